From an optimization exercise on the open Yosys and OpenROAD flow, aimed at small area, a short achievable clock period and few clock cycles; shortcuts taken in it are not production practice.
Where RTL was checked, it was by simulation tests only, not by an equivalence proof against the original.
Runs are listed by start time; runs that overlapped did not see each other's results, and the first one shown may already differ from the original design.
Some runs may be left out. An edit can pass the tests and still lose a function that they never use.
Function not checked in run 2: the RTL went through the layout flow alone.

[flow/constraint.sdc]
create_clock -name core_clock -period 16.0 [get_ports {clk}]
set_input_delay 3.2000 -clock core_clock [delete_from_list [all_inputs] [get_ports {clk}]]
set_output_delay 3.2000 -clock core_clock [all_outputs]
set_load 0.01 [all_outputs]
[flow/design.v]
module zrs_dec (
    input  wire        clk,
    input  wire        rst,           
    input  wire        start,
    output wire        start_ready,
    input  wire        cfg_dynamic,   
    input  wire [2:0]  cfg_table,     
    input  wire [1:0]  cfg_width,     
    input  wire [1:0]  cfg_pred,      
    input  wire [16:0] cfg_elems,     
    input  wire [15:0] cfg_nbytes,    
    input  wire        in_valid,
    output wire        in_ready,
    input  wire [31:0] in_data,
    output reg         out_valid,
    input  wire        out_ready,
    output reg  [63:0] out_data,
    output wire        done,
    output wire        err
);
    localparam S_IDLE  = 4'd0,
               S_TABLE = 4'd1,
               S_COUNT = 4'd2,
               S_NEXT  = 4'd3,
               S_ASSIGN= 4'd4,
               S_DEC   = 4'd5,
               S_CHECK = 4'd6,
               S_DRAIN = 4'd7,
               S_DONE  = 4'd8;
    localparam NSYM = 65;
    reg  [3:0]   state;
    reg  [1:0]   width_r;
    reg  [1:0]   pred_r;
    reg  [16:0]  elems_r;
    reg  [14:0]  words_left;
    reg  [1:0]   last_bytes_m1;
    reg  [127:0] bbuf;
    reg  [7:0]   cnt;
    reg  [3:0]   lens  [0:NSYM-1];
    reg  [6:0]   sorted_sym [0:NSYM-1];
    reg  [6:0]   bl_count   [1:15];
    reg  [14:0]  first_code [1:15];
    reg  [6:0]   base       [1:15];
    reg  [6:0]   ptr        [1:15];
    reg  [20:0]  kraft;
    reg  [6:0]   sidx;
    reg  [16:0]  elem_cnt;
    reg  [63:0]  x1, x2;
    reg          err_r;
    integer i;
    wire [6:0]  nbits_w = 7'd8 << width_r;           
    wire [6:0]  nsym_w  = nbits_w + 7'd1;            
    wire [5:0]  tbytes  = {width_r == 2'd3, width_r == 2'd2, width_r == 2'd1,
                           width_r == 2'd0, 2'b00} + 6'd1;  
    wire [63:0] vmask   = (width_r == 2'd3) ? 64'hFFFF_FFFF_FFFF_FFFF
                                            : ((64'd1 << nbits_w) - 64'd1);
    wire        all_loaded = (words_left == 15'd0);
    wire        busy_in    = (state != S_IDLE) && (state != S_DONE);
    assign in_ready = busy_in && !all_loaded && ((state == S_DRAIN) || (cnt <= 8'd96));
    wire        take_word = in_valid && in_ready;
    wire [2:0]  word_bytes = (words_left == 15'd1) ? ({1'b0, last_bytes_m1} + 3'd1) : 3'd4;
    wire [31:0] word_mask  = (word_bytes == 3'd4) ? 32'hFFFF_FFFF :
                             (word_bytes == 3'd3) ? 32'hFFFF_FF00 :
                             (word_bytes == 3'd2) ? 32'hFFFF_0000 : 32'hFF00_0000;
    wire [31:0] word_m     = in_data & word_mask;
    wire [5:0]  word_bits  = {word_bytes, 3'b000};
    wire [14:0] win = bbuf[127:113];
    reg  [6:0]  idx;
    reg  [3:0]  sym_len;
    reg         hit_any;
    reg  [14:0] cl, dl;
    always @* begin
        idx = 7'd0;
        sym_len = 4'd0;
        hit_any = 1'b0;
        for (i = 1; i <= 15; i = i + 1) begin
            cl = win >> (15 - i);
            dl = cl - first_code[i];
            if ((i[7:0] <= cnt) && (cl >= first_code[i]) && (dl < {8'd0, bl_count[i]})) begin
                idx = idx | (base[i] + dl[6:0]);
                sym_len = sym_len | i[3:0];
                hit_any = 1'b1;
            end
        end
    end
    wire [6:0]  sym = sorted_sym[idx];
    wire [5:0]  n_extra  = (sym > 7'd1) ? (sym[5:0] - 6'd1) : 6'd0;
    wire [6:0]  need     = {3'd0, sym_len} + {1'b0, n_extra};
    wire [78:0] top_sh   = bbuf[127:49] << sym_len;
    wire [63:0] after_code = top_sh[78:15];
    wire [63:0] extra    = (n_extra == 6'd0) ? 64'd0 : (after_code >> (7'd64 - {1'b0, n_extra}));
    wire [63:0] zval     = (sym == 7'd0) ? 64'd0 : ((64'd1 << (sym - 7'd1)) | extra);
    wire [63:0] rval     = (zval >> 1) ^ (64'd0 - {63'd0, zval[0]});
    reg  [63:0] pval;
    always @* begin
        case (pred_r)
            2'd1:    pval = (elem_cnt == 17'd0) ? 64'd0 : x1;
            2'd2:    pval = (elem_cnt == 17'd0) ? 64'd0 :
                            (elem_cnt == 17'd1) ? x1 : ((x1 << 1) - x2);
            default: pval = 64'd0;
        endcase
    end
    wire [63:0] xval = (pval + rval) & vmask;
    wire enough_bits = (cnt >= 8'd78) || all_loaded;
    wire out_free    = !out_valid || out_ready;
    wire dec_try     = (state == S_DEC) && enough_bits && out_free;
    wire dec_ok      = dec_try && hit_any && ({1'b0, need} <= cnt);
    wire dec_fail    = dec_try && !(hit_any && ({1'b0, need} <= cnt));
    wire tbl_take    = (state == S_TABLE) && (cnt >= 8'd8);
    wire tbl_fail    = (state == S_TABLE) && (cnt < 8'd8) && all_loaded;
    wire [6:0] consume = dec_ok ? need : (tbl_take ? 7'd8 : 7'd0);
    wire [127:0] buf_c = bbuf << consume;
    wire [7:0]   cnt_c = cnt - {1'b0, consume};
    reg [3:0] c_t;
    always @* begin
        case (cfg_table)
            3'd0: c_t = 4'd0;  3'd1: c_t = 4'd1;  3'd2: c_t = 4'd2;  3'd3: c_t = 4'd3;
            3'd4: c_t = 4'd4;  3'd5: c_t = 4'd6;  3'd6: c_t = 4'd8;  default: c_t = 4'd12;
        endcase
    end
    wire [6:0] start_nbits = 7'd8 << cfg_width;
    function [3:0] static_len(input [6:0] s, input [3:0] c);
        reg [6:0] d;
        begin
            d = (s >= {3'd0, c}) ? (s - {3'd0, c}) : ({3'd0, c} - s);
            static_len = (d >= 7'd13) ? 4'd15 : (d[3:0] + 4'd2);
        end
    endfunction
    reg [15:0] nc  [1:15];
    reg [6:0]  off [1:15];
    always @* begin
        nc[1] = 16'd0;
        off[1] = 7'd0;
        for (i = 2; i <= 15; i = i + 1) begin
            nc[i]  = (nc[i-1] + {9'd0, bl_count[i-1]}) << 1;
            off[i] = off[i-1] + bl_count[i-1];
        end
    end
    assign start_ready = (state == S_IDLE);
    assign done = (state == S_DONE) && !out_valid;
    assign err  = err_r;
    wire [3:0] cur_len = lens[sidx];
    wire [7:0] tbyte   = bbuf[127:120];
    always @(posedge clk) begin
        if (rst) begin
            state     <= S_IDLE;
            out_valid <= 1'b0;
            err_r     <= 1'b0;
            words_left <= 15'd0;
            cnt       <= 8'd0;
            bbuf      <= 128'd0;
        end else begin
            if (out_valid && out_ready)
                out_valid <= 1'b0;
            if (take_word) begin
                bbuf <= buf_c | ({word_m, 96'd0} >> cnt_c);
                cnt  <= cnt_c + {2'd0, word_bits};
                words_left <= words_left - 15'd1;
            end else begin
                bbuf <= buf_c;
                cnt  <= cnt_c;
            end
            case (state)
                S_IDLE: begin
                    if (start) begin
                        width_r  <= cfg_width;
                        pred_r   <= cfg_pred;
                        elems_r  <= cfg_elems;
                        words_left <= cfg_nbytes[15:2] + {14'd0, cfg_nbytes[1:0] != 2'd0};
                        last_bytes_m1 <= cfg_nbytes[1:0] - 2'd1;
                        bbuf     <= 128'd0;
                        cnt      <= 8'd0;
                        err_r    <= 1'b0;
                        elem_cnt <= 17'd0;
                        sidx     <= 7'd0;
                        kraft    <= 21'd0;
                        for (i = 1; i <= 15; i = i + 1)
                            bl_count[i] <= 7'd0;
                        for (i = 0; i < NSYM; i = i + 1) begin
                            if (!cfg_dynamic && i[6:0] <= start_nbits)
                                lens[i] <= static_len(i[6:0], c_t);
                            else
                                lens[i] <= 4'd0;
                        end
                        state <= cfg_dynamic ? S_TABLE : S_COUNT;
                    end
                end
                S_TABLE: begin
                    if (tbl_take) begin
                        lens[{sidx[5:0], 1'b0}] <= tbyte[3:0];
                        if (sidx[5:0] == tbytes - 6'd1) begin
                            if (tbyte[7:4] != 4'd0) begin
                                err_r <= 1'b1;
                                state <= S_DRAIN;
                            end else begin
                                sidx  <= 7'd0;
                                state <= S_COUNT;
                            end
                        end else begin
                            lens[{sidx[5:0], 1'b1}] <= tbyte[7:4];
                            sidx <= sidx + 7'd1;
                        end
                    end else if (tbl_fail) begin
                        err_r <= 1'b1;
                        state <= S_DRAIN;
                    end
                end
                S_COUNT: begin
                    if (cur_len != 4'd0) begin
                        bl_count[cur_len] <= bl_count[cur_len] + 7'd1;
                        kraft <= kraft + (21'd1 << (4'd15 - cur_len));
                    end
                    if (sidx == nsym_w - 7'd1) begin
                        sidx  <= 7'd0;
                        state <= S_NEXT;
                    end else begin
                        sidx <= sidx + 7'd1;
                    end
                end
                S_NEXT: begin
                    if (kraft == 21'd0 || kraft > 21'd32768) begin
                        err_r <= 1'b1;
                        state <= S_DRAIN;
                    end else begin
                        for (i = 1; i <= 15; i = i + 1) begin
                            first_code[i] <= nc[i][14:0];
                            base[i] <= off[i];
                            ptr[i]  <= off[i];
                        end
                        state <= S_ASSIGN;
                    end
                end
                S_ASSIGN: begin
                    if (cur_len != 4'd0) begin
                        sorted_sym[ptr[cur_len]] <= sidx;
                        ptr[cur_len] <= ptr[cur_len] + 7'd1;
                    end
                    if (sidx == nsym_w - 7'd1) begin
                        state <= (elems_r == 17'd0) ? S_CHECK : S_DEC;
                    end else begin
                        sidx <= sidx + 7'd1;
                    end
                end
                S_DEC: begin
                    if (dec_ok) begin
                        out_valid <= 1'b1;
                        out_data  <= xval;
                        x2 <= x1;
                        x1 <= xval;
                        elem_cnt <= elem_cnt + 17'd1;
                        if (elem_cnt + 17'd1 == elems_r)
                            state <= S_CHECK;
                    end else if (dec_fail) begin
                        err_r <= 1'b1;
                        state <= S_DRAIN;
                    end
                end
                S_CHECK: begin
                    if (cnt >= 8'd8 || bbuf[127:120] != 8'd0) begin
                        err_r <= 1'b1;
                        state <= S_DRAIN;
                    end else if (all_loaded) begin
                        state <= S_DONE;
                    end
                end
                S_DRAIN: begin
                    if (all_loaded || (take_word && words_left == 15'd1))
                        state <= S_DONE;
                end
                S_DONE: begin
                    if (!out_valid)
                        state <= S_IDLE;
                end
                default: state <= S_IDLE;
            endcase
        end
    end
endmodule
[flow/config.mk]
export PLATFORM = sky130hd
export DESIGN_NAME = zrs_dec
export DESIGN_NICKNAME = zrs_dec
export VERILOG_FILES = /design/flow/design.v
export SDC_FILE = /design/flow/constraint.sdc
export NUM_CORES = 4
export LEC_CHECK = 0
export CAP_MARGIN = 20
export CORE_MARGIN = 2
export CORE_UTILIZATION = 30
export SETUP_SLACK_MARGIN = 0.3
export SLEW_MARGIN = 20
[flow/run.sh]
#!/bin/bash
# synth_recipe.tcl (not shown) runs the flow's synth.tcl, then flattens the netlist and writes it again
# the make line also repeats each setting of config.mk as NAME=value (left out here)
make -C /OpenROAD-flow-scripts/flow DESIGN_CONFIG=/design/flow/config.mk WORK_HOME=/design/flow/orfs CLKGATE_MAP_FILE= SYNTH_SCRIPT=/design/flow/synth_recipe.tcl finish
==> out/qor.yml, run 1 <==
synth_top_cell_by_area: "sky130_fd_sc_hd__edfxtp_1"
rrSetupSlack_ns: 1.01
tns_ns: 0
report.final.setup_viol: 0
worstReg2RegStart: "bbuf[123]$_SDFF_PP0_"
num_rows: 234
yosys.area_share.xor_xnor_pct: 4.37
worstSetupStartpoint: "bbuf[123]$_SDFF_PP0_"
max_clock_freq_mhz: 66.7
layout_common_cells: "sky130_fd_sc_hd__edfxtp_1 (1658), sky130_fd_sc_hd__nor2_1 (1222), sky130_fd_sc_hd__nand2_1 (1171), sky130_fd_sc_hd__mux2i_1 (958), sky130_fd_sc_hd__a21oi_1 (681)"
post-dp-hpwl_um: 330000
slew-limit-headroom_pct: 14.2
cts_inserted_buffers: 202
drive_above_1_share_pct: 9.67
stdcell_count: 17500
globalRoute.totalOverflow: 0
critPathArrivalTime_ns: 15.73
synthTopCellsByArea: "sky130_fd_sc_hd__edfxtp_1 (41%), sky130_fd_sc_hd__mux2i_1 (7.9%), sky130_fd_sc_hd__ha_1 (6.7%)"
io_buffers: 146
timing.final.hold_violations: 0
design.core.area_um2: 406000
cp_max_fo: 20
timing.critical_path.mode_cell: "sky130_fd_sc_hd__nand2_1"
finish.utilization_pct: 33.9
worst-endpoint-required_ns: 16.74
maxSlewViolCount: 0
critical_path.slowest_cell: "sky130_fd_sc_hd__a2111oi_0"
outcome: "timing/DRC/antenna clean"
routability_cong: 1.01
worst_path_largest_cell_delay_ns: 0.58
synth-compound-area-share_pct: 13.8
post-route-min-period_ns: 14.99
grt_pass1_vias: 93000
grtUsageTotal_pct: 20.6
max_cap_violations: 0
postSynth.asyncResetShare_pct: 0
fill_cells: 41000
synthDominantCellAreaShare_pct: 40.7
num_io_pins: 147
synth-simple-area-share_pct: 13.0
timing_worst_slew_pin_value_ns: 1.28
yosys_most_used_dff: "sky130_fd_sc_hd__edfxtp_1"
detailedRoute.firstIterationViolations: 12200
critical_path.n_buffers_inverters: 6
design.final.nets: 12700
clock_insertion_delay_worst_skew_ns: 0.95
critPathCapture: "out_data[63]$_DFFE_PP_"
cts_tree: "built"
r2r-end: "out_data[63]$_DFFE_PP_"
drt_pass1_iterations: 7
route.detailed.vias_per_inst: 5.52
synth_warn: 6
dpl.cell_count: 17100
worst_r2r_path_depth: 62
root_buffer: "sky130_fd_sc_hd__clkbuf_16"
syn_inst: 11900
clkSinkCount: 1822
ys_ff_latch: 1822
grt_max_degree: 129
synth_enable_flop_cells: 1658
floorplan.die.width_um: 643
synth.cell_area_um2: 122000
worstHoldPathType: "reg2reg"
synth_sequential_area_ratio_pct: 43.3
cts-hold-fix-buffers: 0
worst_setup_path_end_kind: "flip-flop"
crit_family: "compound AO/OA/AOI/OAI gates"
antenna_violating_nets_post_route: 0
layout.cells.most_common: "sky130_fd_sc_hd__edfxtp_1"
skew_ns: 0.115
post_synth_mux_area_share_pct: 13.4
effective_utilization_at_floorplan_pct: 30.1
critical_path_class: "reg2reg"
aggregate_routed_wire_length_um: 444000
synth_cell_types: 131
routed_wire_length_per_instance_um: 25.3
clock_path_buffers: 4
worst-path-stages: 62
drc: 0
finalHoldWorstSlack_ns: 0.459
cts.clk_slew.worst_paths_ns: 0.06
dieHeight_um: 643
initial_antenna_violation_count: 22
synthesis.area_per_instance_um2: 10.3
global_route_wire_length_before_repair_um: 641000
final.period_utilization_pct: 93.7
worstSetupStartpointType: "flip-flop"
floorplan_die_area_um2: 413000
syn2layout_area_growth_pct: 12.6
yosys.area_share.adder_pct: 7.68
rsz0062_at_grt: "false"
synth_comb_area_leader: "compound AO/OA/AOI/OAI gates"
total_via_count_after_detailed_routing: 96900
htreeDepth: 4
-- timing repair --
action	CTS	global route
endpoints found under the setup margin	0	56
setup buffers	0	18
hold endpoints to repair	0	0
resized for setup	0	37
-- final cells by class --
| class | count | area, um^2 | share of cell area, % |
|---|---|---|---|
| Multi-Input combinational cell | 8774 | 64600 | 46.9 |
| Sequential cell | 1822 | 53100 | 38.5 |
| Tap cell | 5428 | 6790 | 4.93 |
| Clock buffer | 252 | 5370 | 3.89 |
| Timing Repair Buffer | 452 | 4020 | 2.91 |
| Inverter | 656 | 2480 | 1.80 |
| Clock inverter | 119 | 1390 | 1.01 |
| Antenna cell | 39 | 97.6 | 0.0708 |
-- state kept, by name, summed over array words and instances, names as in the netlist, 21 cells and up, named ones only --
register	cells
sorted_sym	455
out_data	64
first_code	173
ptr	112
base	98
lens	512
bl_count	112
kraft	21
bbuf	128
x2	64
-- cells by family (layout without fill, tap and decap cells) --
group	after synthesis	after routing
simple gates	3537	3537
xor+xnor	603	603
flops	1822	1822
other cells	1	57
buf+inv	1333	1479
fa+ha+maj	716	716
compound gates	2575	2575
mux	1325	1325
-- synthesized netlist by cell type (231+ instances only) --
cell type and instances:
sky130_fd_sc_hd__inv_1 639, sky130_fd_sc_hd__nor2_1 1231, sky130_fd_sc_hd__edfxtp_1 1658, sky130_fd_sc_hd__a21oi_1 685
sky130_fd_sc_hd__nand3_1 277, sky130_fd_sc_hd__mux4_2 231, sky130_fd_sc_hd__xnor2_1 395, sky130_fd_sc_hd__o21ai_0 489
sky130_fd_sc_hd__nand2_1 1178, sky130_fd_sc_hd__mux2i_1 963, sky130_fd_sc_hd__clkbuf_1 481, sky130_fd_sc_hd__ha_1 656
-- per-layer routing --
layer | wire (um) | part of all wire [%] | global-route usage, %
met5 | 47 | 0.011 | 0
met4 | 22700 | 5.1 | 8.88
met3 | 37800 | 8.5 | 3.37
met2 | 197000 | 44 | 32.3
met1 | 187000 | 42 | 28.0
-- worst min-delay path by stage --
stage,startpoint,endpoint,cells after the start
2_1_floorplan,bl_count[1][6]$_SDFFCE_PN0P_,base[2][6]$_DFFE_PP_,0
3_3_place_gp,words_left[14]$_SDFF_PP0_,words_left[14]$_SDFF_PP0_,2
3_5_place_dp,words_left[14]$_SDFF_PP0_,words_left[14]$_SDFF_PP0_,2
4_1_cts,words_left[14]$_SDFF_PP0_,words_left[14]$_SDFF_PP0_,2
5_1_grt,words_left[14]$_SDFF_PP0_,words_left[14]$_SDFF_PP0_,2
6_report,words_left[14]$_SDFF_PP0_,words_left[14]$_SDFF_PP0_,2
-- worst reg2reg max path: cells and delay by family (launching register included) --
| family | cells | cell delay [ns] |
|---|---|---|
| AO/OA/AOI/OAI | 26 | 6.63 |
| AND/OR/NAND/NOR | 20 | 3.42 |
| adder cells (fa/ha/maj) | 5 | 1.67 |
| buffers and inverters | 6 | 1.26 |
| multiplexers | 4 | 1.10 |
| flip-flops | 1 | 0.57 |
| XOR/XNOR | 1 | 0.19 |
-- per-stage QoR --
stage	setup slack [ns]	instance area (um^2)
final	1.01	138000
after global routing	0.281	138000
after detailed placement	0.614	131000
after global placement	0.280	131000
after floorplan	0.375	123000
after CTS	0.538	137000
Testbench counts, summed over its fixed seeds: cycles 203,430.
Power of run 1 is left out: the tool's default activity adds up to more than one toggle a clock period on the data nets, which glitch-free logic cannot reach.
==> run 2: changes to the inputs <==
==> flow/design.v (replaced) <==
module zrs_dec (
    input  wire        clk,
    input  wire        rst,           
    input  wire        start,
    output wire        start_ready,
    input  wire        cfg_dynamic,   
    input  wire [2:0]  cfg_table,     
    input  wire [1:0]  cfg_width,     
    input  wire [1:0]  cfg_pred,      
    input  wire [16:0] cfg_elems,     
    input  wire [15:0] cfg_nbytes,    
    input  wire        in_valid,
    output wire        in_ready,
    input  wire [31:0] in_data,
    output reg         out_valid,
    input  wire        out_ready,
    output reg  [63:0] out_data,
    output wire        done,
    output wire        err
);
    localparam S_IDLE  = 3'd0,
               S_TABLE = 3'd1,
               S_FIN   = 3'd2,
               S_DEC   = 3'd3,
               S_CHECK = 3'd4,
               S_DRAIN = 3'd5,
               S_DONE  = 3'd6;
    localparam BW = 112;             
    localparam NSYM = 65;
    integer i;
    reg  [2:0]   state;
    reg  [1:0]   width_r;
    reg  [1:0]   pred_r;
    reg          dyn_r;
    reg  [3:0]   c_r;
    reg  [16:0]  elems_left;
    reg  [14:0]  words_left;
    reg          all_loaded;
    reg  [1:0]   last_bytes_m1;
    reg  [BW-1:0] bbuf;
    reg  [6:0]   cnt;
    reg  [6:0]   srt [0:NSYM-1];     
    reg  [6:0]   cum [1:15];         
    reg  [6:0]   sidx;
    reg          kovf;
    reg  [1:0]   lim1;
    reg  [2:0]   lim2;
    reg  [3:0]   lim3;
    reg  [4:0]   lim4;
    reg  [5:0]   lim5;
    reg  [6:0]   lim6;
    reg  [7:0]   lim7;
    reg  [8:0]   lim8;
    reg  [9:0]   lim9;
    reg  [10:0]  lim10;
    reg  [11:0]  lim11;
    reg  [12:0]  lim12;
    reg  [13:0]  lim13;
    reg  [14:0]  lim14;
    reg  [15:0]  lim15;
    reg          s1_v;
    reg  [62:0]  s1_cons;
    reg  [6:0]   s1_s;
    reg          first;
    reg  [63:0]  dd;
    reg          err_r;
    wire [6:0]  last_sym = 7'd8 << width_r;          
    wire [63:0] vmask    = (width_r == 2'd3) ? 64'hFFFF_FFFF_FFFF_FFFF :
                           (width_r == 2'd2) ? 64'h0000_0000_FFFF_FFFF :
                           (width_r == 2'd1) ? 64'h0000_0000_0000_FFFF :
                                               64'h0000_0000_0000_00FF;
    wire        busy_in   = (state != S_IDLE) && (state != S_DONE);
    assign in_ready = busy_in && !all_loaded && ((state == S_DRAIN) || (cnt <= 7'd80));
    wire        take_word = in_valid && in_ready;
    wire        last_word = (words_left == 15'd1);
    wire [2:0]  word_bytes = last_word ? ({1'b0, last_bytes_m1} + 3'd1) : 3'd4;
    wire [31:0] word_mask  = (word_bytes == 3'd4) ? 32'hFFFF_FFFF :
                             (word_bytes == 3'd3) ? 32'hFFFF_FF00 :
                             (word_bytes == 3'd2) ? 32'hFFFF_0000 : 32'hFF00_0000;
    wire [31:0] word_m     = in_data & word_mask;
    wire [5:0]  word_bits  = {word_bytes, 3'b000};
    wire [BW-1:0] ins      = take_word ? ({word_m, {(BW-32){1'b0}}} >> cnt) : {BW{1'b0}};
    wire [BW-1:0] bbuf_m   = bbuf | ins;
    wire [14:0] win = bbuf[BW-1 -: 15];
    wire [15:1] t;
    assign t[1]  = {1'b0, win[14 -: 1]}  < lim1;
    assign t[2]  = {1'b0, win[14 -: 2]}  < lim2;
    assign t[3]  = {1'b0, win[14 -: 3]}  < lim3;
    assign t[4]  = {1'b0, win[14 -: 4]}  < lim4;
    assign t[5]  = {1'b0, win[14 -: 5]}  < lim5;
    assign t[6]  = {1'b0, win[14 -: 6]}  < lim6;
    assign t[7]  = {1'b0, win[14 -: 7]}  < lim7;
    assign t[8]  = {1'b0, win[14 -: 8]}  < lim8;
    assign t[9]  = {1'b0, win[14 -: 9]}  < lim9;
    assign t[10] = {1'b0, win[14 -: 10]} < lim10;
    assign t[11] = {1'b0, win[14 -: 11]} < lim11;
    assign t[12] = {1'b0, win[14 -: 12]} < lim12;
    assign t[13] = {1'b0, win[14 -: 13]} < lim13;
    assign t[14] = {1'b0, win[14 -: 14]} < lim14;
    assign t[15] = {1'b0, win[14 -: 15]} < lim15;
    wire        hit = t[15];
    reg  [6:0]  idx_l [1:15];
    always @* begin
        idx_l[1] = {6'd0, win[14]};
        for (i = 2; i <= 15; i = i + 1)
            idx_l[i] = (win >> (15 - i)) + cum[i-1];
    end
    reg  [6:0]  idx;
    reg  [3:0]  clen;
    always @* begin
        idx  = 7'd0;
        clen = 4'd0;
        for (i = 1; i <= 15; i = i + 1) begin
            if (t[i] && (i == 1 || !t[i-1])) begin
                idx  = idx | idx_l[i];
                clen = clen | i[3:0];
            end
        end
    end
    wire [6:0]  sym   = srt[idx];
    wire [5:0]  n_ext = (sym > 7'd1) ? (sym[5:0] - 6'd1) : 6'd0;
    wire [6:0]  tot   = {3'd0, clen} + {1'b0, n_ext};
    wire        s1_adv  = s1_v && (!out_valid || out_ready);
    wire        s1_free = !s1_v || s1_adv;
    wire        dec_st   = (state == S_DEC);
    wire        dec_fits = hit && (tot <= cnt);
    wire        dec_go   = dec_st && dec_fits && s1_free;
    wire        dec_fail = dec_st && !dec_fits &&
                           (all_loaded || (!hit && cnt >= 7'd15));
    wire [6:0]  st_d   = (sidx >= {3'd0, c_r}) ? (sidx - {3'd0, c_r}) : ({3'd0, c_r} - sidx);
    wire [3:0]  st_len = (st_d >= 7'd13) ? 4'd15 : (st_d[3:0] + 4'd2);
    wire        tbl_st   = (state == S_TABLE);
    wire        byte_ok  = (cnt >= 7'd8);
    wire        tbl_wait = dyn_r && !byte_ok;
    wire        tbl_last = (sidx == last_sym);
    wire        tbl_step = tbl_st && !tbl_wait;
    wire [3:0]  d_len    = sidx[0] ? bbuf[BW-1 -: 4] : bbuf[BW-5 -: 4];
    wire [3:0]  t_len    = dyn_r ? d_len : st_len;
    wire        tbl_eat  = tbl_step && dyn_r && (sidx[0] || tbl_last);
    wire        sh_en  = dec_go || tbl_eat;
    wire [6:0]  sh_amt = tbl_st ? 7'd8 : tot;
    wire [BW+62:0] sh_r = {63'd0, bbuf_m} << sh_amt;
    wire [6:0]  cnt_in = take_word ? {1'b0, word_bits} : 7'd0;
    wire [63:0] xmask = (64'd1 << (s1_s - 7'd1)) - 64'd1;    
    wire [63:0] zval  = (s1_s == 7'd0) ? 64'd0 :
                        ((64'd1 << (s1_s - 7'd1)) | ({1'b0, s1_cons} & xmask));
    wire [63:0] rval  = (zval >> 1) ^ (64'd0 - {63'd0, zval[0]});
    wire [63:0] dd_n  = ((pred_r == 2'd2) ? dd : 64'd0) + rval;
    wire [63:0] xval  = (((pred_r == 2'd0) ? 64'd0 : out_data) + dd_n) & vmask;
    assign start_ready = (state == S_IDLE);
    assign done = (state == S_DONE) && !out_valid && !s1_v;
    assign err  = err_r;
    wire [6:0]  ins_pos = cum[t_len];
    wire        ins_en  = tbl_step && (t_len != 4'd0);
    wire [16:0] k_inc   = 17'd1 << (4'd15 - t_len);
    wire [16:0] k_new   = {1'b0, lim15} + k_inc;
    always @(posedge clk) begin
        if (rst) begin
            state     <= S_IDLE;
            out_valid <= 1'b0;
            s1_v      <= 1'b0;
            err_r     <= 1'b0;
            all_loaded <= 1'b1;
            cnt       <= 7'd0;
            bbuf      <= {BW{1'b0}};
        end else begin
            if (sh_en)
                bbuf <= sh_r[BW-1:0];
            else
                bbuf <= bbuf_m;
            cnt <= cnt - (sh_en ? sh_amt : 7'd0) + cnt_in;
            if (take_word) begin
                words_left <= words_left - 15'd1;
                all_loaded <= last_word;
            end
            if (s1_adv) begin
                out_valid <= 1'b1;
                out_data  <= xval;
                dd        <= first ? 64'd0 : dd_n;
                first     <= 1'b0;
            end else if (out_ready) begin
                out_valid <= 1'b0;
            end
            if (dec_go) begin
                s1_v    <= 1'b1;
                s1_cons <= sh_r[BW+62:BW];
                s1_s    <= sym;
            end else if (s1_adv) begin
                s1_v    <= 1'b0;
            end
            if (ins_en) begin
                for (i = 0; i < NSYM; i = i + 1) begin
                    if (i[6:0] == ins_pos)
                        srt[i] <= sidx;
                    else if (i > 0 && i[6:0] > ins_pos)
                        srt[i] <= srt[i-1];
                end
                for (i = 1; i <= 15; i = i + 1)
                    if (i >= t_len)
                        cum[i] <= cum[i] + 7'd1;
                if (t_len <= 4'd1)  lim1  <= lim1  + (2'd1  << (4'd1  - t_len));
                if (t_len <= 4'd2)  lim2  <= lim2  + (3'd1  << (4'd2  - t_len));
                if (t_len <= 4'd3)  lim3  <= lim3  + (4'd1  << (4'd3  - t_len));
                if (t_len <= 4'd4)  lim4  <= lim4  + (5'd1  << (4'd4  - t_len));
                if (t_len <= 4'd5)  lim5  <= lim5  + (6'd1  << (4'd5  - t_len));
                if (t_len <= 4'd6)  lim6  <= lim6  + (7'd1  << (4'd6  - t_len));
                if (t_len <= 4'd7)  lim7  <= lim7  + (8'd1  << (4'd7  - t_len));
                if (t_len <= 4'd8)  lim8  <= lim8  + (9'd1  << (4'd8  - t_len));
                if (t_len <= 4'd9)  lim9  <= lim9  + (10'd1 << (4'd9  - t_len));
                if (t_len <= 4'd10) lim10 <= lim10 + (11'd1 << (4'd10 - t_len));
                if (t_len <= 4'd11) lim11 <= lim11 + (12'd1 << (4'd11 - t_len));
                if (t_len <= 4'd12) lim12 <= lim12 + (13'd1 << (4'd12 - t_len));
                if (t_len <= 4'd13) lim13 <= lim13 + (14'd1 << (4'd13 - t_len));
                if (t_len <= 4'd14) lim14 <= lim14 + (15'd1 << (4'd14 - t_len));
                lim15 <= k_new[15:0];
                if (k_new > 17'd32768)
                    kovf <= 1'b1;
            end
            case (state)
                S_IDLE: begin
                    if (start) begin
                        width_r  <= cfg_width;
                        pred_r   <= cfg_pred;
                        dyn_r    <= cfg_dynamic;
                        case (cfg_table)
                            3'd0: c_r <= 4'd0;  3'd1: c_r <= 4'd1;
                            3'd2: c_r <= 4'd2;  3'd3: c_r <= 4'd3;
                            3'd4: c_r <= 4'd4;  3'd5: c_r <= 4'd6;
                            3'd6: c_r <= 4'd8;  default: c_r <= 4'd12;
                        endcase
                        elems_left <= cfg_elems;
                        words_left <= cfg_nbytes[15:2] + {14'd0, cfg_nbytes[1:0] != 2'd0};
                        all_loaded <= (cfg_nbytes == 16'd0);
                        last_bytes_m1 <= cfg_nbytes[1:0] - 2'd1;
                        bbuf     <= {BW{1'b0}};
                        cnt      <= 7'd0;
                        err_r    <= 1'b0;
                        sidx     <= 7'd0;
                        kovf     <= 1'b0;
                        for (i = 1; i <= 15; i = i + 1)
                            cum[i] <= 7'd0;
                        lim1 <= 0;  lim2 <= 0;  lim3 <= 0;  lim4 <= 0;  lim5 <= 0;
                        lim6 <= 0;  lim7 <= 0;  lim8 <= 0;  lim9 <= 0;  lim10 <= 0;
                        lim11 <= 0; lim12 <= 0; lim13 <= 0; lim14 <= 0; lim15 <= 0;
                        first    <= 1'b1;
                        out_data <= 64'd0;
                        dd       <= 64'd0;
                        state    <= S_TABLE;
                    end
                end
                S_TABLE: begin
                    if (tbl_step) begin
                        sidx <= sidx + 7'd1;
                        if (tbl_last) begin
                            if (dyn_r && bbuf[BW-1 -: 4] != 4'd0) begin
                                err_r <= 1'b1;
                                state <= S_DRAIN;
                            end else begin
                                state <= S_FIN;
                            end
                        end
                    end else if (all_loaded) begin
                        err_r <= 1'b1;
                        state <= S_DRAIN;
                    end
                end
                S_FIN: begin
                    cum[1]  <= cum[1]  - {lim1[5:0],  1'b0};
                    cum[2]  <= cum[2]  - {lim2[5:0],  1'b0};
                    cum[3]  <= cum[3]  - {lim3[5:0],  1'b0};
                    cum[4]  <= cum[4]  - {lim4[5:0],  1'b0};
                    cum[5]  <= cum[5]  - {lim5[5:0],  1'b0};
                    cum[6]  <= cum[6]  - {lim6[5:0],  1'b0};
                    cum[7]  <= cum[7]  - {lim7[5:0],  1'b0};
                    cum[8]  <= cum[8]  - {lim8[5:0],  1'b0};
                    cum[9]  <= cum[9]  - {lim9[5:0],  1'b0};
                    cum[10] <= cum[10] - {lim10[5:0], 1'b0};
                    cum[11] <= cum[11] - {lim11[5:0], 1'b0};
                    cum[12] <= cum[12] - {lim12[5:0], 1'b0};
                    cum[13] <= cum[13] - {lim13[5:0], 1'b0};
                    cum[14] <= cum[14] - {lim14[5:0], 1'b0};
                    if (kovf || lim15 == 16'd0) begin
                        err_r <= 1'b1;
                        state <= S_DRAIN;
                    end else begin
                        state <= (elems_left == 17'd0) ? S_CHECK : S_DEC;
                    end
                end
                S_DEC: begin
                    if (dec_go) begin
                        elems_left <= elems_left - 17'd1;
                        if (elems_left == 17'd1)
                            state <= S_CHECK;
                    end else if (dec_fail) begin
                        err_r <= 1'b1;
                        state <= S_DRAIN;
                    end
                end
                S_CHECK: begin
                    if (cnt >= 7'd8 || bbuf[BW-1 -: 8] != 8'd0) begin
                        err_r <= 1'b1;
                        state <= S_DRAIN;
                    end else if (all_loaded) begin
                        state <= S_DONE;
                    end
                end
                S_DRAIN: begin
                    if (all_loaded || (take_word && last_word))
                        state <= S_DONE;
                end
                S_DONE: begin
                    if (!out_valid && !s1_v)
                        state <= S_IDLE;
                end
                default: state <= S_IDLE;
            endcase
        end
    end
endmodule
==> out/qor.yml, run 2 <==
final.period_utilization_pct: 85.8
ys_top_cells_by_count: "sky130_fd_sc_hd__nor2_1 (1066), sky130_fd_sc_hd__nand2_1 (1043), sky130_fd_sc_hd__edfxtp_1 (945), sky130_fd_sc_hd__a21oi_1 (670), sky130_fd_sc_hd__ha_1 (549)"
route.detailed.vias_per_inst: 5.88
effective_utilization_at_floorplan_pct: 30.2
synthDominantCellAreaShare_pct: 32.0
design.core.area_um2: 294000
synthTopCellsByArea: "sky130_fd_sc_hd__edfxtp_1 (32%), sky130_fd_sc_hd__ha_1 (7.7%), sky130_fd_sc_hd__mux2_2 (5.8%)"
root_buffer: "sky130_fd_sc_hd__clkbuf_16"
worst_setup_path_end_kind: "flip-flop"
timing.critical_path.mode_cell: "sky130_fd_sc_hd__ha_1"
synth.cell_area_um2: 88800
num_rows: 199
cts_tree: "built"
syn2layout_area_growth_pct: 12.3
max_clock_freq_mhz: 72.9
critical_path_class: "reg2reg"
largest_register_ffs: 455
drive_above_1_share_pct: 10.8
synth_sequential_area_ratio_pct: 34.8
total_via_count_after_detailed_routing: 81400
ctsResizeCount: 0
rsz0062_at_grt: "false"
postCtsSetupRepairBufs: 0
cp_max_fo: 24
antenna_violating_nets_post_route: 0
clock_insertion_delay_worst_skew_ns: 0.84
detailedRoute.firstIterationViolations: 10300
floorplan.die.width_um: 548
initial_antenna_violation_count: 26
rrSetupSlack_ns: 2.28
worst_hold_path_ep: "bbuf[86]$_SDFF_PP0_"
top_register: "srt"
floorplan_die_area_um2: 300000
globalRoute.totalOverflow: 0
stdcell_count: 13800
grt_max_degree: 108
worstReg2RegStart: "bbuf[111]$_SDFF_PP0_"
syn_inst: 9868
global_route_wire_length_before_repair_um: 565000
ys_ff_latch: 1071
post-dp-hpwl_um: 305000
htreeDepth: 4
layout_common_cells: "sky130_fd_sc_hd__nor2_1 (1050), sky130_fd_sc_hd__nand2_1 (1036), sky130_fd_sc_hd__edfxtp_1 (945), sky130_fd_sc_hd__a21oi_1 (664), sky130_fd_sc_hd__ha_1 (549)"
routed_wire_length_per_instance_um: 28.9
num_io_pins: 147
worst_path_largest_cell_delay_ns: 0.93
critPathArrivalTime_ns: 14.46
timing.final.hold_violations: 0
clock_path_buffers: 3
slew-limit-headroom_pct: 14.6
worstHoldPathCells: 2
hp-start: "bbuf[86]$_SDFF_PP0_"
cts_inserted_buffers: 139
skew_ns: 0.0453
postSynth.asyncResetShare_pct: 0
tns_ns: 0
yosys.cell_count.top_type: "sky130_fd_sc_hd__nor2_1"
layout.cells.most_common: "sky130_fd_sc_hd__nor2_1"
outcome: "timing/DRC/antenna clean"
synth_warn: 16
synth_top_cell_by_area: "sky130_fd_sc_hd__edfxtp_1"
synth_cell_types: 114
worstHoldPathType: "reg2reg"
grt_pass1_vias: 75500
worstSetupStartpointType: "flip-flop"
max_cap_violations: 0
dpl.cell_count: 13600
synth_enable_flop_cells: 945
routability_cong: 1.05
critical_path.slowest_cell: "sky130_fd_sc_hd__dfxtp_2"
clkSinkCount: 1071
yosys_most_used_dff: "sky130_fd_sc_hd__edfxtp_1"
dieHeight_um: 548
drt_pass1_iterations: 9
worst_r2r_path_depth: 44
worst-endpoint-required_ns: 16.74
drc: 0
synthesis.area_per_instance_um2: 9.00
io_buffers: 146
grtUsageTotal_pct: 25.6
cts-hold-fix-buffers: 0
r2r-end: "cnt[6]$_SDFF_PP0_"
report.final.setup_viol: 0
cts.clk_slew.worst_paths_ns: 0.06
aggregate_routed_wire_length_um: 400000
timing_worst_slew_pin_value_ns: 1.28
maxSlewViolCount: 0
post-route-min-period_ns: 13.72
design.final.nets: 10500
## run 2: worst max path at each step
stage	from	end	slack (ns)	cells after the start
final	bbuf[111]$_SDFF_PP0_	cnt[6]$_SDFF_PP0_	2.28	44
after CTS	bbuf[111]$_SDFF_PP0_	cnt[6]$_SDFF_PP0_	2.67	40
after detailed placement	bbuf[111]$_SDFF_PP0_	cnt[6]$_SDFF_PP0_	2.72	40
after global placement	bbuf[111]$_SDFF_PP0_	cnt[6]$_SDFF_PP0_	2.74	40
after floorplan	rst	srt[12][0]$_DFFE_PP_	2.20	7
after global routing	bbuf[111]$_SDFF_PP0_	cnt[6]$_SDFF_PP0_	1.82	43
## run 2: logic make-up after synthesis
kind of cell               after synthesis  synth area share [%]
adders and majority gates              596                  8.80
xor gates and xnor gates               528                  5.21
buffers and inverters                  973                  4.32
muxes                                  888                  10.9
and+or+nand+nor                       3153                  16.0
AOI/OAI and AO/OA                     2659                  19.9
DFF                                   1071                  34.8
## run 2: cell type report
class                      instances  area, um^2
fill                           30300      194000
antenna                           16        40.0
sequential                      1071       30900
clock buffer                     168        3660
clock inverter                    85        1020
inverter                         380        1430
multi-input combinational       7824       54400
tap                             3919        4900
timing repair buffer             372        3230
## run 2: critical path, delay by kind of cell (launching register included)
kind | cells | cell delay (ns)
AOI/OAI and AO/OA | 14 | 4.42
DFF | 1 | 0.93
adders and majority gates | 5 | 1.70
xor gates and xnor gates | 1 | 0.09
buffers and inverters | 7 | 1.44
and+or+nand+nor | 17 | 4.93
## run 2: through the flow
stage               hold WS, ns  instance area [um^2]  setup slack, ns  utilization, %
floorplan                 0.424                 88800             2.20               -
global placement          0.482                 94800             2.74            32.3
detailed placement        0.496                 94900             2.72            32.3
CTS                       0.511                 99600             2.67            33.9
global route              0.536                 99600             1.82            33.9
finish                    0.525                 99600             2.28            33.9
## run 2: routing by layer
| metal | up-vias | part of all wire [%] | global-route usage [%] |
|---|---|---|---|
| li1 | 36400 | - | - |
| met1 | 39700 | 43 | 35.4 |
| met2 | 4356 | 42 | 37.9 |
| met3 | 862 | 9.5 | 5.64 |
| met4 | 18 | 5.2 | 11.8 |
| met5 | - | 0.026 | 0.0791 |
Power of run 2 is left out for the same reason.
==> run 3: changes to the inputs <==
--- a/flow/design.v
+++ b/flow/design.v
@@ -39,8 +39,8 @@
     reg  [1:0]   last_bytes_m1;
     reg  [BW-1:0] bbuf;
     reg  [6:0]   cnt;
-    reg  [6:0]   srt [0:NSYM-1];     
-    reg  [6:0]   cum [1:15];         
+    reg  [8*NSYM-1:0] srt;
+    reg  [7*15-1:0]   cum;           
     reg  [6:0]   sidx;
     reg          kovf;
     reg  [1:0]   lim1;
@@ -60,7 +60,8 @@
     reg  [15:0]  lim15;
     reg          s1_v;
     reg  [62:0]  s1_cons;
-    reg  [6:0]   s1_s;
+    reg  [5:0]   s1_e;
+    reg          s1_zf;
     reg          first;
     reg  [63:0]  dd;
     reg          err_r;
@@ -82,7 +83,8 @@
     wire [BW-1:0] ins      = take_word ? ({word_m, {(BW-32){1'b0}}} >> cnt) : {BW{1'b0}};
     wire [BW-1:0] bbuf_m   = bbuf | ins;
     wire [14:0] win = bbuf[BW-1 -: 15];
-    wire [15:1] t;
+    wire [15:0] t;
+    assign t[0]  = 1'b0;
     assign t[1]  = {1'b0, win[14 -: 1]}  < lim1;
     assign t[2]  = {1'b0, win[14 -: 2]}  < lim2;
     assign t[3]  = {1'b0, win[14 -: 3]}  < lim3;
@@ -99,11 +101,12 @@
     assign t[14] = {1'b0, win[14 -: 14]} < lim14;
     assign t[15] = {1'b0, win[14 -: 15]} < lim15;
     wire        hit = t[15];
-    reg  [6:0]  idx_l [1:15];
+    reg  [7*16-1:0] idx_l;
     always @* begin
-        idx_l[1] = {6'd0, win[14]};
+        idx_l[6:0]  = 7'd0;
+        idx_l[13:7] = {6'd0, win[14]};
         for (i = 2; i <= 15; i = i + 1)
-            idx_l[i] = (win >> (15 - i)) + cum[i-1];
+            idx_l[7*i +: 7] = (win >> (15 - i)) + cum[7*(i-2) +: 7];
     end
     reg  [6:0]  idx;
     reg  [3:0]  clen;
@@ -111,15 +114,15 @@
         idx  = 7'd0;
         clen = 4'd0;
         for (i = 1; i <= 15; i = i + 1) begin
-            if (t[i] && (i == 1 || !t[i-1])) begin
-                idx  = idx | idx_l[i];
+            if (t[i] && !t[i-1]) begin
+                idx  = idx | idx_l[7*i +: 7];
                 clen = clen | i[3:0];
             end
         end
     end
-    wire [6:0]  sym   = srt[idx];
-    wire [5:0]  n_ext = (sym > 7'd1) ? (sym[5:0] - 6'd1) : 6'd0;
-    wire [6:0]  tot   = {3'd0, clen} + {1'b0, n_ext};
+    wire [7:0]  ent   = srt[8*idx +: 8];
+    wire [6:0]  tot   = ent[6:0];
+    wire [5:0]  n_ext = tot[5:0] - {2'd0, clen};
     wire        s1_adv  = s1_v && (!out_valid || out_ready);
     wire        s1_free = !s1_v || s1_adv;
     wire        dec_st   = (state == S_DEC);
@@ -134,24 +137,33 @@
     wire        tbl_wait = dyn_r && !byte_ok;
     wire        tbl_last = (sidx == last_sym);
     wire        tbl_step = tbl_st && !tbl_wait;
-    wire [3:0]  d_len    = sidx[0] ? bbuf[BW-1 -: 4] : bbuf[BW-5 -: 4];
+    wire [3:0]  nib_hi   = bbuf[BW-1 -: 4];
+    wire [3:0]  nib_lo   = bbuf[BW-5 -: 4];
+    wire        lo_zero  = (nib_lo == 4'd0);
+    wire        pair     = !sidx[0] && !tbl_last && (lo_zero || nib_hi == 4'd0);
+    wire        use_hi   = sidx[0] || (!tbl_last && lo_zero);
+    wire [3:0]  d_len    = use_hi ? nib_hi : nib_lo;
+    wire [6:0]  t_sym    = (dyn_r && !sidx[0] && !tbl_last && lo_zero) ? {sidx[6:1], 1'b1} : sidx;
     wire [3:0]  t_len    = dyn_r ? d_len : st_len;
-    wire        tbl_eat  = tbl_step && dyn_r && (sidx[0] || tbl_last);
+    wire        tbl_eat  = tbl_step && dyn_r && (sidx[0] || tbl_last || pair);
     wire        sh_en  = dec_go || tbl_eat;
     wire [6:0]  sh_amt = tbl_st ? 7'd8 : tot;
     wire [BW+62:0] sh_r = {63'd0, bbuf_m} << sh_amt;
     wire [6:0]  cnt_in = take_word ? {1'b0, word_bits} : 7'd0;
-    wire [63:0] xmask = (64'd1 << (s1_s - 7'd1)) - 64'd1;    
-    wire [63:0] zval  = (s1_s == 7'd0) ? 64'd0 :
-                        ((64'd1 << (s1_s - 7'd1)) | ({1'b0, s1_cons} & xmask));
+    wire [6:0]  cnt_add = cnt + cnt_in;
+    wire [6:0]  cnt_sub = cnt_add - sh_amt;
+    wire [63:0] xmask = (64'd1 << s1_e) - 64'd1;
+    wire [63:0] zval  = !s1_zf ? 64'd0 : ((64'd1 << s1_e) | ({1'b0, s1_cons} & xmask));
     wire [63:0] rval  = (zval >> 1) ^ (64'd0 - {63'd0, zval[0]});
     wire [63:0] dd_n  = ((pred_r == 2'd2) ? dd : 64'd0) + rval;
     wire [63:0] xval  = (((pred_r == 2'd0) ? 64'd0 : out_data) + dd_n) & vmask;
     assign start_ready = (state == S_IDLE);
     assign done = (state == S_DONE) && !out_valid && !s1_v;
     assign err  = err_r;
-    wire [6:0]  ins_pos = cum[t_len];
+    wire [7*16-1:0] cumx = {cum, 7'd0};
+    wire [6:0]  ins_pos = cumx[7*t_len +: 7];
     wire        ins_en  = tbl_step && (t_len != 4'd0);
+    wire [7:0]  ins_ent = {t_sym != 7'd0, {3'd0, t_len} + ((t_sym > 7'd1) ? (t_sym - 7'd1) : 7'd0)};
     wire [16:0] k_inc   = 17'd1 << (4'd15 - t_len);
     wire [16:0] k_new   = {1'b0, lim15} + k_inc;
     always @(posedge clk) begin
@@ -168,7 +180,7 @@
                 bbuf <= sh_r[BW-1:0];
             else
                 bbuf <= bbuf_m;
-            cnt <= cnt - (sh_en ? sh_amt : 7'd0) + cnt_in;
+            cnt <= sh_en ? cnt_sub : cnt_add;
             if (take_word) begin
                 words_left <= words_left - 15'd1;
                 all_loaded <= last_word;
@@ -184,20 +196,23 @@
             if (dec_go) begin
                 s1_v    <= 1'b1;
                 s1_cons <= sh_r[BW+62:BW];
-                s1_s    <= sym;
+                s1_e    <= n_ext;
+                s1_zf   <= ent[7];
             end else if (s1_adv) begin
                 s1_v    <= 1'b0;
             end
             if (ins_en) begin
-                for (i = 0; i < NSYM; i = i + 1) begin
+                if (ins_pos == 7'd0)
+                    srt[7:0] <= ins_ent;
+                for (i = 1; i < NSYM; i = i + 1) begin
                     if (i[6:0] == ins_pos)
-                        srt[i] <= sidx;
-                    else if (i > 0 && i[6:0] > ins_pos)
-                        srt[i] <= srt[i-1];
+                        srt[8*i +: 8] <= ins_ent;
+                    else if (i[6:0] > ins_pos)
+                        srt[8*i +: 8] <= srt[8*(i-1) +: 8];
                 end
                 for (i = 1; i <= 15; i = i + 1)
                     if (i >= t_len)
-                        cum[i] <= cum[i] + 7'd1;
+                        cum[7*(i-1) +: 7] <= cum[7*(i-1) +: 7] + 7'd1;
                 if (t_len <= 4'd1)  lim1  <= lim1  + (2'd1  << (4'd1  - t_len));
                 if (t_len <= 4'd2)  lim2  <= lim2  + (3'd1  << (4'd2  - t_len));
                 if (t_len <= 4'd3)  lim3  <= lim3  + (4'd1  << (4'd3  - t_len));
@@ -237,8 +252,7 @@
                         err_r    <= 1'b0;
                         sidx     <= 7'd0;
                         kovf     <= 1'b0;
-                        for (i = 1; i <= 15; i = i + 1)
-                            cum[i] <= 7'd0;
+                        cum      <= {7*15{1'b0}};
                         lim1 <= 0;  lim2 <= 0;  lim3 <= 0;  lim4 <= 0;  lim5 <= 0;
                         lim6 <= 0;  lim7 <= 0;  lim8 <= 0;  lim9 <= 0;  lim10 <= 0;
                         lim11 <= 0; lim12 <= 0; lim13 <= 0; lim14 <= 0; lim15 <= 0;
@@ -250,7 +264,7 @@
                 end
                 S_TABLE: begin
                     if (tbl_step) begin
-                        sidx <= sidx + 7'd1;
+                        sidx <= sidx + ((dyn_r && pair) ? 7'd2 : 7'd1);
                         if (tbl_last) begin
                             if (dyn_r && bbuf[BW-1 -: 4] != 4'd0) begin
                                 err_r <= 1'b1;
@@ -265,20 +279,20 @@
                     end
                 end
                 S_FIN: begin
-                    cum[1]  <= cum[1]  - {lim1[5:0],  1'b0};
-                    cum[2]  <= cum[2]  - {lim2[5:0],  1'b0};
-                    cum[3]  <= cum[3]  - {lim3[5:0],  1'b0};
-                    cum[4]  <= cum[4]  - {lim4[5:0],  1'b0};
-                    cum[5]  <= cum[5]  - {lim5[5:0],  1'b0};
-                    cum[6]  <= cum[6]  - {lim6[5:0],  1'b0};
-                    cum[7]  <= cum[7]  - {lim7[5:0],  1'b0};
-                    cum[8]  <= cum[8]  - {lim8[5:0],  1'b0};
-                    cum[9]  <= cum[9]  - {lim9[5:0],  1'b0};
-                    cum[10] <= cum[10] - {lim10[5:0], 1'b0};
-                    cum[11] <= cum[11] - {lim11[5:0], 1'b0};
-                    cum[12] <= cum[12] - {lim12[5:0], 1'b0};
-                    cum[13] <= cum[13] - {lim13[5:0], 1'b0};
-                    cum[14] <= cum[14] - {lim14[5:0], 1'b0};
+                    cum[0 +: 7] <= cum[0 +: 7] - {4'd0, lim1, 1'b0};
+                    cum[7 +: 7] <= cum[7 +: 7] - {3'd0, lim2, 1'b0};
+                    cum[14 +: 7] <= cum[14 +: 7] - {2'd0, lim3, 1'b0};
+                    cum[21 +: 7] <= cum[21 +: 7] - {1'd0, lim4, 1'b0};
+                    cum[28 +: 7] <= cum[28 +: 7] - {lim5[5:0], 1'b0};
+                    cum[35 +: 7] <= cum[35 +: 7] - {lim6[5:0], 1'b0};
+                    cum[42 +: 7] <= cum[42 +: 7] - {lim7[5:0], 1'b0};
+                    cum[49 +: 7] <= cum[49 +: 7] - {lim8[5:0], 1'b0};
+                    cum[56 +: 7] <= cum[56 +: 7] - {lim9[5:0], 1'b0};
+                    cum[63 +: 7] <= cum[63 +: 7] - {lim10[5:0], 1'b0};
+                    cum[70 +: 7] <= cum[70 +: 7] - {lim11[5:0], 1'b0};
+                    cum[77 +: 7] <= cum[77 +: 7] - {lim12[5:0], 1'b0};
+                    cum[84 +: 7] <= cum[84 +: 7] - {lim13[5:0], 1'b0};
+                    cum[91 +: 7] <= cum[91 +: 7] - {lim14[5:0], 1'b0};
                     if (kovf || lim15 == 16'd0) begin
                         err_r <= 1'b1;
                         state <= S_DRAIN;
--- a/flow/config.mk
+++ b/flow/config.mk
@@ -8,5 +8,5 @@
 export CAP_MARGIN = 20
 export CORE_MARGIN = 2
 export CORE_UTILIZATION = 30
-export SETUP_SLACK_MARGIN = 0.3
+export SETUP_SLACK_MARGIN = 5
 export SLEW_MARGIN = 20
==> out/qor.yml, run 3 <==
grtUsageTotal_pct: 26.2
synthesis.area_per_instance_um2: 8.87
drive_above_1_share_pct: 11.1
tns_ns: 0
ys_top_cells_by_count: "sky130_fd_sc_hd__nand2_1 (1152), sky130_fd_sc_hd__nor2_1 (1098), sky130_fd_sc_hd__edfxtp_1 (1010), sky130_fd_sc_hd__a21oi_1 (817), sky130_fd_sc_hd__ha_1 (573)"
cts.clk_slew.worst_paths_ns: 0.06
report.final.setup_viol: 0
grt_pass1_vias: 82900
route.detailed.vias_per_inst: 5.95
yosys.cell_count.top_type: "sky130_fd_sc_hd__nand2_1"
worstReg2RegStart: "bbuf[110]$_SDFF_PP0_"
worst_r2r_path_depth: 26
cts_tree: "built"
cts-hold-fix-buffers: 0
worst_hold_path_ep: "srt[474]$_DFFE_PP_"
rrSetupSlack_ns: 5.06
worstHoldPathType: "reg2reg"
yosys_most_used_dff: "sky130_fd_sc_hd__edfxtp_1"
timing_worst_slew_pin_value_ns: 1.32
dieHeight_um: 565
postSynth.asyncResetShare_pct: 0
synth_enable_flop_cells: 1010
num_rows: 205
drt_pass1_iterations: 7
layout.cells.most_common: "sky130_fd_sc_hd__nand2_1"
worstSetupStartpointType: "flip-flop"
skew_ns: 0.0929
dpl_cell_area_um2: 101000
rsz0062_at_grt: "true"
synthDominantCellAreaShare_pct: 32.2
ys_ff_latch: 1136
critical_path_class: "reg2reg"
total_via_count_after_detailed_routing: 88200
max_clock_freq_mhz: 91.4
finalHoldWorstSlack_ns: 0.517
clkSinkCount: 1136
timing.final.hold_violations: 0
clock_insertion_delay_worst_skew_ns: 0.89
worst-endpoint-required_ns: 16.55
io_buffers: 146
hp-start: "srt[466]$_DFFE_PP_"
globalRoute.totalOverflow: 0
routed_wire_length_per_instance_um: 29.3
antenna_violating_nets_post_route: 0
worstHoldPathCells: 2
synthTopCellsByArea: "sky130_fd_sc_hd__edfxtp_1 (32%), sky130_fd_sc_hd__ha_1 (7.6%), sky130_fd_sc_hd__mux2_2 (5.6%)"
critPathArrivalTime_ns: 11.49
root_buffer: "sky130_fd_sc_hd__clkbuf_16"
synth_cell_types: 121
finish.utilization_pct: 33.9
design.final.nets: 11300
routability_cong: 1.08
grt_max_degree: 144
initial_antenna_violation_count: 28
largest_register_ffs: 520
top_register: "srt"
synth_top_cell_by_area: "sky130_fd_sc_hd__edfxtp_1"
outcome: "timing/DRC/antenna clean"
r2r-end: "s1_cons[61]$_DFFE_PP_"
cp_max_fo: 83
synth_warn: 1
syn2layout_area_growth_pct: 12.3
slew-limit-headroom_pct: 11.4
maxSlewViolCount: 0
num_io_pins: 147
worst_setup_path_end_kind: "flip-flop"
clock_path_buffers: 4
floorplan_die_area_um2: 319000
aggregate_routed_wire_length_um: 434000
detailedRoute.firstIterationViolations: 11800
effective_utilization_at_floorplan_pct: 30.2
post-route-min-period_ns: 10.94
post-dp-hpwl_um: 320000
floorplan.die.width_um: 565
cts_inserted_buffers: 152
synth.cell_area_um2: 94300
post-route-cell-area_um2: 106000
drc: 0
synth_sequential_area_ratio_pct: 34.8
layout_common_cells: "sky130_fd_sc_hd__nand2_1 (1146), sky130_fd_sc_hd__nor2_1 (1080), sky130_fd_sc_hd__edfxtp_1 (1010), sky130_fd_sc_hd__a21oi_1 (810), sky130_fd_sc_hd__ha_1 (572)"
syn_inst: 10600
fill_cells: 32400
htreeDepth: 4
design.core.area_um2: 312000
final.period_utilization_pct: 68.4
global_route_wire_length_before_repair_um: 611000
max_cap_violations: 0
-- run 3: cell count changes after synthesis, moves of 70 or more --
cell / change
sky130_fd_sc_hd__o22ai_1: +75
sky130_fd_sc_hd__nand2_1: +109
sky130_fd_sc_hd__buf_2: +70
sky130_fd_sc_hd__a21oi_1: +147
sky130_fd_sc_hd__a21o_1: +82
sky130_fd_sc_hd__nand3_1: +79
-- run 3: kinds of logic (layout without fill, tap and decap cells) --
kind of cell	count (synthesis)	count (layout)	share of synthesized area, %
compound gates	3013	3013	20.9
xor+xnor	542	542	5.04
fa+ha+maj	624	624	8.68
buf+inv	1061	1094	4.47
flops	1136	1136	34.8
mux	844	844	9.72
other cells	0	16	0
simple gates	3406	3409	16.4
-- run 3: worst max-delay path, cell delays in order (launching register included) --
cell	delay, ns
sky130_fd_sc_hd__dfxtp_2	0.31
sky130_fd_sc_hd__buf_4	0.46
sky130_fd_sc_hd__ha_1	0.35
sky130_fd_sc_hd__a21o_1	0.18
sky130_fd_sc_hd__a21oi_1	0.15
sky130_fd_sc_hd__o22ai_1	0.19
sky130_fd_sc_hd__nor2b_1	0.25
sky130_fd_sc_hd__a2111o_1	0.59
sky130_fd_sc_hd__a2111oi_4	0.72
sky130_fd_sc_hd__nand3_4	0.40
sky130_fd_sc_hd__buf_12	0.38
sky130_fd_sc_hd__buf_4	0.36
sky130_fd_sc_hd__nor2_1	0.38
sky130_fd_sc_hd__a221oi_1	0.16
sky130_fd_sc_hd__o2111ai_1	0.57
sky130_fd_sc_hd__o2111ai_2	0.43
sky130_fd_sc_hd__o21a_4	0.36
sky130_fd_sc_hd__inv_4	0.45
sky130_fd_sc_hd__buf_4	0.51
sky130_fd_sc_hd__mux2i_1	0.14
sky130_fd_sc_hd__buf_4	0.24
sky130_fd_sc_hd__nand2_1	0.08
sky130_fd_sc_hd__o21ai_0	0.09
sky130_fd_sc_hd__o21ai_0	1.04
sky130_fd_sc_hd__o221ai_1	0.39
sky130_fd_sc_hd__o221ai_1	0.92
sky130_fd_sc_hd__o21ai_0	0.35
-- run 3: how the worst max path moves through the flow --
stage / startpoint / to
finish: bbuf[110]$_SDFF_PP0_ / s1_cons[61]$_DFFE_PP_
CTS: bbuf[110]$_SDFF_PP0_ / bbuf[93]$_SDFF_PP0_
global route: s1_e[2]$_DFFE_PP_ / out_data[63]$_DFFE_PN_
global placement: bbuf[105]$_SDFF_PP0_ / bbuf[93]$_SDFF_PP0_
floorplan: rst / s1_cons[0]$_DFFE_PP_
detailed placement: bbuf[105]$_SDFF_PP0_ / bbuf[93]$_SDFF_PP0_
-- run 3: repair_timing --
action / 4_1_cts / 5_1_grt
cloned: 1 / 2
pin swaps: 1 / 3
gates resized for setup: 9 / 16
setup buffers: 0 / 6
setup endpoints to repair: 47 / 55
endpoints found under the hold margin: 0 / 0
-- run 3: final cells by class --
class                           count  area, um^2  share of cell area, %
Antenna cell                       16        40.0                 0.0378
Timing Repair Buffer              437        3700                   3.50
Tap cell                         4140        5180                   4.89
Clock buffer                      195        4080                   3.85
Inverter                          390        1470                   1.39
Clock inverter                     72         742                  0.701
Sequential cell                  1136       32900                   31.0
Multi-Input combinational cell   8432       57800                   54.6
-- run 3: layer usage --
metal,wire (um),GRT usage (%),part of all wire [%]
met5,126,0,0.029
met4,28600,14.7,6.6
met3,44000,6.33,10
met2,188000,40.1,43
met1,174000,33.7,40
-- run 3: through the flow --
step	setup WS [ns]	instances
after floorplan	5.46	10600
after global placement	4.51	14500
after detailed placement	4.23	14500
after CTS	5.04	14800
after global routing	4.96	14800
final	5.06	14800
Testbench counts for the RTL of run 3, summed over its fixed seeds: cycles 172,413.
Power of run 3 is left out for the same reason.
==> run 4: changes to the inputs <==
--- a/flow/config.mk
+++ b/flow/config.mk
@@ -7,6 +7,7 @@
 export LEC_CHECK = 0
 export CAP_MARGIN = 20
 export CORE_MARGIN = 2
-export CORE_UTILIZATION = 30
+export CORE_UTILIZATION = 45
+export PLACE_DENSITY = 0.6
 export SETUP_SLACK_MARGIN = 5
 export SLEW_MARGIN = 20
==> out/qor.yml, run 4 <==
outcome: "timing/DRC/antenna clean"
synthDominantCellAreaShare_pct: 32.2
drive_above_1_share_pct: 11.1
floorplan_die_area_um2: 213000
root_buffer: "sky130_fd_sc_hd__clkbuf_16"
post-route-min-period_ns: 11.05
layout.cells.most_common: "sky130_fd_sc_hd__nand2_1"
stdcell_count: 13500
cts_tree: "built"
cts_inserted_buffers: 142
detailedRoute.firstIterationViolations: 11700
maxSlewViolCount: 0
layout_common_cells: "sky130_fd_sc_hd__nand2_1 (1146), sky130_fd_sc_hd__nor2_1 (1079), sky130_fd_sc_hd__edfxtp_1 (1010), sky130_fd_sc_hd__a21oi_1 (808), sky130_fd_sc_hd__ha_1 (572)"
synth_warn: 1
max_cap_violations: 0
synth-simple-area-share_pct: 16.4
synthTopCellsByArea: "sky130_fd_sc_hd__edfxtp_1 (32%), sky130_fd_sc_hd__ha_1 (7.6%), sky130_fd_sc_hd__mux2_2 (5.6%)"
design.core.area_um2: 209000
aggregate_routed_wire_length_um: 443000
largest_register_ffs: 520
slew-limit-headroom_pct: 11.5
syn_inst: 10600
max_clock_freq_mhz: 90.5
synthesis.area_per_instance_um2: 8.87
synth.cell_area_um2: 94300
worst-endpoint-required_ns: 16.58
synth_comb_area_leader: "compound AO/OA/AOI/OAI gates"
yosys.area_share.xor_xnor_pct: 5.04
post_synth_mux_area_share_pct: 9.72
worst_setup_path_end_kind: "flip-flop"
htreeDepth: 4
clock_insertion_delay_worst_skew_ns: 0.86
report.final.setup_viol: 0
timing.final.hold_violations: 0
tns_ns: 0
synth_enable_flop_cells: 1010
yosys.cell_count.top_type: "sky130_fd_sc_hd__nand2_1"
critPathArrivalTime_ns: 11.63
cp_max_fo: 48
worstHoldPathCells: 2
grtUsageTotal_pct: 40.2
yosys.area_share.adder_pct: 8.68
syn2layout_area_growth_pct: 10.4
antenna_violating_nets_post_route: 0
globalRoute.totalOverflow: 0
fill_cells: 19800
total_via_count_after_detailed_routing: 89900
floorplan.die.width_um: 462
critical_path_class: "reg2reg"
drt_pass1_iterations: 9
synth_cell_types: 121
yosys_most_used_dff: "sky130_fd_sc_hd__edfxtp_1"
cts-hold-fix-buffers: 0
skew_ns: 0.0993
clkSinkCount: 1136
dpl.cell_count: 13200
worstSetupStartpointType: "flip-flop"
ys_top_cells_by_count: "sky130_fd_sc_hd__nand2_1 (1152), sky130_fd_sc_hd__nor2_1 (1098), sky130_fd_sc_hd__edfxtp_1 (1010), sky130_fd_sc_hd__a21oi_1 (817), sky130_fd_sc_hd__ha_1 (573)"
final.period_utilization_pct: 69.1
clock_path_buffers: 3
design.final.nets: 11200
grt_pass1_vias: 84900
routability_cong: 1.08
worstHoldPathType: "reg2reg"
synth_top_cell_by_area: "sky130_fd_sc_hd__edfxtp_1"
effective_utilization_at_floorplan_pct: 45.1
routed_wire_length_per_instance_um: 32.9
route.detailed.vias_per_inst: 6.67
rsz0062_at_grt: "true"
postSynth.asyncResetShare_pct: 0
num_rows: 168
worst_r2r_path_depth: 27
synth_sequential_area_ratio_pct: 34.8
dieHeight_um: 462
global_route_wire_length_before_repair_um: 623000
synth-compound-area-share_pct: 20.9
initial_antenna_violation_count: 23
grt_max_degree: 154
io_buffers: 146
post-dp-hpwl_um: 329000
timing_worst_slew_pin_value_ns: 1.29
cts.clk_slew.worst_paths_ns: 0.07
drc: 0
top_register: "srt"
ys_ff_latch: 1136
num_io_pins: 147
run 4: cell types whose count changed in the layout (fill, tap and decap cells not counted), moves of 4 or more:
| cell | change |
|---|---|
| sky130_fd_sc_hd__buf_6 | +5 |
| sky130_fd_sc_hd__clkinv_16 | +11 |
| sky130_fd_sc_hd__clkbuf_8 | -4 |
| sky130_fd_sc_hd__clkinvlp_4 | -7 |
| sky130_fd_sc_hd__clkbuf_16 | -12 |
| sky130_fd_sc_hd__clkinv_1 | +4 |
| sky130_fd_sc_hd__clkinv_2 | +8 |
| sky130_fd_sc_hd__bufinv_16 | -5 |
run 4: kinds of logic after synthesis:
group                    after synthesis
AND/OR/NAND/NOR                     3406
AO/OA/AOI/OAI                       3013
flip-flops                          1136
buffers and inverters               1061
multiplexers                         844
adder cells (fa/ha/maj)              624
XOR/XNOR                             542
run 4: per-stage QoR:
step	setup slack [ns]	util (%)	hold WS, ns	instance area [um^2]
detailed placement	4.14	47.5	0.502	99200
finish	4.95	49.8	0.517	104000
CTS	5.05	49.7	0.516	104000
global placement	4.36	47.4	0.504	99100
global route	4.95	49.8	0.566	104000
floorplan	5.46	-	0.495	94300
run 4: path summary, 6_finish.rpt:
check,start,slack [ns],endpoint
hold reg to reg,err_r$_SDFFE_PP0P_,0.52,err_r$_SDFFE_PP0P_
hold / removal,err_r$_SDFFE_PP0P_,0.52,err_r$_SDFFE_PP0P_
setup / recovery,bbuf[107]$_SDFF_PP0_,4.95,bbuf[107]$_SDFF_PP0_
setup reg to reg,bbuf[107]$_SDFF_PP0_,4.95,bbuf[107]$_SDFF_PP0_
run 4: area by class of cell:
type | instances | area, um^2 | share of cell area [%]
multi-input combinational | 8430 | 57800 | 55.5
inverter | 390 | 1470 | 1.42
clock buffer | 178 | 3720 | 3.57
clock inverter | 80 | 900 | 0.864
sequential | 1136 | 32900 | 31.6
tap | 2805 | 3510 | 3.37
timing repair buffer | 442 | 3770 | 3.62
antenna | 14 | 35.0 | 0.0337
run 4: timing repair:
| action | 4_1_cts | 5_1_grt |
|---|---|---|
| hold endpoints to repair | 0 | 0 |
| setup buffers | 2 | 2 |
| pin swaps | 2 | 0 |
| gates cloned | 1 | 0 |
| endpoints found under the setup margin | 44 | 36 |
| gates resized for setup | 13 | 19 |
run 4: metal layers:
metal / vias to the layer above / part of all wire [%] / track usage, %
li1: 39000 / - / -
met4: 8 / 7.4 / 25.5
met3: 1340 / 11 / 10.6
met5: - / 0.010 / 0
met2: 5407 / 43 / 60.9
met1: 44100 / 39 / 50.9
run 4: critical path: stages (launching register included):
cell and delay, ns:
sky130_fd_sc_hd__dfxtp_1 0.61, sky130_fd_sc_hd__buf_4 0.36, sky130_fd_sc_hd__ha_1 0.29, sky130_fd_sc_hd__and4_1 0.21
sky130_fd_sc_hd__nor2b_1 0.14, sky130_fd_sc_hd__a2111oi_2 0.49, sky130_fd_sc_hd__a21boi_2 0.25, sky130_fd_sc_hd__and3_1 0.28
sky130_fd_sc_hd__a2111o_1 0.40, sky130_fd_sc_hd__buf_4 0.26, sky130_fd_sc_hd__nor2_4 0.14, sky130_fd_sc_hd__buf_4 0.48
sky130_fd_sc_hd__buf_6 0.47, sky130_fd_sc_hd__nand3_1 0.44, sky130_fd_sc_hd__nor4_2 0.35, sky130_fd_sc_hd__buf_4 0.25
sky130_fd_sc_hd__nand3_2 0.09, sky130_fd_sc_hd__buf_4 0.25, sky130_fd_sc_hd__nand2_4 0.60, sky130_fd_sc_hd__clkinv_2 0.84
sky130_fd_sc_hd__buf_12 0.46, sky130_fd_sc_hd__mux2_2 0.35, sky130_fd_sc_hd__mux2i_1 0.20, sky130_fd_sc_hd__mux2i_1 0.33
sky130_fd_sc_hd__mux2i_1 0.23, sky130_fd_sc_hd__a221oi_1 1.12, sky130_fd_sc_hd__a21oi_1 0.33, sky130_fd_sc_hd__o2bb2ai_1 0.37
Power of run 4 is left out for the same reason.
==> run 5: changes to the inputs <==
--- a/flow/design.v
+++ b/flow/design.v
@@ -120,7 +120,9 @@
             end
         end
     end
-    wire [7:0]  ent   = srt[8*idx +: 8];
+    wire [6:0]  k15   = 7'd27 + {3'd0, c_r} - {lim14[5:0], 1'b0};
+    wire        st15  = !dyn_r && t[15] && !t[14];
+    wire [7:0]  ent   = st15 ? {1'b1, win[6:0] + k15} : srt[8*idx +: 8];
     wire [6:0]  tot   = ent[6:0];
     wire [5:0]  n_ext = tot[5:0] - {2'd0, clen};
     wire        s1_adv  = s1_v && (!out_valid || out_ready);
@@ -135,7 +137,10 @@
     wire        tbl_st   = (state == S_TABLE);
     wire        byte_ok  = (cnt >= 7'd8);
     wire        tbl_wait = dyn_r && !byte_ok;
-    wire        tbl_last = (sidx == last_sym);
+    wire [6:0]  c12      = {3'd0, c_r} + 7'd12;
+    wire        st_short = (c12 < last_sym);         
+    wire        tbl_last = dyn_r ? (sidx == last_sym) : (sidx == (st_short ? c12 : last_sym));
+    wire [6:0]  n15      = last_sym - c12;
     wire        tbl_step = tbl_st && !tbl_wait;
     wire [3:0]  nib_hi   = bbuf[BW-1 -: 4];
     wire [3:0]  nib_lo   = bbuf[BW-5 -: 4];
@@ -174,7 +179,6 @@
             err_r     <= 1'b0;
             all_loaded <= 1'b1;
             cnt       <= 7'd0;
-            bbuf      <= {BW{1'b0}};
         end else begin
             if (sh_en)
                 bbuf <= sh_r[BW-1:0];
@@ -233,6 +237,7 @@
             end
             case (state)
                 S_IDLE: begin
+                    bbuf <= {BW{1'b0}};
                     if (start) begin
                         width_r  <= cfg_width;
                         pred_r   <= cfg_pred;
@@ -247,7 +252,6 @@
                         words_left <= cfg_nbytes[15:2] + {14'd0, cfg_nbytes[1:0] != 2'd0};
                         all_loaded <= (cfg_nbytes == 16'd0);
                         last_bytes_m1 <= cfg_nbytes[1:0] - 2'd1;
-                        bbuf     <= {BW{1'b0}};
                         cnt      <= 7'd0;
                         err_r    <= 1'b0;
                         sidx     <= 7'd0;
@@ -293,6 +297,8 @@
                     cum[77 +: 7] <= cum[77 +: 7] - {lim12[5:0], 1'b0};
                     cum[84 +: 7] <= cum[84 +: 7] - {lim13[5:0], 1'b0};
                     cum[91 +: 7] <= cum[91 +: 7] - {lim14[5:0], 1'b0};
+                    if (!dyn_r && st_short)
+                        lim15 <= lim15 + {9'd0, n15};
                     if (kovf || lim15 == 16'd0) begin
                         err_r <= 1'b1;
                         state <= S_DRAIN;
==> flow/flow/run.sh (new file) <==
#!/bin/bash
set -euo pipefail
MARGIN=8
sed -e "s/SETUP_SLACK_MARGIN=[0-9.-]*/SETUP_SLACK_MARGIN=${MARGIN}/" standard.sh > standard_margin.sh
grep -q "SETUP_SLACK_MARGIN=${MARGIN}" standard_margin.sh
bash standard_margin.sh finish > standard_margin.log 2>&1
==> flow/standard.sh (new file) <==
#!/bin/bash
# synth_recipe.tcl (not shown) runs the flow's synth.tcl, then flattens the netlist and writes it again
# the make line also repeats each setting of config.mk as NAME=value (left out here)
make -C /OpenROAD-flow-scripts/flow DESIGN_CONFIG=/design/flow/config.mk WORK_HOME=/design/flow/orfs CLKGATE_MAP_FILE= SYNTH_SCRIPT=/design/flow/synth_recipe.tcl "${@:-finish}"
removed: flow/run.sh
==> out/qor.yml, run 5 <==
outcome: "timing/DRC/antenna clean"
routability_cong: 1.08
cts_inserted_buffers: 143
max_clock_freq_mhz: 119
synth-compound-area-share_pct: 18.1
synthDominantCellAreaShare_pct: 35.1
synth_comb_area_leader: "compound AO/OA/AOI/OAI gates"
critPathArrivalTime_ns: 9.01
cts.clk_slew.worst_paths_ns: 0.06
floorplan_die_area_um2: 217000
synth_warn: 1
postSynth.asyncResetShare_pct: 0
tns_ns: 0
worst_hold_path_ep: "srt[127]$_DFFE_PP_"
slew-limit-headroom_pct: 5.82
rrSetupSlack_ns: 7.60
yosys_most_used_dff: "sky130_fd_sc_hd__edfxtp_1"
routed_wire_length_per_instance_um: 32.8
aggregate_routed_wire_length_um: 443000
globalRoute.totalOverflow: 0
synthesis.area_per_instance_um2: 9.29
syn_inst: 10300
initial_antenna_violation_count: 38
critical_path_class: "reg2reg"
root_buffer: "sky130_fd_sc_hd__clkbuf_16"
drc: 0
cts_tree: "built"
layout.cells.most_common: "sky130_fd_sc_hd__edfxtp_1"
maxSlewViolCount: 0
drt_pass1_iterations: 8
final.setup.worst_slack_ns: 7.60
htreeDepth: 4
ys_ff_latch: 1136
floorplan.die.width_um: 466
worstReg2RegStart: "s1_e[5]$_DFFE_PP_"
grt_max_degree: 152
synth_enable_flop_cells: 1122
effective_utilization_at_floorplan_pct: 45.3
yosys.area_share.xor_xnor_pct: 4.95
clock_path_buffers: 3
worst-endpoint-required_ns: 16.61
ys_top_cells_by_count: "sky130_fd_sc_hd__edfxtp_1 (1122), sky130_fd_sc_hd__nand2_1 (1048), sky130_fd_sc_hd__nor2_1 (985), sky130_fd_sc_hd__a21oi_1 (705), sky130_fd_sc_hd__mux2_2 (617)"
total_via_count_after_detailed_routing: 90600
post_synth_mux_area_share_pct: 12.6
globalRouteMet1Util_pct: 48.8
critical_path.slowest_cell: "sky130_fd_sc_hd__edfxtp_1"
num_rows: 169
clock_insertion_delay_worst_skew_ns: 0.88
yosys.cell_count.top_type: "sky130_fd_sc_hd__edfxtp_1"
syn2layout_area_growth_pct: 16.2
clkSinkCount: 1136
design.final.nets: 11300
grt_busiest_layer: "met2"
worst_path_largest_cell_delay_ns: 0.44
synth-simple-area-share_pct: 15.7
hp-start: "srt[119]$_DFFE_PP_"
synth.cell_area_um2: 96100
detailedRoute.firstIterationViolations: 12800
timing.critical_path.mode_cell: "sky130_fd_sc_hd__o21ai_2"
global_route_wire_length_before_repair_um: 616000
post-dp-hpwl_um: 305000
route.detailed.vias_per_inst: 6.71
grtUsageTotal_pct: 38.7
synth_cell_types: 120
rsz0062_at_grt: "true"
top_register: "srt"
cts-hold-fix-buffers: 0
worstHoldPathType: "reg2reg"
timing.final.hold_violations: 0
worstHoldPathCells: 2
finish.utilization_pct: 52.6
dpl_worst_slack_ns: 5.14
synth_top_cell_by_area: "sky130_fd_sc_hd__edfxtp_1"
dieHeight_um: 466
met2_usage_pct: 57.8
r2r-end: "out_data[61]$_DFFE_PN_"
timing_worst_slew_pin_value_ns: 1.41
max_cap_violations: 0
worst_r2r_path_depth: 43
antenna_violating_nets_post_route: 0
post-route-min-period_ns: 8.40
synth_sequential_area_ratio_pct: 35.4
layout_common_cells: "sky130_fd_sc_hd__edfxtp_1 (1122), sky130_fd_sc_hd__nand2_1 (1024), sky130_fd_sc_hd__nor2_1 (925), sky130_fd_sc_hd__a21oi_1 (633), sky130_fd_sc_hd__mux2_2 (616)"
grt_pass1_vias: 84800
skew_ns: 0.0553
cp_max_fo: 13
grt.met3_usage_pct: 11.3
worst_setup_path_end_kind: "flip-flop"
fill_cells: 19200
io_buffers: 146
synthTopCellsByArea: "sky130_fd_sc_hd__edfxtp_1 (35%), sky130_fd_sc_hd__ha_1 (7.7%), sky130_fd_sc_hd__mux2_2 (7.2%)"
drive_above_1_share_pct: 18.1
largest_register_ffs: 520
final.period_utilization_pct: 52.5
report.final.setup_viol: 0
finalHoldWorstSlack_ns: 0.552
num_io_pins: 147
worstSetupStartpointType: "flip-flop"
yosys.area_share.adder_pct: 8.89
design.core.area_um2: 212000
run 5: repair_timing:
item | CTS | global route
pin swaps | 72 | 100
resized for setup | 401 | 257
setup buffers | 141 | 120
cloned | 29 | 16
endpoints found under the setup margin | 1410 | 709
run 5: critical path: cells and delay by family, from the launching register on:
| kind | cells | cell delay, ns |
|---|---|---|
| AO/OA/AOI/OAI | 21 | 4.11 |
| XOR/XNOR | 3 | 0.46 |
| adder cells (fa/ha/maj) | 4 | 1.13 |
| buffers and inverters | 4 | 0.46 |
| flip-flops | 1 | 0.44 |
| AND/OR/NAND/NOR | 11 | 1.51 |
run 5: stage by stage:
| step | instance area, um^2 | cells |
|---|---|---|
| 6_report | 112000 | 13500 |
| 5_1_grt | 112000 | 13500 |
| 4_1_cts | 109000 | 13400 |
| 3_5_place_dp | 101000 | 12900 |
| 3_3_place_gp | 101000 | 12900 |
| 2_1_floorplan | 96500 | 10300 |
run 5: worst max-delay path by stage:
stage	start	to	slack [ns]	cells after the start
global placement	bbuf[101]$_SDFFCE_PP0N_	bbuf[0]$_SDFFCE_PP0N_	4.20	32
floorplan	rst	s1_cons[0]$_DFFE_PP_	3.93	3
detailed placement	bbuf[102]$_SDFFCE_PP0N_	bbuf[0]$_SDFFCE_PP0N_	5.14	31
global route	s1_e[5]$_DFFE_PP_	out_data[61]$_DFFE_PN_	7.26	45
CTS	s1_e[2]$_DFFE_PP_	out_data[63]$_DFFE_PN_	7.52	45
finish	s1_e[5]$_DFFE_PP_	out_data[61]$_DFFE_PN_	7.60	43
run 5: kinds of logic after synthesis:
family,Yosys count
xor+xnor,543
simple gates,3243
flops,1136
buf+inv,1000
mux,1121
compound gates,2647
fa+ha+maj,650
run 5: final cells by class:
cell class / count / area [um^2] / share of cell area (%)
clock buffer: 174 / 3710 / 3.33
sequential: 1136 / 34000 / 30.4
antenna: 18 / 45.0 / 0.0404
clock inverter: 88 / 1010 / 0.905
inverter: 391 / 1540 / 1.38
multi-input combinational: 8215 / 60900 / 54.5
timing repair buffer: 666 / 6950 / 6.23
tap: 2821 / 3530 / 3.16
run 5: layer usage:
layer	wire length [um]	up-vias
met4	36800	16
met3	52100	1648
met5	269	-
met2	187000	6150
li1	-	38800
met1	166000	44000
Testbench counts for the RTL of run 5, summed over its fixed seeds: cycles 168,498.
Power of run 5 is left out for the same reason.
==> run 6: changes to the inputs <==
--- a/flow/design.v
+++ b/flow/design.v
@@ -160,8 +160,12 @@
     wire [63:0] xmask = (64'd1 << s1_e) - 64'd1;
     wire [63:0] zval  = !s1_zf ? 64'd0 : ((64'd1 << s1_e) | ({1'b0, s1_cons} & xmask));
     wire [63:0] rval  = (zval >> 1) ^ (64'd0 - {63'd0, zval[0]});
-    wire [63:0] dd_n  = ((pred_r == 2'd2) ? dd : 64'd0) + rval;
-    wire [63:0] xval  = (((pred_r == 2'd0) ? 64'd0 : out_data) + dd_n) & vmask;
+    wire [63:0] op_a  = (pred_r == 2'd0) ? 64'd0 : out_data;
+    wire [63:0] op_b  = (pred_r == 2'd2) ? dd : 64'd0;
+    wire [63:0] dd_n  = op_b + rval;
+    wire [63:0] cs_s  = op_a ^ op_b ^ rval;
+    wire [63:0] cs_c  = (op_a & op_b) | (op_a & rval) | (op_b & rval);
+    wire [63:0] xval  = (cs_s + {cs_c[62:0], 1'b0}) & vmask;
     assign start_ready = (state == S_IDLE);
     assign done = (state == S_DONE) && !out_valid && !s1_v;
     assign err  = err_r;
--- a/flow/config.mk
+++ b/flow/config.mk
@@ -7,7 +7,6 @@
 export LEC_CHECK = 0
 export CAP_MARGIN = 20
 export CORE_MARGIN = 2
-export CORE_UTILIZATION = 45
-export PLACE_DENSITY = 0.6
+export CORE_UTILIZATION = 30
 export SETUP_SLACK_MARGIN = 5
 export SLEW_MARGIN = 20
==> out/qor.yml, run 6 <==
timing_worst_slew_pin_value_ns: 1.32
cp_max_fo: 43
routed_wire_length_per_instance_um: 28.2
worstReg2RegStart: "bbuf[108]$_SDFFCE_PP0N_"
grt_pass1_vias: 84200
floorplan_die_area_um2: 333000
rsz0062_at_grt: "true"
effective_utilization_at_floorplan_pct: 30.1
clock_path_buffers: 4
syn2layout_area_growth_pct: 17.2
slew-limit-headroom_pct: 12.1
grt_max_degree: 149
io_buffers: 146
total_via_count_after_detailed_routing: 92500
htreeDepth: 4
drc: 0
ys_ff_latch: 1136
cts_tree: "built"
post-dp-hpwl_um: 304000
yosys_most_used_dff: "sky130_fd_sc_hd__edfxtp_1"
synth_top_cell_by_area: "sky130_fd_sc_hd__edfxtp_1"
drive_above_1_share_pct: 15.2
largest_register_ffs: 520
globalRoute.totalOverflow: 0
synthesis.area_per_instance_um2: 9.02
max_clock_freq_mhz: 123
antenna_violating_nets_post_route: 0
synthTopCellsByArea: "sky130_fd_sc_hd__edfxtp_1 (34%), sky130_fd_sc_hd__ha_1 (7.6%), sky130_fd_sc_hd__mux2i_1 (5.6%)"
critical_path_class: "reg2reg"
design.core.area_um2: 327000
syn_inst: 10900
skew_ns: 0.117
global_route_wire_length_before_repair_um: 613000
cts_inserted_buffers: 147
grtUsageTotal_pct: 24.8
worst_hold_path_ep: "srt[311]$_DFFE_PP_"
layout.cells.most_common: "sky130_fd_sc_hd__nand2_1"
worst-endpoint-required_ns: 16.59
critPathArrivalTime_ns: 8.74
tns_ns: 0
synth_sequential_area_ratio_pct: 34.5
route.detailed.vias_per_inst: 5.96
num_io_pins: 147
worstSetupStartpoint: "bbuf[108]$_SDFFCE_PP0N_"
outcome: "timing/DRC/antenna clean"
synthDominantCellAreaShare_pct: 34.2
postSynth.asyncResetShare_pct: 0
post-route-min-period_ns: 8.15
num_rows: 210
cts.clk_slew.worst_paths_ns: 0.06
synth_warn: 1
initial_antenna_violation_count: 31
ys_top_cells_by_count: "sky130_fd_sc_hd__nand2_1 (1203), sky130_fd_sc_hd__edfxtp_1 (1122), sky130_fd_sc_hd__nor2_1 (939), sky130_fd_sc_hd__a21oi_1 (790), sky130_fd_sc_hd__inv_1 (619)"
worstSetupStartpointType: "flip-flop"
final.period_utilization_pct: 50.9
worstHoldPathCells: 2
floorplan.die.width_um: 577
max_cap_violations: 0
design.final.nets: 11900
layout_common_cells: "sky130_fd_sc_hd__nand2_1 (1188), sky130_fd_sc_hd__edfxtp_1 (1122), sky130_fd_sc_hd__nor2_1 (898), sky130_fd_sc_hd__a21oi_1 (726), sky130_fd_sc_hd__inv_1 (611)"
synth_enable_flop_cells: 1122
routability_cong: 1.03
worstHoldPathType: "reg2reg"
r2r-end: "bbuf[78]$_SDFFCE_PP0N_"
report.final.setup_viol: 0
rrSetupSlack_ns: 7.85
hp-start: "srt[303]$_DFFE_PP_"
maxSlewViolCount: 0
synth.cell_area_um2: 98500
clkSinkCount: 1136
timing.final.hold_violations: 0
synth_cell_types: 106
top_register: "srt"
detailedRoute.firstIterationViolations: 14000
dieHeight_um: 577
root_buffer: "sky130_fd_sc_hd__clkbuf_16"
aggregate_routed_wire_length_um: 438000
clock_insertion_delay_worst_skew_ns: 0.89
worst_setup_path_end_kind: "flip-flop"
worst_r2r_path_depth: 27
drt_pass1_iterations: 11
yosys.cell_count.top_type: "sky130_fd_sc_hd__nand2_1"
[run 6: logic make-up after synthesis]
family                   share of synthesized area, %
AND/OR/NAND/NOR                                  15.1
AO/OA/AOI/OAI                                    18.9
buffers and inverters                            5.36
flip-flops                                       34.5
multiplexers                                     11.2
adder cells (fa/ha/maj)                          9.95
XOR/XNOR                                         4.93
[run 6: final cells by class]
cell class                      instances  area (um^2)
Fill cell                           33300       212000
Multi-Input combinational cell       8478        61800
Sequential cell                      1136        34000
Timing Repair Buffer                  668         7200
Tap cell                             4346         5440
Clock buffer                          173         3840
Inverter                              629         2430
Clock inverter                         79          748
Antenna cell                           20         50.0
Timing Repair inverter                  1         8.76
[run 6: how the worst max path moves through the flow]
stage | endpoint
finish | bbuf[78]$_SDFFCE_PP0N_
floorplan | elems_left[0]$_DFFE_PP_
detailed placement | bbuf[88]$_SDFFCE_PP0N_
global placement | bbuf[88]$_SDFFCE_PP0N_
global route | lim13[13]$_DFFE_PN_
CTS | bbuf[72]$_SDFFCE_PP0N_
[run 6: through the flow]
step / cell area (um^2) / hold WS, ns / std cells / util, % / worst slack, ns
floorplan: 98600 / 0.504 / 10900 / - / 4.73
global placement: 105000 / 0.529 / 15000 / 32.0 / 4.84
detailed placement: 105000 / 0.537 / 15000 / 32.0 / 4.58
CTS: 112000 / 0.533 / 15400 / 34.4 / 8.00
global route: 115000 / 0.558 / 15500 / 35.3 / 7.87
finish: 116000 / 0.537 / 15500 / 35.3 / 7.85
[run 6: critical path: stages, from the launching register on]
cell and delay [ns]:
sky130_fd_sc_hd__edfxtp_1 0.55, sky130_fd_sc_hd__buf_12 0.23, sky130_fd_sc_hd__ha_1 0.20, sky130_fd_sc_hd__or3_4 0.39, sky130_fd_sc_hd__a221oi_4 0.22, sky130_fd_sc_hd__o31a_1 0.29
sky130_fd_sc_hd__nor2_4 0.08, sky130_fd_sc_hd__and3_4 0.21, sky130_fd_sc_hd__a2111o_2 0.48, sky130_fd_sc_hd__buf_12 0.17, sky130_fd_sc_hd__nor2_4 0.23, sky130_fd_sc_hd__buf_12 0.18
sky130_fd_sc_hd__mux2_2 0.33, sky130_fd_sc_hd__a32o_1 0.22, sky130_fd_sc_hd__or4_4 0.63, sky130_fd_sc_hd__o21a_4 0.30, sky130_fd_sc_hd__and3_1 0.16, sky130_fd_sc_hd__buf_4 0.24
sky130_fd_sc_hd__nor2_8 0.17, sky130_fd_sc_hd__buf_12 0.27, sky130_fd_sc_hd__buf_12 0.29, sky130_fd_sc_hd__mux2i_2 0.39, sky130_fd_sc_hd__mux2i_1 0.23, sky130_fd_sc_hd__mux2i_1 0.43
sky130_fd_sc_hd__nor2_1 0.11, sky130_fd_sc_hd__a21o_1 0.28, sky130_fd_sc_hd__a2bb2oi_1 0.18, sky130_fd_sc_hd__a31oi_1 0.37
[run 6: timing repair]
item	in CTS	in global routing
pin swaps	48	97
hold buffers	0	0
setup endpoints to repair	1523	692
gates cloned	29	20
setup buffers	116	109
resized for setup	325	330
[run 6: per-layer routing]
metal  GRT usage [%]  up-vias  routed length [um]  share of wire (%)
met5          0.0430        -                 138              0.032
met3            7.48     1227               56700                 13
met2            35.1     6168              176000                 40
met1            34.2    44800              180000                 41
met4            11.5       20               24600                5.6
li1                -    40300                   -                  -
Testbench counts for the RTL of run 6, summed over its fixed seeds: cycles 168,498.
Power of run 6 is left out for the same reason.
==> run 7: changes to the inputs <==
==> flow/flow/run.sh (replaced) <==
#!/bin/bash
set -euo pipefail
MARGIN=8.5
sed -e "s/SETUP_SLACK_MARGIN=[0-9.-]*/SETUP_SLACK_MARGIN=${MARGIN}/" standard.sh > standard_margin.sh
grep -q "SETUP_SLACK_MARGIN=${MARGIN}" standard_margin.sh
bash standard_margin.sh finish > standard_margin.log 2>&1
==> out/qor.yml, run 7 <==
effective_utilization_at_floorplan_pct: 30.1
floorplan_die_area_um2: 333000
clkSinkCount: 1136
synth_enable_flop_cells: 1122
cts_inserted_buffers: 147
max_cap_violations: 0
design.core.area_um2: 327000
outcome: "timing/DRC/antenna clean"
max_clock_freq_mhz: 125
routability_cong: 1.05
timing.final.hold_violations: 0
synth_sequential_area_ratio_pct: 34.5
drt_pass1_iterations: 9
num_rows: 210
largest_register_ffs: 520
dieHeight_um: 577
aggregate_routed_wire_length_um: 456000
floorplan.die.width_um: 577
synth.cell_area_um2: 98500
synthesis.area_per_instance_um2: 9.02
synth_top_cell_by_area: "sky130_fd_sc_hd__edfxtp_1"
worst_path_largest_cell_delay_ns: 0.59
slew-limit-headroom_pct: 20.3
cts.clk_slew.worst_paths_ns: 0.06
worst_setup_path_end_kind: "flip-flop"
post-dp-hpwl_um: 310000
global_route_wire_length_before_repair_um: 630000
report.final.setup_viol: 0
cts-hold-fix-buffers: 0
synth_warn: 1
postSynth.asyncResetShare_pct: 0
syn2layout_area_growth_pct: 24.1
layout_common_cells: "sky130_fd_sc_hd__nand2_1 (1165), sky130_fd_sc_hd__edfxtp_1 (1122), sky130_fd_sc_hd__nor2_1 (857), sky130_fd_sc_hd__a21oi_1 (636), sky130_fd_sc_hd__inv_1 (602)"
timing.critical_path.mode_cell: "sky130_fd_sc_hd__buf_12"
dpl_worst_slack_ns: 5.04
clock_path_buffers: 4
design.final.nets: 12100
top_register: "srt"
layout.cells.most_common: "sky130_fd_sc_hd__nand2_1"
yosys_most_used_dff: "sky130_fd_sc_hd__edfxtp_1"
routed_wire_length_per_instance_um: 29.0
grt_pass1_vias: 85700
synthDominantCellAreaShare_pct: 34.2
worst-endpoint-required_ns: 16.55
critPathArrivalTime_ns: 8.53
synthTopCellsByArea: "sky130_fd_sc_hd__edfxtp_1 (34%), sky130_fd_sc_hd__ha_1 (7.6%), sky130_fd_sc_hd__mux2i_1 (5.6%)"
drc: 0
critical_path_class: "reg2reg"
tns_ns: 0
timing_worst_slew_pin_value_ns: 1.20
yosys.cell_count.top_type: "sky130_fd_sc_hd__nand2_1"
rrSetupSlack_ns: 8.02
grt_max_degree: 146
post-route-min-period_ns: 7.98
final.period_utilization_pct: 49.9
synth_cell_types: 106
worstHoldPathType: "reg2reg"
globalRoute.totalOverflow: 0
maxSlewViolCount: 0
syn_inst: 10900
critical_path.slowest_cell: "sky130_fd_sc_hd__nor3_2"
io_buffers: 146
cts_tree: "built"
ys_top_cells_by_count: "sky130_fd_sc_hd__nand2_1 (1203), sky130_fd_sc_hd__edfxtp_1 (1122), sky130_fd_sc_hd__nor2_1 (939), sky130_fd_sc_hd__a21oi_1 (790), sky130_fd_sc_hd__inv_1 (619)"
clock_insertion_delay_worst_skew_ns: 0.89
route.detailed.vias_per_inst: 6.01
worstSetupStartpointType: "flip-flop"
final.setup.worst_slack_ns: 8.02
cp_max_fo: 8
antenna_violating_nets_post_route: 0
skew_ns: 0.0971
rsz0062_at_grt: "true"
root_buffer: "sky130_fd_sc_hd__clkbuf_16"
grtUsageTotal_pct: 25.6
detailedRoute.firstIterationViolations: 14100
drive_above_1_share_pct: 21.5
htreeDepth: 4
total_via_count_after_detailed_routing: 94600
num_io_pins: 147
initial_antenna_violation_count: 23
ys_ff_latch: 1136
## run 7: changes by cell type in the layout (fill, tap and decap cells not counted), sizes merged
cell / delta
buf: +202
bufbuf: +5
bufinv: +5
clkbuf: +13
clkinv: -3
clkinvlp: +4
diode: -6
inv: -4
nor2: +1
## run 7: worst paths after layout
kind / start / cells past startpoint / end
hold reg to reg: srt[194]$_DFFE_PP_ / 2 / srt[202]$_DFFE_PP_
setup reg to reg: bbuf[105]$_SDFFCE_PP0N_ / 34 / bbuf[97]$_SDFFCE_PP0N_
hold / removal: srt[194]$_DFFE_PP_ / 2 / srt[202]$_DFFE_PP_
setup / recovery: bbuf[105]$_SDFFCE_PP0N_ / 34 / bbuf[97]$_SDFFCE_PP0N_
## run 7: cells by family (layout without fill, tap and decap cells)
logic type	after synthesis	count (layout)	synth area share (%)
buffers and inverters	1317	1772	5.36
adder cells (fa/ha/maj)	713	713	9.95
XOR/XNOR	555	555	4.93
AO/OA/AOI/OAI	2896	2896	18.9
AND/OR/NAND/NOR	3273	3281	15.1
other	0	14	0
flip-flops	1136	1136	34.5
multiplexers	1034	1034	11.2
## run 7: cell type report
| class | instances | area (um^2) |
|---|---|---|
| timing repair buffer | 885 | 9990 |
| fill | 32600 | 205000 |
| antenna | 14 | 35.0 |
| tap | 4346 | 5440 |
| clock inverter | 77 | 838 |
| timing repair inverter | 5 | 46.3 |
| inverter | 629 | 2490 |
| clock buffer | 176 | 3890 |
| multi-input combinational | 8479 | 65600 |
| sequential | 1136 | 34000 |
## run 7: per-layer routing
layer  wire length [um]  track usage (%)
met1             182000             34.9
met2             183000             36.5
met3              62200             7.90
met4              28100             12.0
met5                986            0.560
## run 7: critical path: cells and delay by family (launching register included)
| family | cells | cell delay [ns] |
|---|---|---|
| buffers and inverters | 11 | 1.82 |
| and+or+nand+nor | 10 | 1.73 |
| DFF | 1 | 0.45 |
| AOI/OAI and AO/OA | 11 | 3.11 |
| adders and majority gates | 2 | 0.54 |
## run 7: metrics by stage
stage	instance area (um^2)	std cells	util, %	hold slack (ns)
global placement	105000	15000	32.0	0.529
global route	122000	15700	37.4	0.556
finish	122000	15700	37.4	0.515
detailed placement	105000	15000	32.0	0.533
CTS	115000	15500	35.3	0.521
floorplan	98600	10900	-	0.504
## run 7: what timing repair did
| item | 4_1_cts | 5_1_grt |
|---|---|---|
| pin swaps | 112 | 256 |
| resized for setup | 725 | 862 |
| setup buffers | 209 | 220 |
| setup endpoints to repair | 1559 | 995 |
| cloned | 43 | 41 |
Power of run 7 is left out for the same reason.

separate check: timing with driven ports:
The flow's constraints put no driver on any port. The routed layouts listed below were extracted and timed again, unchanged, in two steps.
Step 1 (the two cells are an assumption about what drives the block):
set clk [get_ports {clk}]
set_driving_cell -lib_cell sky130_fd_sc_hd__clkbuf_16 $clk
set_driving_cell -lib_cell sky130_fd_sc_hd__buf_2 [delete_from_list [all_inputs] $clk]
Step 2, shift: input delay + t, output delay - t, t = (earliest + latest rising clock arrival at the registers) / 2. This alone moves slack from input paths to output paths.
a / b / c = ideal ports / drivers / drivers and shift; a / b = the first two.
run | shift t [ns] | slack for setup (ns) | clock arrival spread, ns | worst register clock-pin slew, ns | worst slew at a driven data input, ns
run 1 | 0.993 | 1.009 / 1.009 / 1.009 | 0.116 / 0.116 | 0.07 / 0.07 | 0.52
run 2 | 0.903 | 2.279 / 2.279 / 2.279 | 0.045 / 0.045 | 0.09 / 0.09 | 0.09
run 3 | 0.949 | 5.062 / 5.062 / 5.062 | 0.093 / 0.093 | 0.07 / 0.07 | 0.30
run 4 | 0.902 | 4.948 / 4.948 / 4.948 | 0.099 / 0.099 | 0.08 / 0.08 | 0.19
run 5 | 0.962 | 7.599 / 7.599 / 6.863 | 0.055 / 0.056 | 0.07 / 0.07 | 0.25
run 6 | 0.917 | 7.851 / 7.821 / 6.904 | 0.117 / 0.117 | 0.08 / 0.08 | 0.16
run 7 | 0.921 | 8.023 / 8.023 / 7.327 | 0.097 / 0.097 | 0.07 / 0.07 | 0.15
After both steps setup and hold are still met in every run listed. The setup slack of run 6, which loses most, moves by -0.030 ns with the drivers and by -0.947 ns with both steps.
